From an optimization exercise on the open Yosys and OpenROAD flow, aimed at small area and a short achievable clock period; shortcuts taken in it are not production practice. The RTL was checked by simulation tests, not by an equivalence proof against the original design. The runs stand in the order in which they began. Some may have run side by side, so a run need not build on the results above it, and the first need not be the original design. Not every run is shown, and edits may drop behaviour that the tests do not exercise.

**design/flow/run.sh**
```bash
#!/bin/bash
# synth_recipe.tcl (not shown) runs the flow's synth.tcl, then flattens the netlist and writes it again
# the make line also repeats each setting of config.mk as NAME=value (left out here)
make -C /OpenROAD-flow-scripts/flow DESIGN_CONFIG=/design/flow/config.mk WORK_HOME=/design/flow/orfs CLKGATE_MAP_FILE= SYNTH_SCRIPT=/design/flow/synth_recipe.tcl finish
```
**design/flow/config.mk**
```make
export PLATFORM = sky130hd
export DESIGN_NAME = cordic_unit
export DESIGN_NICKNAME = cordic_unit
export VERILOG_FILES = /design/flow/design.v
export SDC_FILE = /design/flow/constraint.sdc
export NUM_CORES = 4
export LEC_CHECK = 0
export CAP_MARGIN = 20
export CORE_MARGIN = 2
export CORE_UTILIZATION = 40
export SLEW_MARGIN = 20
```
**design/flow/constraint.sdc**
```tcl
create_clock -name core_clock -period 32.0 [get_ports {clk}]
set_input_delay 6.4000 -clock core_clock [delete_from_list [all_inputs] [get_ports {clk}]]
set_output_delay 6.4000 -clock core_clock [all_outputs]
set_load 0.01 [all_outputs]
```
**design/flow/design.v**
```verilog
module cordic_step (
  input  wire               vec,     
  input  wire [4:0]         i,       
  input  wire signed [43:0] x_in,
  input  wire signed [43:0] y_in,
  input  wire        [39:0] z_in,
  output wire signed [43:0] x_out,
  output wire signed [43:0] y_out,
  output wire        [39:0] z_out
);
  function [39:0] atan_tab(input [4:0] k);    
    case (k)
      5'd0: atan_tab = 40'd137438953472;
      5'd1: atan_tab = 40'd81134951838;
      5'd2: atan_tab = 40'd42869480287;
      5'd3: atan_tab = 40'd21761217566;
      5'd4: atan_tab = 40'd10922836750;
      5'd5: atan_tab = 40'd5466743129;
      5'd6: atan_tab = 40'd2734038620;
      5'd7: atan_tab = 40'd1367102738;
      5'd8: atan_tab = 40'd683561799;
      5'd9: atan_tab = 40'd341782203;
      5'd10: atan_tab = 40'd170891265;
      5'd11: atan_tab = 40'd85445653;
      5'd12: atan_tab = 40'd42722829;
      5'd13: atan_tab = 40'd21361415;
      5'd14: atan_tab = 40'd10680707;
      5'd15: atan_tab = 40'd5340354;
      5'd16: atan_tab = 40'd2670177;
      5'd17: atan_tab = 40'd1335088;
      5'd18: atan_tab = 40'd667544;
      5'd19: atan_tab = 40'd333772;
      5'd20: atan_tab = 40'd166886;
      5'd21: atan_tab = 40'd83443;
      5'd22: atan_tab = 40'd41722;
      5'd23: atan_tab = 40'd20861;
      5'd24: atan_tab = 40'd10430;
      5'd25: atan_tab = 40'd5215;
      5'd26: atan_tab = 40'd2608;
      5'd27: atan_tab = 40'd1304;
      5'd28: atan_tab = 40'd652;
      5'd29: atan_tab = 40'd326;
      5'd30: atan_tab = 40'd163;
      5'd31: atan_tab = 40'd81;
      default: atan_tab = 40'd0;
    endcase
  endfunction
  wire signed [43:0] xs = x_in >>> i;
  wire signed [43:0] ys = y_in >>> i;
  wire [39:0] a = atan_tab(i);
  wire d_pos = vec ? y_in[43] : ~z_in[39];
  assign x_out = d_pos ? x_in - ys : x_in + ys;
  assign y_out = d_pos ? y_in + xs : y_in - xs;
  assign z_out = d_pos ? z_in - a  : z_in + a;
endmodule
module cordic_unit (
  input  wire        clk,
  input  wire        rst,        
  input  wire        start,      
  input  wire        vec,        
  input  wire [31:0] x_in,       
  input  wire [31:0] y_in,       
  input  wire [31:0] theta_in,   
  output reg         busy,
  output reg  [63:0] r0,
  output reg  [63:0] r1
);
  localparam [35:0] KGAIN = 36'd41730103940;   
  function [4:0] rsb(input [31:0] v);
    integer k;
    reg done;
    begin
      rsb  = 5'd0;
      done = 1'b0;
      for (k = 30; k >= 0; k = k - 1) begin
        if (!done && v[k] == v[31]) rsb = rsb + 5'd1;
        else done = 1'b1;
      end
    end
  endfunction
  wire [4:0] rsb_x = rsb(x_in);
  wire [4:0] rsb_y = rsb(y_in);
  wire [4:0] sh    = (rsb_x < rsb_y) ? rsb_x : rsb_y;
  wire signed [31:0] xn = $signed(x_in) <<< sh;
  wire signed [31:0] yn = $signed(y_in) <<< sh;
  wire signed [43:0] xw = {{2{xn[31]}}, xn, 10'd0};
  wire signed [43:0] yw = {{2{yn[31]}}, yn, 10'd0};
  wire [1:0]  quad = theta_in[31:30] + {1'b0, theta_in[29]};
  wire [31:0] resid = theta_in - {quad, 30'd0};    
  reg signed [43:0] x0, y0;
  reg        [39:0] z0;
  always @* begin
    if (vec) begin
      if (xw < 0) begin
        x0 = -xw; y0 = -yw; z0 = 40'h80_0000_0000;   
      end else begin
        x0 = xw;  y0 = yw;  z0 = 40'd0;
      end
    end else begin
      z0 = {resid, 8'd0};
      case (quad)
        2'd0: begin x0 = xw;  y0 = yw;  end
        2'd1: begin x0 = -yw; y0 = xw;  end
        2'd2: begin x0 = -xw; y0 = -yw; end
        default: begin x0 = yw; y0 = -xw; end
      endcase
    end
  end
  reg signed [43:0] x, y;
  reg        [39:0] z;
  reg        [4:0]  cnt;      
  reg        [4:0]  shift;    
  reg               mode;     
  reg               zero;     
  wire signed [43:0] x1, y1, x2, y2;
  wire        [39:0] z1, z2;
  cordic_step s_a (.vec(mode), .i({cnt[3:0], 1'b0}), .x_in(x),  .y_in(y),  .z_in(z),
                   .x_out(x1), .y_out(y1), .z_out(z1));
  cordic_step s_b (.vec(mode), .i({cnt[3:0], 1'b1}), .x_in(x1), .y_in(y1), .z_in(z1),
                   .x_out(x2), .y_out(y2), .z_out(z2));
  wire signed [80:0] px = x * $signed({1'b0, KGAIN});
  wire signed [80:0] py = y * $signed({1'b0, KGAIN});
  wire [6:0] rs = 7'd45 + {2'd0, shift};
  wire signed [80:0] qx = px >>> rs;
  wire signed [80:0] qy = py >>> rs;
  wire signed [80:0] rx = (qx + 81'sd1) >>> 1;
  wire signed [80:0] ry = (qy + 81'sd1) >>> 1;
  wire [39:0] zr = z + 40'd128;
  always @(posedge clk) begin
    if (rst) begin
      busy <= 1'b0;
      r0   <= 64'd0;
      r1   <= 64'd0;
      cnt  <= 5'd0;
    end else if (!busy) begin
      if (start) begin
        busy  <= 1'b1;
        cnt   <= 5'd0;
        x     <= x0;
        y     <= y0;
        z     <= z0;
        shift <= sh;
        mode  <= vec;
        zero  <= (x_in == 32'd0) && (y_in == 32'd0);
      end
    end else if (cnt != 5'd16) begin
      x   <= x2;
      y   <= y2;
      z   <= z2;
      cnt <= cnt + 5'd1;
    end else begin
      busy <= 1'b0;
      r0   <= rx[63:0];
      if (mode)
        r1 <= zero ? 64'd0 : {32'd0, zr[39:8]};
      else
        r1 <= ry[63:0];
    end
  end
endmodule
```
==> reports/results.ini, run 1 <==
[setup_path]
critical-path-slowest-cell = clkdlybuf4s50_1
reg2reg_depth = 53
end_kind = flip-flop
crit_type = in2reg
max_stage_delay_ns = 0.51
cpMostUsedCell = ha_1
cp_max_fo = 8
crit_cells = 119
path_buf_inv = 11
worstPathRequired_ns = 32.45
crit_path_start_kind = input port
critPathArrivalTime_ns = 31.06
crit_family = adder cells

[synthesis]
synth_ff_type = dfxtp_1
synthesis.nets = 17300
async_flop_share = 0
synth.distinct_cells = 128
synth_seq_cells = 325
yosys.area_share.simple = 0.150
netlist_area_um2 = 120000
synthesis.instances = 14500
synth-xor-area-share = 0.0673
synthDominantCellAreaShare = 0.240
syn_area_per_cell_um2 = 8.32
ys_warn_count = 2
synth_top_area_cell = fa_1
ys_seq_area_frac = 0.0653
synth_comb_area_leader = adder cells
synth_edf_count = 135
synth-adder-area-share = 0.373
yosys-mux-area-fraction = 0.0703
synth_compound_area_frac = 0.191
synth_area_leaders = fa_1 (24%), ha_1 (13%), inv_1 (5.8%), xnor2_1 (3.9%), a21oi_1 (3.8%)

[cts]
hold_buffers = 0
numCtsBuffers = 44
cts_tree = built
root_buffer = clkbuf_16
cts_max_level = 2
cts_max_path_buffers = 3
cts_sinks = 325
clk_latency_ns = 0.71
clk_pin_slew_ns = 0.06

[sta]
relSlewSlack = 0.157
hold_violations = 0
slew_violations = 0
fmax_ghz = 0.0327
hold_ws_ns = 0.450
fin_skew_ns = 0.0780
fin_crit_sh = 0.957
period_needed_ns = 30.61
worstMarginPinSlew_ns = 1.26
setup_viol = 0

[cells_and_area]
design_area_um2 = 131000
utilization = 0.436
nets = 17400
final_cell_mix = inv_1 (1863), fa_1 (1446), ha_1 (1262), nand2_1 (1114), nor2_1 (1013)
drive_gt1_frac = 0.0735
layout_commonest_cell = inv_1
area_growth_pct = 8.50

[drt]
drc = 0
vias = 113000
first_iter_violations = 12400
dr.pass1.iters = 6
wl_per_cell_um = 27.3
drt-total-wl_mm = 506
antenna_left = 0
vias_per_cell = 6.07

[floorplanning]
ios = 229
fp.coreArea_um2 = 300000
initial_core_util = 0.402
die-area_um2 = 305000
rows = 201
die_x_um = 553
die_h_um = 553

[hold_path]
min_path_type = reg2reg
holdPathStages = 2

[grt]
grt_pass1_wl_mm = 746
grt_max_degree = 93
grt_usage = 0.323
grt-ovfl-total = 0
antenna_found_initial = 13
first_global_vias = 110000

[placed_design]
dp_hpwl_mm = 417
dpl_cell_area_um2 = 129000
gp_congestion = 1.05
io_buffers = 228

[run_status]
status = no timing/DRC/antenna violations

[run]
maxCapViolCount = 0

[worst paths after layout]
check | start | to | slack (ns)
max reg2reg | cnt[0]$_SDFFE_PP0P_ | z[38]$_DFFE_PP_ | 15.63
min reg2reg | r0[6]$_SDFFE_PP0P_ | r0[6]$_SDFFE_PP0P_ | 0.45
min | r0[6]$_SDFFE_PP0P_ | r0[6]$_SDFFE_PP0P_ | 0.45
max | y_in[30] | x[43]$_DFFE_PP_ | 1.39
[area by class of cell]
type | count | area [um^2]
timing repair buffer | 718 | 6150
antenna | 7 | 17.5
clock buffer | 60 | 1270
fill | 30100 | 169000
inverter | 1880 | 7070
multi-input combinational | 11600 | 103000
sequential | 325 | 7880
clock inverter | 22 | 245
tap | 3958 | 4950
[synthesized netlist by cell type (all sizes together), types with 249 or more instances]
library cell     n
nand3          336
o21ai          734
fa            1446
xnor2          539
nor3           308
inv           1874
nand2         1116
a211oi         249
a21oi          923
xor2           337
clkbuf         508
ha            1266
mux2i          404
nor2          1025
[worst reg2reg max path, delay by kind of cell (launching register included)]
family | cells | cell delay (ns)
AO/OA/AOI/OAI | 31 | 7.75
XOR/XNOR | 2 | 0.76
adder cells (fa/ha/maj) | 2 | 0.62
buffers and inverters | 2 | 1.45
flip-flops | 1 | 0.79
multiplexers | 1 | 0.67
AND/OR/NAND/NOR | 15 | 4.02
[cell families (layout without fill, tap and decap cells)]
group | count (synthesis) | in the layout
flops | 325 | 325
buf+inv | 2570 | 2680
xor+xnor | 893 | 893
compound gates | 3502 | 3502
fa+ha+maj | 2724 | 2724
mux | 652 | 652
simple gates | 3807 | 3807
other cells | 0 | 7
[state kept, by name, indices dropped and copies added, names as in the netlist]
name   cells
mode       1
r1        64
shift      5
r0        64
y         44
cnt        5
s_b.a     29
busy       1
x         44
zero       1
s_a.a     27
z         40
[what timing repair did]
item	CTS	global route
setup endpoints to repair	0	67
setup buffers	0	15
resized for setup	0	57
[through the flow]
stage | instances | setup slack [ns] | TNS [ns]
2_1_floorplan | 14500 | 1.60 | 0
3_3_place_gp | 18400 | 0.481 | 0
3_5_place_dp | 18400 | 0.254 | 0
4_1_cts | 18500 | 0.890 | 0
5_1_grt | 18500 | -0.205 | -2.21
6_report | 18500 | 1.39 | 0
[routing by layer]
layer,GRT usage,wire length (um),part of all wire
met4,0.182,34000,0.067
met1,0.419,204000,0.40
met3,0.0610,46500,0.092
met5,0,41,0.000081
met2,0.505,222000,0.44
Power of run 1 is left out: the tool's default activity adds up to more than one toggle a clock period on the data nets, which glitch-free logic cannot reach.
==> inputs of run 2 (changes only) <==
==> design/flow/design.v (replaced) <==
module cordic_step (
  input  wire               vec,     
  input  wire        [4:0]  shx,     
  input  wire        [4:0]  shy,     
  input  wire        [39:0] a,       
  input  wire signed [39:0] x_in,
  input  wire signed [39:0] y_in,
  input  wire        [39:0] z_in,
  output wire signed [39:0] xs,
  output wire signed [39:0] ys,
  output wire signed [39:0] x_out,
  output wire signed [39:0] y_out,
  output wire        [39:0] z_out
);
  assign xs = x_in >>> shx;
  assign ys = y_in >>> shy;
  wire d_pos = vec ? y_in[39] : ~z_in[39];
  assign x_out = x_in + (ys ^ {40{d_pos}}) + {39'd0, d_pos};
  assign y_out = y_in + (xs ^ {40{~d_pos}}) + {39'd0, ~d_pos};
  assign z_out = z_in + (a ^ {40{d_pos}}) + {39'd0, d_pos};
endmodule
module cordic_atan (
  input  wire [4:0]  k,
  output reg  [39:0] a
);
  always @* begin
    case (k)
      5'd0: a = 40'd137438953472;
      5'd1: a = 40'd81134951838;
      5'd2: a = 40'd42869480287;
      5'd3: a = 40'd21761217566;
      5'd4: a = 40'd10922836750;
      5'd5: a = 40'd5466743129;
      5'd6: a = 40'd2734038620;
      5'd7: a = 40'd1367102738;
      5'd8: a = 40'd683561799;
      5'd9: a = 40'd341782203;
      5'd10: a = 40'd170891265;
      5'd11: a = 40'd85445653;
      5'd12: a = 40'd42722829;
      5'd13: a = 40'd21361415;
      5'd14: a = 40'd10680707;
      5'd15: a = 40'd5340354;
      5'd16: a = 40'd2670177;
      5'd17: a = 40'd1335088;
      5'd18: a = 40'd667544;
      5'd19: a = 40'd333772;
      5'd20: a = 40'd166886;
      5'd21: a = 40'd83443;
      5'd22: a = 40'd41722;
      5'd23: a = 40'd20861;
      5'd24: a = 40'd10430;
      5'd25: a = 40'd5215;
      5'd26: a = 40'd2608;
      5'd27: a = 40'd1304;
      5'd28: a = 40'd652;
      5'd29: a = 40'd326;
      5'd30: a = 40'd163;
      5'd31: a = 40'd81;
      default: a = 40'd0;
    endcase
  end
endmodule
module cordic_gain (
  input  wire [39:0] t,
  output wire [32:0] r
);
  wire w1 = t[2] ^ t[4];
  wire w2 = t[2] & t[4];
  wire w3 = t[3] ^ t[5] ^ ~t[8];
  wire w4 = (t[3] & t[5]) | (t[3] & ~t[8]) | (t[5] & ~t[8]);
  wire w5 = t[4] ^ t[6];
  wire w6 = t[4] & t[6];
  wire w7 = t[5] ^ t[7];
  wire w8 = t[5] & t[7];
  wire w9 = t[6] ^ t[8];
  wire w10 = t[6] & t[8];
  wire w11 = t[1] ^ t[3] ^ ~t[6];
  wire w12 = (t[1] & t[3]) | (t[1] & ~t[6]) | (t[3] & ~t[6]);
  wire w13 = ~t[9] ^ ~t[12] ^ t[14];
  wire w14 = (~t[9] & ~t[12]) | (~t[9] & t[14]) | (~t[12] & t[14]);
  wire w15 = ~t[7] ^ ~t[10] ^ ~t[13];
  wire w16 = (~t[7] & ~t[10]) | (~t[7] & ~t[13]) | (~t[10] & ~t[13]);
  wire w17 = t[15] ^ t[17] ^ ~t[21];
  wire w18 = (t[15] & t[17]) | (t[15] & ~t[21]) | (t[17] & ~t[21]);
  wire w19 = ~t[24] ^ ~t[26] ^ t[28];
  wire w20 = (~t[24] & ~t[26]) | (~t[24] & t[28]) | (~t[26] & t[28]);
  wire w21 = ~t[11] ^ ~t[14] ^ t[16];
  wire w22 = (~t[11] & ~t[14]) | (~t[11] & t[16]) | (~t[14] & t[16]);
  wire w23 = t[18] ^ ~t[22] ^ ~t[25];
  wire w24 = (t[18] & ~t[22]) | (t[18] & ~t[25]) | (~t[22] & ~t[25]);
  wire w25 = ~t[27] ^ t[29] ^ t[31];
  wire w26 = (~t[27] & t[29]) | (~t[27] & t[31]) | (t[29] & t[31]);
  wire w27 = t[36] ^ 1'b1;
  wire w28 = t[36] & 1'b1;
  wire w29 = ~t[9] ^ ~t[12] ^ ~t[15];
  wire w30 = (~t[9] & ~t[12]) | (~t[9] & ~t[15]) | (~t[12] & ~t[15]);
  wire w31 = t[17] ^ t[19] ^ ~t[23];
  wire w32 = (t[17] & t[19]) | (t[17] & ~t[23]) | (t[19] & ~t[23]);
  wire w33 = ~t[26] ^ ~t[28] ^ t[30];
  wire w34 = (~t[26] & ~t[28]) | (~t[26] & t[30]) | (~t[28] & t[30]);
  wire w35 = t[32] ^ t[37] ^ w4;
  wire w36 = (t[32] & t[37]) | (t[32] & w4) | (t[37] & w4);
  wire w37 = ~t[10] ^ ~t[13] ^ ~t[16];
  wire w38 = (~t[10] & ~t[13]) | (~t[10] & ~t[16]) | (~t[13] & ~t[16]);
  wire w39 = t[18] ^ t[20] ^ ~t[24];
  wire w40 = (t[18] & t[20]) | (t[18] & ~t[24]) | (t[20] & ~t[24]);
  wire w41 = ~t[27] ^ ~t[29] ^ t[31];
  wire w42 = (~t[27] & ~t[29]) | (~t[27] & t[31]) | (~t[29] & t[31]);
  wire w43 = t[33] ^ t[38] ^ w6;
  wire w44 = (t[33] & t[38]) | (t[33] & w6) | (t[38] & w6);
  wire w45 = ~t[11] ^ ~t[14] ^ ~t[17];
  wire w46 = (~t[11] & ~t[14]) | (~t[11] & ~t[17]) | (~t[14] & ~t[17]);
  wire w47 = t[19] ^ t[21] ^ ~t[25];
  wire w48 = (t[19] & t[21]) | (t[19] & ~t[25]) | (t[21] & ~t[25]);
  wire w49 = ~t[28] ^ ~t[30] ^ t[32];
  wire w50 = (~t[28] & ~t[30]) | (~t[28] & t[32]) | (~t[30] & t[32]);
  wire w51 = t[34] ^ ~t[39] ^ w8;
  wire w52 = (t[34] & ~t[39]) | (t[34] & w8) | (~t[39] & w8);
  wire w53 = t[7] ^ t[9] ^ ~t[12];
  wire w54 = (t[7] & t[9]) | (t[7] & ~t[12]) | (t[9] & ~t[12]);
  wire w55 = ~t[15] ^ ~t[18] ^ t[20];
  wire w56 = (~t[15] & ~t[18]) | (~t[15] & t[20]) | (~t[18] & t[20]);
  wire w57 = t[22] ^ ~t[26] ^ ~t[29];
  wire w58 = (t[22] & ~t[26]) | (t[22] & ~t[29]) | (~t[26] & ~t[29]);
  wire w59 = ~t[31] ^ t[33] ^ t[35];
  wire w60 = (~t[31] & t[33]) | (~t[31] & t[35]) | (t[33] & t[35]);
  wire w61 = t[8] ^ t[10] ^ ~t[13];
  wire w62 = (t[8] & t[10]) | (t[8] & ~t[13]) | (t[10] & ~t[13]);
  wire w63 = ~t[16] ^ ~t[19] ^ t[21];
  wire w64 = (~t[16] & ~t[19]) | (~t[16] & t[21]) | (~t[19] & t[21]);
  wire w65 = t[23] ^ ~t[27] ^ ~t[30];
  wire w66 = (t[23] & ~t[27]) | (t[23] & ~t[30]) | (~t[27] & ~t[30]);
  wire w67 = ~t[32] ^ t[34];
  wire w68 = ~t[32] & t[34];
  wire w69 = t[9] ^ t[11] ^ ~t[14];
  wire w70 = (t[9] & t[11]) | (t[9] & ~t[14]) | (t[11] & ~t[14]);
  wire w71 = ~t[17] ^ ~t[20] ^ t[22];
  wire w72 = (~t[17] & ~t[20]) | (~t[17] & t[22]) | (~t[20] & t[22]);
  wire w73 = t[24] ^ ~t[28] ^ ~t[31];
  wire w74 = (t[24] & ~t[28]) | (t[24] & ~t[31]) | (~t[28] & ~t[31]);
  wire w75 = ~t[33] ^ t[35];
  wire w76 = ~t[33] & t[35];
  wire w77 = t[10] ^ t[12] ^ ~t[15];
  wire w78 = (t[10] & t[12]) | (t[10] & ~t[15]) | (t[12] & ~t[15]);
  wire w79 = ~t[18] ^ ~t[21] ^ t[23];
  wire w80 = (~t[18] & ~t[21]) | (~t[18] & t[23]) | (~t[21] & t[23]);
  wire w81 = t[25] ^ ~t[29] ^ ~t[32];
  wire w82 = (t[25] & ~t[29]) | (t[25] & ~t[32]) | (~t[29] & ~t[32]);
  wire w83 = ~t[34] ^ t[36];
  wire w84 = ~t[34] & t[36];
  wire w85 = t[11] ^ t[13] ^ ~t[16];
  wire w86 = (t[11] & t[13]) | (t[11] & ~t[16]) | (t[13] & ~t[16]);
  wire w87 = ~t[19] ^ ~t[22] ^ t[24];
  wire w88 = (~t[19] & ~t[22]) | (~t[19] & t[24]) | (~t[22] & t[24]);
  wire w89 = t[26] ^ ~t[30] ^ ~t[33];
  wire w90 = (t[26] & ~t[30]) | (t[26] & ~t[33]) | (~t[30] & ~t[33]);
  wire w91 = ~t[35] ^ t[37] ^ ~t[39];
  wire w92 = (~t[35] & t[37]) | (~t[35] & ~t[39]) | (t[37] & ~t[39]);
  wire w93 = t[12] ^ t[14] ^ ~t[17];
  wire w94 = (t[12] & t[14]) | (t[12] & ~t[17]) | (t[14] & ~t[17]);
  wire w95 = ~t[20] ^ ~t[23] ^ t[25];
  wire w96 = (~t[20] & ~t[23]) | (~t[20] & t[25]) | (~t[23] & t[25]);
  wire w97 = t[27] ^ ~t[31] ^ ~t[34];
  wire w98 = (t[27] & ~t[31]) | (t[27] & ~t[34]) | (~t[31] & ~t[34]);
  wire w99 = ~t[36] ^ t[38];
  wire w100 = ~t[36] & t[38];
  wire w101 = t[13] ^ t[15] ^ ~t[18];
  wire w102 = (t[13] & t[15]) | (t[13] & ~t[18]) | (t[15] & ~t[18]);
  wire w103 = ~t[21] ^ ~t[24] ^ t[26];
  wire w104 = (~t[21] & ~t[24]) | (~t[21] & t[26]) | (~t[24] & t[26]);
  wire w105 = t[28] ^ ~t[32] ^ ~t[35];
  wire w106 = (t[28] & ~t[32]) | (t[28] & ~t[35]) | (~t[32] & ~t[35]);
  wire w107 = t[14] ^ t[16] ^ ~t[19];
  wire w108 = (t[14] & t[16]) | (t[14] & ~t[19]) | (t[16] & ~t[19]);
  wire w109 = ~t[22] ^ ~t[25] ^ t[27];
  wire w110 = (~t[22] & ~t[25]) | (~t[22] & t[27]) | (~t[25] & t[27]);
  wire w111 = t[29] ^ ~t[33];
  wire w112 = t[29] & ~t[33];
  wire w113 = t[15] ^ t[17] ^ ~t[20];
  wire w114 = (t[15] & t[17]) | (t[15] & ~t[20]) | (t[17] & ~t[20]);
  wire w115 = ~t[23] ^ ~t[26] ^ t[28];
  wire w116 = (~t[23] & ~t[26]) | (~t[23] & t[28]) | (~t[26] & t[28]);
  wire w117 = t[16] ^ t[18] ^ ~t[21];
  wire w118 = (t[16] & t[18]) | (t[16] & ~t[21]) | (t[18] & ~t[21]);
  wire w119 = ~t[24] ^ ~t[27];
  wire w120 = ~t[24] & ~t[27];
  wire w121 = t[17] ^ t[19] ^ ~t[22];
  wire w122 = (t[17] & t[19]) | (t[17] & ~t[22]) | (t[19] & ~t[22]);
  wire w123 = t[18] ^ t[20];
  wire w124 = t[18] & t[20];
  wire w125 = t[19] ^ t[21];
  wire w126 = t[19] & t[21];
  wire w127 = t[16] ^ ~t[20] ^ ~t[23];
  wire w128 = (t[16] & ~t[20]) | (t[16] & ~t[23]) | (~t[20] & ~t[23]);
  wire w129 = ~t[25] ^ t[27];
  wire w130 = ~t[25] & t[27];
  wire w131 = t[30] ^ t[35] ^ 1'b1;
  wire w132 = (t[30] & t[35]) | (t[30] & 1'b1) | (t[35] & 1'b1);
  wire w133 = w1 ^ w12 ^ w14;
  wire w134 = (w1 & w12) | (w1 & w14) | (w12 & w14);
  wire w135 = w15 ^ w17;
  wire w136 = w15 & w17;
  wire w137 = w2 ^ w3 ^ w16;
  wire w138 = (w2 & w3) | (w2 & w16) | (w3 & w16);
  wire w139 = w18 ^ w20 ^ w21;
  wire w140 = (w18 & w20) | (w18 & w21) | (w20 & w21);
  wire w141 = w23 ^ w25 ^ w27;
  wire w142 = (w23 & w25) | (w23 & w27) | (w25 & w27);
  wire w143 = w5 ^ w22 ^ w24;
  wire w144 = (w5 & w22) | (w5 & w24) | (w22 & w24);
  wire w145 = w26 ^ w28 ^ w29;
  wire w146 = (w26 & w28) | (w26 & w29) | (w28 & w29);
  wire w147 = w31 ^ w33 ^ w35;
  wire w148 = (w31 & w33) | (w31 & w35) | (w33 & w35);
  wire w149 = w7 ^ w30 ^ w32;
  wire w150 = (w7 & w30) | (w7 & w32) | (w30 & w32);
  wire w151 = w34 ^ w36 ^ w37;
  wire w152 = (w34 & w36) | (w34 & w37) | (w36 & w37);
  wire w153 = w39 ^ w41 ^ w43;
  wire w154 = (w39 & w41) | (w39 & w43) | (w41 & w43);
  wire w155 = w9 ^ w38 ^ w40;
  wire w156 = (w9 & w38) | (w9 & w40) | (w38 & w40);
  wire w157 = w42 ^ w44 ^ w45;
  wire w158 = (w42 & w44) | (w42 & w45) | (w44 & w45);
  wire w159 = w47 ^ w49 ^ w51;
  wire w160 = (w47 & w49) | (w47 & w51) | (w49 & w51);
  wire w161 = w10 ^ w46 ^ w48;
  wire w162 = (w10 & w46) | (w10 & w48) | (w46 & w48);
  wire w163 = w50 ^ w52 ^ w53;
  wire w164 = (w50 & w52) | (w50 & w53) | (w52 & w53);
  wire w165 = w55 ^ w57 ^ w59;
  wire w166 = (w55 & w57) | (w55 & w59) | (w57 & w59);
  wire w167 = t[36] ^ w54 ^ w56;
  wire w168 = (t[36] & w54) | (t[36] & w56) | (w54 & w56);
  wire w169 = w58 ^ w60 ^ w61;
  wire w170 = (w58 & w60) | (w58 & w61) | (w60 & w61);
  wire w171 = w63 ^ w65 ^ w67;
  wire w172 = (w63 & w65) | (w63 & w67) | (w65 & w67);
  wire w173 = t[37] ^ w62 ^ w64;
  wire w174 = (t[37] & w62) | (t[37] & w64) | (w62 & w64);
  wire w175 = w66 ^ w68 ^ w69;
  wire w176 = (w66 & w68) | (w66 & w69) | (w68 & w69);
  wire w177 = w71 ^ w73 ^ w75;
  wire w178 = (w71 & w73) | (w71 & w75) | (w73 & w75);
  wire w179 = t[38] ^ w70 ^ w72;
  wire w180 = (t[38] & w70) | (t[38] & w72) | (w70 & w72);
  wire w181 = w74 ^ w76 ^ w77;
  wire w182 = (w74 & w76) | (w74 & w77) | (w76 & w77);
  wire w183 = w79 ^ w81 ^ w83;
  wire w184 = (w79 & w81) | (w79 & w83) | (w81 & w83);
  wire w185 = 1'b1 ^ w78 ^ w80;
  wire w186 = (1'b1 & w78) | (1'b1 & w80) | (w78 & w80);
  wire w187 = w82 ^ w84 ^ w85;
  wire w188 = (w82 & w84) | (w82 & w85) | (w84 & w85);
  wire w189 = w87 ^ w89 ^ w91;
  wire w190 = (w87 & w89) | (w87 & w91) | (w89 & w91);
  wire w191 = 1'b1 ^ w86 ^ w88;
  wire w192 = (1'b1 & w86) | (1'b1 & w88) | (w86 & w88);
  wire w193 = w90 ^ w92 ^ w93;
  wire w194 = (w90 & w92) | (w90 & w93) | (w92 & w93);
  wire w195 = w95 ^ w97 ^ w99;
  wire w196 = (w95 & w97) | (w95 & w99) | (w97 & w99);
  wire w197 = ~t[37] ^ ~t[39] ^ w94;
  wire w198 = (~t[37] & ~t[39]) | (~t[37] & w94) | (~t[39] & w94);
  wire w199 = w96 ^ w98 ^ w100;
  wire w200 = (w96 & w98) | (w96 & w100) | (w98 & w100);
  wire w201 = w101 ^ w103 ^ w105;
  wire w202 = (w101 & w103) | (w101 & w105) | (w103 & w105);
  wire w203 = ~t[36] ^ ~t[38] ^ 1'b1;
  wire w204 = (~t[36] & ~t[38]) | (~t[36] & 1'b1) | (~t[38] & 1'b1);
  wire w205 = w102 ^ w104 ^ w106;
  wire w206 = (w102 & w104) | (w102 & w106) | (w104 & w106);
  wire w207 = w107 ^ w109 ^ w111;
  wire w208 = (w107 & w109) | (w107 & w111) | (w109 & w111);
  wire w209 = t[30] ^ ~t[34] ^ ~t[37];
  wire w210 = (t[30] & ~t[34]) | (t[30] & ~t[37]) | (~t[34] & ~t[37]);
  wire w211 = t[39] ^ w108 ^ w110;
  wire w212 = (t[39] & w108) | (t[39] & w110) | (w108 & w110);
  wire w213 = w112 ^ w113 ^ w115;
  wire w214 = (w112 & w113) | (w112 & w115) | (w113 & w115);
  wire w215 = t[29] ^ t[31] ^ ~t[35];
  wire w216 = (t[29] & t[31]) | (t[29] & ~t[35]) | (t[31] & ~t[35]);
  wire w217 = ~t[38] ^ 1'b1 ^ w114;
  wire w218 = (~t[38] & 1'b1) | (~t[38] & w114) | (1'b1 & w114);
  wire w219 = w116 ^ w117 ^ w119;
  wire w220 = (w116 & w117) | (w116 & w119) | (w117 & w119);
  wire w221 = ~t[25] ^ ~t[28] ^ t[30];
  wire w222 = (~t[25] & ~t[28]) | (~t[25] & t[30]) | (~t[28] & t[30]);
  wire w223 = t[32] ^ ~t[36] ^ t[39];
  wire w224 = (t[32] & ~t[36]) | (t[32] & t[39]) | (~t[36] & t[39]);
  wire w225 = w118 ^ w120 ^ w121;
  wire w226 = (w118 & w120) | (w118 & w121) | (w120 & w121);
  wire w227 = ~t[23] ^ ~t[26] ^ ~t[29];
  wire w228 = (~t[23] & ~t[26]) | (~t[23] & ~t[29]) | (~t[26] & ~t[29]);
  wire w229 = t[31] ^ t[33] ^ ~t[37];
  wire w230 = (t[31] & t[33]) | (t[31] & ~t[37]) | (t[33] & ~t[37]);
  wire w231 = 1'b1 ^ w122 ^ w123;
  wire w232 = (1'b1 & w122) | (1'b1 & w123) | (w122 & w123);
  wire w233 = ~t[24] ^ ~t[27] ^ ~t[30];
  wire w234 = (~t[24] & ~t[27]) | (~t[24] & ~t[30]) | (~t[27] & ~t[30]);
  wire w235 = t[32] ^ t[34] ^ ~t[38];
  wire w236 = (t[32] & t[34]) | (t[32] & ~t[38]) | (t[34] & ~t[38]);
  wire w237 = 1'b1 ^ w124 ^ w125;
  wire w238 = (1'b1 & w124) | (1'b1 & w125) | (w124 & w125);
  wire w239 = t[20] ^ t[22] ^ ~t[25];
  wire w240 = (t[20] & t[22]) | (t[20] & ~t[25]) | (t[22] & ~t[25]);
  wire w241 = ~t[28] ^ ~t[31] ^ t[33];
  wire w242 = (~t[28] & ~t[31]) | (~t[28] & t[33]) | (~t[31] & t[33]);
  wire w243 = t[35] ^ t[39] ^ w126;
  wire w244 = (t[35] & t[39]) | (t[35] & w126) | (t[39] & w126);
  wire w245 = t[21] ^ t[23] ^ ~t[26];
  wire w246 = (t[21] & t[23]) | (t[21] & ~t[26]) | (t[23] & ~t[26]);
  wire w247 = ~t[29] ^ ~t[32] ^ t[34];
  wire w248 = (~t[29] & ~t[32]) | (~t[29] & t[34]) | (~t[32] & t[34]);
  wire w249 = t[36] ^ 1'b1;
  wire w250 = t[36] & 1'b1;
  wire w251 = t[22] ^ t[24] ^ ~t[27];
  wire w252 = (t[22] & t[24]) | (t[22] & ~t[27]) | (t[24] & ~t[27]);
  wire w253 = ~t[30] ^ ~t[33] ^ t[35];
  wire w254 = (~t[30] & ~t[33]) | (~t[30] & t[35]) | (~t[33] & t[35]);
  wire w255 = t[37] ^ 1'b1;
  wire w256 = t[37] & 1'b1;
  wire w257 = t[23] ^ t[25] ^ ~t[28];
  wire w258 = (t[23] & t[25]) | (t[23] & ~t[28]) | (t[25] & ~t[28]);
  wire w259 = ~t[31] ^ ~t[34] ^ t[36];
  wire w260 = (~t[31] & ~t[34]) | (~t[31] & t[36]) | (~t[34] & t[36]);
  wire w261 = t[38] ^ 1'b1;
  wire w262 = t[38] & 1'b1;
  wire w263 = t[24] ^ t[26] ^ ~t[29];
  wire w264 = (t[24] & t[26]) | (t[24] & ~t[29]) | (t[26] & ~t[29]);
  wire w265 = ~t[32] ^ ~t[35] ^ t[37];
  wire w266 = (~t[32] & ~t[35]) | (~t[32] & t[37]) | (~t[35] & t[37]);
  wire w267 = t[25] ^ t[27] ^ ~t[30];
  wire w268 = (t[25] & t[27]) | (t[25] & ~t[30]) | (t[27] & ~t[30]);
  wire w269 = ~t[33] ^ ~t[36];
  wire w270 = ~t[33] & ~t[36];
  wire w271 = t[26] ^ t[28] ^ ~t[31];
  wire w272 = (t[26] & t[28]) | (t[26] & ~t[31]) | (t[28] & ~t[31]);
  wire w273 = t[27] ^ t[29];
  wire w274 = t[27] & t[29];
  wire w275 = t[29] ^ t[34] ^ w11;
  wire w276 = (t[29] & t[34]) | (t[29] & w11) | (t[34] & w11);
  wire w277 = w19 ^ w128 ^ w130;
  wire w278 = (w19 & w128) | (w19 & w130) | (w128 & w130);
  wire w279 = w131 ^ w133;
  wire w280 = w131 & w133;
  wire w281 = w132 ^ w134 ^ w136;
  wire w282 = (w132 & w134) | (w132 & w136) | (w134 & w136);
  wire w283 = w137 ^ w139 ^ w141;
  wire w284 = (w137 & w139) | (w137 & w141) | (w139 & w141);
  wire w285 = w138 ^ w140 ^ w142;
  wire w286 = (w138 & w140) | (w138 & w142) | (w140 & w142);
  wire w287 = w143 ^ w145 ^ w147;
  wire w288 = (w143 & w145) | (w143 & w147) | (w145 & w147);
  wire w289 = w144 ^ w146 ^ w148;
  wire w290 = (w144 & w146) | (w144 & w148) | (w146 & w148);
  wire w291 = w149 ^ w151 ^ w153;
  wire w292 = (w149 & w151) | (w149 & w153) | (w151 & w153);
  wire w293 = w150 ^ w152 ^ w154;
  wire w294 = (w150 & w152) | (w150 & w154) | (w152 & w154);
  wire w295 = w155 ^ w157 ^ w159;
  wire w296 = (w155 & w157) | (w155 & w159) | (w157 & w159);
  wire w297 = w156 ^ w158 ^ w160;
  wire w298 = (w156 & w158) | (w156 & w160) | (w158 & w160);
  wire w299 = w161 ^ w163 ^ w165;
  wire w300 = (w161 & w163) | (w161 & w165) | (w163 & w165);
  wire w301 = w162 ^ w164 ^ w166;
  wire w302 = (w162 & w164) | (w162 & w166) | (w164 & w166);
  wire w303 = w167 ^ w169 ^ w171;
  wire w304 = (w167 & w169) | (w167 & w171) | (w169 & w171);
  wire w305 = w168 ^ w170 ^ w172;
  wire w306 = (w168 & w170) | (w168 & w172) | (w170 & w172);
  wire w307 = w173 ^ w175 ^ w177;
  wire w308 = (w173 & w175) | (w173 & w177) | (w175 & w177);
  wire w309 = w174 ^ w176 ^ w178;
  wire w310 = (w174 & w176) | (w174 & w178) | (w176 & w178);
  wire w311 = w179 ^ w181 ^ w183;
  wire w312 = (w179 & w181) | (w179 & w183) | (w181 & w183);
  wire w313 = w180 ^ w182 ^ w184;
  wire w314 = (w180 & w182) | (w180 & w184) | (w182 & w184);
  wire w315 = w185 ^ w187 ^ w189;
  wire w316 = (w185 & w187) | (w185 & w189) | (w187 & w189);
  wire w317 = w186 ^ w188 ^ w190;
  wire w318 = (w186 & w188) | (w186 & w190) | (w188 & w190);
  wire w319 = w191 ^ w193 ^ w195;
  wire w320 = (w191 & w193) | (w191 & w195) | (w193 & w195);
  wire w321 = w192 ^ w194 ^ w196;
  wire w322 = (w192 & w194) | (w192 & w196) | (w194 & w196);
  wire w323 = w197 ^ w199 ^ w201;
  wire w324 = (w197 & w199) | (w197 & w201) | (w199 & w201);
  wire w325 = w198 ^ w200 ^ w202;
  wire w326 = (w198 & w200) | (w198 & w202) | (w200 & w202);
  wire w327 = w203 ^ w205 ^ w207;
  wire w328 = (w203 & w205) | (w203 & w207) | (w205 & w207);
  wire w329 = w204 ^ w206 ^ w208;
  wire w330 = (w204 & w206) | (w204 & w208) | (w206 & w208);
  wire w331 = w209 ^ w211 ^ w213;
  wire w332 = (w209 & w211) | (w209 & w213) | (w211 & w213);
  wire w333 = w210 ^ w212 ^ w214;
  wire w334 = (w210 & w212) | (w210 & w214) | (w212 & w214);
  wire w335 = w215 ^ w217 ^ w219;
  wire w336 = (w215 & w217) | (w215 & w219) | (w217 & w219);
  wire w337 = w216 ^ w218 ^ w220;
  wire w338 = (w216 & w218) | (w216 & w220) | (w218 & w220);
  wire w339 = w221 ^ w223 ^ w225;
  wire w340 = (w221 & w223) | (w221 & w225) | (w223 & w225);
  wire w341 = w222 ^ w224 ^ w226;
  wire w342 = (w222 & w224) | (w222 & w226) | (w224 & w226);
  wire w343 = w227 ^ w229 ^ w231;
  wire w344 = (w227 & w229) | (w227 & w231) | (w229 & w231);
  wire w345 = w228 ^ w230 ^ w232;
  wire w346 = (w228 & w230) | (w228 & w232) | (w230 & w232);
  wire w347 = w233 ^ w235 ^ w237;
  wire w348 = (w233 & w235) | (w233 & w237) | (w235 & w237);
  wire w349 = w234 ^ w236 ^ w238;
  wire w350 = (w234 & w236) | (w234 & w238) | (w236 & w238);
  wire w351 = w239 ^ w241 ^ w243;
  wire w352 = (w239 & w241) | (w239 & w243) | (w241 & w243);
  wire w353 = w240 ^ w242 ^ w244;
  wire w354 = (w240 & w242) | (w240 & w244) | (w242 & w244);
  wire w355 = w245 ^ w247 ^ w249;
  wire w356 = (w245 & w247) | (w245 & w249) | (w247 & w249);
  wire w357 = w246 ^ w248 ^ w250;
  wire w358 = (w246 & w248) | (w246 & w250) | (w248 & w250);
  wire w359 = w251 ^ w253 ^ w255;
  wire w360 = (w251 & w253) | (w251 & w255) | (w253 & w255);
  wire w361 = w252 ^ w254 ^ w256;
  wire w362 = (w252 & w254) | (w252 & w256) | (w254 & w256);
  wire w363 = w257 ^ w259 ^ w261;
  wire w364 = (w257 & w259) | (w257 & w261) | (w259 & w261);
  wire w365 = ~t[39] ^ w258 ^ w260;
  wire w366 = (~t[39] & w258) | (~t[39] & w260) | (w258 & w260);
  wire w367 = w262 ^ w263 ^ w265;
  wire w368 = (w262 & w263) | (w262 & w265) | (w263 & w265);
  wire w369 = t[38] ^ 1'b1 ^ w264;
  wire w370 = (t[38] & 1'b1) | (t[38] & w264) | (1'b1 & w264);
  wire w371 = w266 ^ w267 ^ w269;
  wire w372 = (w266 & w267) | (w266 & w269) | (w267 & w269);
  wire w373 = ~t[34] ^ ~t[37] ^ ~t[39];
  wire w374 = (~t[34] & ~t[37]) | (~t[34] & ~t[39]) | (~t[37] & ~t[39]);
  wire w375 = w268 ^ w270 ^ w271;
  wire w376 = (w268 & w270) | (w268 & w271) | (w270 & w271);
  wire w377 = ~t[32] ^ ~t[35] ^ ~t[38];
  wire w378 = (~t[32] & ~t[35]) | (~t[32] & ~t[38]) | (~t[35] & ~t[38]);
  wire w379 = 1'b1 ^ w272 ^ w273;
  wire w380 = (1'b1 & w272) | (1'b1 & w273) | (w272 & w273);
  wire w381 = t[28] ^ t[30] ^ ~t[33];
  wire w382 = (t[28] & t[30]) | (t[28] & ~t[33]) | (t[30] & ~t[33]);
  wire w383 = ~t[36] ^ t[39] ^ w274;
  wire w384 = (~t[36] & t[39]) | (~t[36] & w274) | (t[39] & w274);
  wire w385 = t[29] ^ t[31] ^ ~t[34];
  wire w386 = (t[29] & t[31]) | (t[29] & ~t[34]) | (t[31] & ~t[34]);
  wire w387 = ~t[37] ^ 1'b1;
  wire w388 = ~t[37] & 1'b1;
  wire w389 = t[30] ^ t[32] ^ ~t[35];
  wire w390 = (t[30] & t[32]) | (t[30] & ~t[35]) | (t[32] & ~t[35]);
  wire w391 = ~t[38] ^ 1'b1;
  wire w392 = ~t[38] & 1'b1;
  wire w393 = t[31] ^ t[33] ^ ~t[36];
  wire w394 = (t[31] & t[33]) | (t[31] & ~t[36]) | (t[33] & ~t[36]);
  wire w395 = t[32] ^ t[34];
  wire w396 = t[32] & t[34];
  wire w397 = t[33] ^ t[35];
  wire w398 = t[33] & t[35];
  wire w399 = w13 ^ w127;
  wire w400 = w13 & w127;
  wire w401 = w135 ^ w276 ^ w277;
  wire w402 = (w135 & w276) | (w135 & w277) | (w276 & w277);
  wire w403 = w278 ^ w280 ^ w281;
  wire w404 = (w278 & w280) | (w278 & w281) | (w280 & w281);
  wire w405 = w282 ^ w284 ^ w285;
  wire w406 = (w282 & w284) | (w282 & w285) | (w284 & w285);
  wire w407 = w286 ^ w288 ^ w289;
  wire w408 = (w286 & w288) | (w286 & w289) | (w288 & w289);
  wire w409 = w290 ^ w292 ^ w293;
  wire w410 = (w290 & w292) | (w290 & w293) | (w292 & w293);
  wire w411 = w294 ^ w296 ^ w297;
  wire w412 = (w294 & w296) | (w294 & w297) | (w296 & w297);
  wire w413 = w298 ^ w300 ^ w301;
  wire w414 = (w298 & w300) | (w298 & w301) | (w300 & w301);
  wire w415 = w302 ^ w304 ^ w305;
  wire w416 = (w302 & w304) | (w302 & w305) | (w304 & w305);
  wire w417 = w306 ^ w308 ^ w309;
  wire w418 = (w306 & w308) | (w306 & w309) | (w308 & w309);
  wire w419 = w310 ^ w312 ^ w313;
  wire w420 = (w310 & w312) | (w310 & w313) | (w312 & w313);
  wire w421 = w314 ^ w316 ^ w317;
  wire w422 = (w314 & w316) | (w314 & w317) | (w316 & w317);
  wire w423 = w318 ^ w320 ^ w321;
  wire w424 = (w318 & w320) | (w318 & w321) | (w320 & w321);
  wire w425 = w322 ^ w324 ^ w325;
  wire w426 = (w322 & w324) | (w322 & w325) | (w324 & w325);
  wire w427 = w326 ^ w328 ^ w329;
  wire w428 = (w326 & w328) | (w326 & w329) | (w328 & w329);
  wire w429 = w330 ^ w332 ^ w333;
  wire w430 = (w330 & w332) | (w330 & w333) | (w332 & w333);
  wire w431 = w334 ^ w336 ^ w337;
  wire w432 = (w334 & w336) | (w334 & w337) | (w336 & w337);
  wire w433 = w338 ^ w340 ^ w341;
  wire w434 = (w338 & w340) | (w338 & w341) | (w340 & w341);
  wire w435 = w342 ^ w344 ^ w345;
  wire w436 = (w342 & w344) | (w342 & w345) | (w344 & w345);
  wire w437 = w346 ^ w348 ^ w349;
  wire w438 = (w346 & w348) | (w346 & w349) | (w348 & w349);
  wire w439 = w350 ^ w352 ^ w353;
  wire w440 = (w350 & w352) | (w350 & w353) | (w352 & w353);
  wire w441 = w354 ^ w356 ^ w357;
  wire w442 = (w354 & w356) | (w354 & w357) | (w356 & w357);
  wire w443 = w358 ^ w360 ^ w361;
  wire w444 = (w358 & w360) | (w358 & w361) | (w360 & w361);
  wire w445 = w362 ^ w364 ^ w365;
  wire w446 = (w362 & w364) | (w362 & w365) | (w364 & w365);
  wire w447 = w366 ^ w368 ^ w369;
  wire w448 = (w366 & w368) | (w366 & w369) | (w368 & w369);
  wire w449 = w370 ^ w372 ^ w373;
  wire w450 = (w370 & w372) | (w370 & w373) | (w372 & w373);
  wire w451 = w374 ^ w376 ^ w377;
  wire w452 = (w374 & w376) | (w374 & w377) | (w376 & w377);
  wire w453 = w378 ^ w380 ^ w381;
  wire w454 = (w378 & w380) | (w378 & w381) | (w380 & w381);
  wire w455 = w382 ^ w384 ^ w385;
  wire w456 = (w382 & w384) | (w382 & w385) | (w384 & w385);
  wire w457 = w386 ^ w388 ^ w389;
  wire w458 = (w386 & w388) | (w386 & w389) | (w388 & w389);
  wire w459 = t[39] ^ w390 ^ w392;
  wire w460 = (t[39] & w390) | (t[39] & w392) | (w390 & w392);
  wire w461 = ~t[37] ^ 1'b1 ^ w394;
  wire w462 = (~t[37] & 1'b1) | (~t[37] & w394) | (1'b1 & w394);
  wire w463 = ~t[38] ^ 1'b1 ^ w396;
  wire w464 = (~t[38] & 1'b1) | (~t[38] & w396) | (1'b1 & w396);
  wire w465 = t[34] ^ t[36] ^ t[39];
  wire w466 = (t[34] & t[36]) | (t[34] & t[39]) | (t[36] & t[39]);
  wire w467 = t[35] ^ t[37];
  wire w468 = t[35] & t[37];
  wire w469 = t[36] ^ t[38];
  wire w470 = t[36] & t[38];
  wire w471 = w129 ^ w275;
  wire w472 = w129 & w275;
  wire w473 = w279 ^ w400 ^ w401;
  wire w474 = (w279 & w400) | (w279 & w401) | (w400 & w401);
  wire w475 = w283 ^ w402 ^ w403;
  wire w476 = (w283 & w402) | (w283 & w403) | (w402 & w403);
  wire w477 = w287 ^ w404 ^ w405;
  wire w478 = (w287 & w404) | (w287 & w405) | (w404 & w405);
  wire w479 = w291 ^ w406 ^ w407;
  wire w480 = (w291 & w406) | (w291 & w407) | (w406 & w407);
  wire w481 = w295 ^ w408 ^ w409;
  wire w482 = (w295 & w408) | (w295 & w409) | (w408 & w409);
  wire w483 = w299 ^ w410 ^ w411;
  wire w484 = (w299 & w410) | (w299 & w411) | (w410 & w411);
  wire w485 = w303 ^ w412 ^ w413;
  wire w486 = (w303 & w412) | (w303 & w413) | (w412 & w413);
  wire w487 = w307 ^ w414 ^ w415;
  wire w488 = (w307 & w414) | (w307 & w415) | (w414 & w415);
  wire w489 = w311 ^ w416 ^ w417;
  wire w490 = (w311 & w416) | (w311 & w417) | (w416 & w417);
  wire w491 = w315 ^ w418 ^ w419;
  wire w492 = (w315 & w418) | (w315 & w419) | (w418 & w419);
  wire w493 = w319 ^ w420 ^ w421;
  wire w494 = (w319 & w420) | (w319 & w421) | (w420 & w421);
  wire w495 = w323 ^ w422 ^ w423;
  wire w496 = (w323 & w422) | (w323 & w423) | (w422 & w423);
  wire w497 = w327 ^ w424 ^ w425;
  wire w498 = (w327 & w424) | (w327 & w425) | (w424 & w425);
  wire w499 = w331 ^ w426 ^ w427;
  wire w500 = (w331 & w426) | (w331 & w427) | (w426 & w427);
  wire w501 = w335 ^ w428 ^ w429;
  wire w502 = (w335 & w428) | (w335 & w429) | (w428 & w429);
  wire w503 = w339 ^ w430 ^ w431;
  wire w504 = (w339 & w430) | (w339 & w431) | (w430 & w431);
  wire w505 = w343 ^ w432 ^ w433;
  wire w506 = (w343 & w432) | (w343 & w433) | (w432 & w433);
  wire w507 = w347 ^ w434 ^ w435;
  wire w508 = (w347 & w434) | (w347 & w435) | (w434 & w435);
  wire w509 = w351 ^ w436 ^ w437;
  wire w510 = (w351 & w436) | (w351 & w437) | (w436 & w437);
  wire w511 = w355 ^ w438 ^ w439;
  wire w512 = (w355 & w438) | (w355 & w439) | (w438 & w439);
  wire w513 = w359 ^ w440 ^ w441;
  wire w514 = (w359 & w440) | (w359 & w441) | (w440 & w441);
  wire w515 = w363 ^ w442 ^ w443;
  wire w516 = (w363 & w442) | (w363 & w443) | (w442 & w443);
  wire w517 = w367 ^ w444 ^ w445;
  wire w518 = (w367 & w444) | (w367 & w445) | (w444 & w445);
  wire w519 = w371 ^ w446 ^ w447;
  wire w520 = (w371 & w446) | (w371 & w447) | (w446 & w447);
  wire w521 = w375 ^ w448 ^ w449;
  wire w522 = (w375 & w448) | (w375 & w449) | (w448 & w449);
  wire w523 = w379 ^ w450 ^ w451;
  wire w524 = (w379 & w450) | (w379 & w451) | (w450 & w451);
  wire w525 = w383 ^ w452 ^ w453;
  wire w526 = (w383 & w452) | (w383 & w453) | (w452 & w453);
  wire w527 = w387 ^ w454 ^ w455;
  wire w528 = (w387 & w454) | (w387 & w455) | (w454 & w455);
  wire w529 = w391 ^ w456 ^ w457;
  wire w530 = (w391 & w456) | (w391 & w457) | (w456 & w457);
  wire w531 = w393 ^ w458 ^ w459;
  wire w532 = (w393 & w458) | (w393 & w459) | (w458 & w459);
  wire w533 = w395 ^ w460 ^ w461;
  wire w534 = (w395 & w460) | (w395 & w461) | (w460 & w461);
  wire w535 = w397 ^ w462 ^ w463;
  wire w536 = (w397 & w462) | (w397 & w463) | (w462 & w463);
  wire w537 = w398 ^ w464 ^ w465;
  wire w538 = (w398 & w464) | (w398 & w465) | (w464 & w465);
  wire w539 = 1'b1 ^ w466 ^ w467;
  wire w540 = (1'b1 & w466) | (1'b1 & w467) | (w466 & w467);
  wire w541 = 1'b1 ^ w468 ^ w469;
  wire w542 = (1'b1 & w468) | (1'b1 & w469) | (w468 & w469);
  wire w543 = t[37] ^ ~t[39] ^ w470;
  wire w544 = (t[37] & ~t[39]) | (t[37] & w470) | (~t[39] & w470);
  wire w545 = t[38] ^ 1'b1;
  wire w546 = t[38] & 1'b1;
  wire [38:0] ra = {~t[39], w544, w542, w540, w538, w536, w534, w532, w530, w528, w526, w524, w522, w520, w518, w516, w514, w512, w510, w508, w506, w504, w502, w500, w498, w496, w494, w492, w490, w488, w486, w484, w482, w480, w478, w476, w474, w472, w399};
  wire [38:0] rb = {w546, w545, w543, w541, w539, w537, w535, w533, w531, w529, w527, w525, w523, w521, w519, w517, w515, w513, w511, w509, w507, w505, w503, w501, w499, w497, w495, w493, w491, w489, w487, w485, w483, w481, w479, w477, w475, w473, w471};
  wire [38:0] s = ra + rb;
  assign r = s[38:6];
endmodule
module cordic_unit (
  input  wire        clk,
  input  wire        rst,        
  input  wire        start,      
  input  wire        vec,        
  input  wire [31:0] x_in,       
  input  wire [31:0] y_in,       
  input  wire [31:0] theta_in,   
  output reg         busy,
  output wire [63:0] r0,
  output wire [63:0] r1
);
  function [39:0] rev40(input [39:0] v);
    integer k;
    for (k = 0; k < 40; k = k + 1) rev40[k] = v[39 - k];
  endfunction
  reg signed [39:0] x, y;
  reg        [39:0] z;
  reg        [4:0]  cnt;      
  reg        [3:0]  c;        
  reg        [4:0]  sxa;      
  reg        [4:0]  sya_n;    
  reg        [3:0]  cxb;      
  reg        [3:0]  cyb_n;    
  reg        [4:0]  shift;    
  reg               mode;     
  reg               flip;     
  reg               zero;     
  reg               p_cnt;    
  reg               p_nrm;    
  reg               p_fin;    
  assign r0 = {{31{x[39]}}, x[39:7]};
  assign r1 = {{31{y[39]}}, y[39:7]};
  wire [39:0] xw = {{2{x_in[31]}}, x_in, 6'd0};
  wire [39:0] yw = {{2{y_in[31]}}, y_in, 6'd0};
  wire        fl = theta_in[31] ^ theta_in[30];
  wire [39:0] xo = rev40(x);
  wire [39:0] yo = rev40(y);
  wire [31:0] xr = xo[37:6];
  wire [31:0] yr = yo[37:6];
  wire [31:0] u  = {((xr[30:0] ^ {31{xr[31]}}) | (yr[30:0] ^ {31{yr[31]}})), 1'b1};
  wire        s4 = ~|u[31:16];
  wire [15:0] v4 = s4 ? u[15:0] : u[31:16];
  wire        s3 = ~|v4[15:8];
  wire [7:0]  v3 = s3 ? v4[7:0] : v4[15:8];
  wire        s2 = ~|v3[7:4];
  wire [3:0]  v2 = s2 ? v3[3:0] : v3[7:4];
  wire        s1 = ~|v2[3:2];
  wire [1:0]  v1 = s1 ? v2[1:0] : v2[3:2];
  wire        s0 = ~v1[1];
  wire [4:0]  sh = {s4, s3, s2, s1, s0};
  wire [39:0] a_a, a_b;
  cordic_atan t_a (.k({c, 1'b0}), .a(a_a));
  cordic_atan t_b (.k({c, 1'b1}), .a(a_b));
  wire signed [39:0] xs_a, ys_a, xs_b, ys_b, x1, y1, x2, y2;
  wire        [39:0] z1, z2;
  cordic_step s_a (.vec(mode), .shx(sxa), .shy(~sya_n), .a(a_a),
                   .x_in(x), .y_in(y), .z_in(z),
                   .xs(xs_a), .ys(ys_a), .x_out(x1), .y_out(y1), .z_out(z1));
  cordic_step s_b (.vec(mode), .shx({cxb, 1'b1}), .shy({~cyb_n, 1'b1}), .a(a_b),
                   .x_in(x1), .y_in(y1), .z_in(z1),
                   .xs(xs_b), .ys(ys_b), .x_out(x2), .y_out(y2), .z_out(z2));
  wire [39:0] xn  = rev40(xs_a);
  wire [39:0] yn  = rev40(ys_a);
  wire        neg = xn[39];
  wire signed [32:0] gx, gy;
  cordic_gain g_x (.t(xs_a ^ {40{flip}}), .r(gx));
  cordic_gain g_y (.t(y ^ {40{flip}}),    .r(gy));
  wire [32:0] res1 = mode ? (zero ? 33'd0 : {1'b0, z[39:8]}) : gy;
  wire [3:0] c_nx = c + 4'd1;
  always @(posedge clk) begin
    if (rst) begin
      busy  <= 1'b0;
      x     <= 40'd0;
      y     <= 40'd0;
      p_cnt <= 1'b0;
      p_nrm <= 1'b0;
      p_fin <= 1'b0;
    end else if (!busy) begin
      if (start) begin
        busy  <= 1'b1;
        x     <= vec ? rev40(xw) : xw;
        y     <= vec ? rev40(yw) : yw;
        p_cnt <= vec;
      end
    end else begin
      p_cnt <= 1'b0;
      p_nrm <= p_cnt;
      p_fin <= (cnt == 5'd15);
      if (p_fin) begin
        busy <= 1'b0;
        x    <= {gx, 7'd0};
        y    <= {res1, 7'd0};
      end else if (p_nrm) begin
        x <= xn ^ {40{neg}};
        y <= yn ^ {40{neg}};
      end else if (!p_cnt) begin
        x <= x2;
        y <= y2;
      end
    end
  end
  always @(posedge clk) begin
    if (!busy) begin
      cnt   <= 5'd0;
      c     <= 4'd0;
      sxa   <= 5'd0;
      sya_n <= 5'h1f;
      cxb   <= 4'd0;
      cyb_n <= 4'hf;
      mode  <= vec;
      flip  <= ~vec & fl;
      z     <= {theta_in[31] ^ fl, theta_in[30:0], 8'd0};
    end else begin
      cnt <= cnt + 5'd1;
      if (p_cnt) begin
        shift <= sh;
        zero  <= (x == 40'd0) && (y == 40'd0);
        sxa   <= sh;
        sya_n <= ~sh;
      end else if (p_nrm) begin
        z     <= {neg, 39'd0};
        sxa   <= 5'd0;
        sya_n <= 5'h1f;
      end else begin
        z     <= z2;
        c     <= c_nx;
        cxb   <= c_nx;
        cyb_n <= ~c_nx;
        if (cnt == 5'd15) begin
          sxa   <= mode ? shift : 5'd0;
          sya_n <= 5'h1f;
        end else begin
          sxa   <= {c_nx, 1'b0};
          sya_n <= ~{c_nx, 1'b0};
        end
      end
    end
  end
endmodule
==> run 2 against run 1 <==
  * Still clean on timing, DRC and antenna
  * Synthesized cell count decreased by 54%
  * Core utilization grew 0.19 points
  * Wire length fell by 49%
  * Non-clock buffer count shrank 315
  * Cell count shrank 55%
  * Register-to-register slack improved by 3.5 ns
  * Setup slack improved by 18 ns
  * Via count fell by 54%
  * Hold slack worse by 0.013 ns
  * Die area shrank 56%
  * Critical path type is now reg2reg
  * Critical endpoint is now y[36]$_SDFFE_PP0P_
  * Largest cell class unchanged
  * Highest routed layer unchanged
==> reports/results.ini, run 2 <==
[drt]
vias = 51700
wl_per_cell_um = 30.6
vias_per_cell = 6.16
drc = 0
dr.pass1.iters = 6
antenna_left = 0
first_iter_violations = 7300
drt-total-wl_mm = 257

[cts]
clk_latency_ns = 0.65
hold_buffers = 0
cts_resized = 0
cts_tree = built
clk_pin_slew_ns = 0.07
cts_max_level = 1
numCtsBuffers = 29
cts_sinks = 211
cts_setup_buffers = 0
root_buffer = clkbuf_16
cts_max_path_buffers = 3

[synthesis]
synth_ff_type = dfxtp_1
synthesis.instances = 6700
synth.distinct_cells = 108
ys_seq_area_frac = 0.0886
synthesis.nets = 7575
syn_area_per_cell_um2 = 7.79
synth_seq_cells = 211
ys_warn_count = 2
synthDominantCellAreaShare = 0.149
ys_top_cells_by_count = xnor2_1 (665), inv_1 (653), a21oi_1 (609), nand2_1 (524), nor2_1 (476)
synth_area_leaders = fa_1 (15%), xnor2_1 (11%), ha_1 (9.3%), dfxtp_1 (6.6%), a21oi_1 (5.8%)
async_flop_share = 0
netlist_area_um2 = 52200
synth_edf_count = 40
yosysMostFrequentCell = xnor2_1
synth_top_area_cell = fa_1

[floorplanning]
die_x_um = 365
initial_core_util = 0.403
ios = 229
die_h_um = 365
rows = 132
die-area_um2 = 133000
fp.coreArea_um2 = 129000

[setup_path]
cp_max_fo = 34
critical-path-slowest-cell = o311ai_0
crit_type = reg2reg
worstPathRequired_ns = 32.56
cpMostUsedCell = o21ai_0
critPathArrivalTime_ns = 13.41
max_stage_delay_ns = 0.98
crit_path_start_kind = flip-flop
end_kind = flip-flop

[sta]
relSlewSlack = 0.112
fin_skew_ns = 0.0207
period_needed_ns = 12.85
fin_setup_tns_ns = 0
setup_viol = 0
slew_violations = 0
worstMarginPinSlew_ns = 1.32
hold_violations = 0
fmax_ghz = 0.0778
fin_crit_sh = 0.402
rsz0062_at_grt = false

[cells_and_area]
nets = 7508
drive_gt1_frac = 0.0670
layout_commonest_cell = xnor2_1
area_growth_pct = 8.63
reg.largest.list = x (40), y (40), z (40)
final_cell_mix = xnor2_1 (662), inv_1 (652), a21oi_1 (608), nand2_1 (523), nor2_1 (475)

[placed_design]
io_buffers = 228
gp_congestion = 1.08
dp_hpwl_mm = 208

[grt]
grt_max_degree = 82
antenna_found_initial = 11
grt-ovfl-total = 0
grt_pass1_wl_mm = 358
grt_usage = 0.375
first_global_vias = 48200

[run]
maxCapViolCount = 0

[run_status]
status = no timing/DRC/antenna violations

[hold_path]
min_path_type = reg2reg

==> run 2: cell count changes after synthesis, moves of 132 or more <==
| cell | previous run | this run |
|---|---|---|
| inv_1 | 1868 | 653 |
| clkbuf_1 | 507 | 256 |
| fa_1 | 1446 | 387 |
| xor2_1 | 337 | 205 |
| a211oi_1 | 248 | 89 |
| nor2_1 | 1024 | 476 |
| a21oi_1 | 921 | 609 |
| ha_1 | 1266 | 388 |
| nand2_1 | 1115 | 524 |
| nand3_1 | 335 | 102 |
| nor3_1 | 300 | 109 |
| o21ai_0 | 710 | 398 |
| mux2i_1 | 402 | 184 |
==> run 2: final timing paths <==
check,end,slack [ns],startpoint,cells after the start
worst max-delay path,y[36]$_SDFFE_PP0P_,19.15,mode$_DFFE_PN_,43
worst min register to register,cnt[0]$_SDFF_PN0_,0.44,cnt[0]$_SDFF_PN0_,1
worst min-delay path,cnt[0]$_SDFF_PN0_,0.44,cnt[0]$_SDFF_PN0_,1
worst max register to register,y[36]$_SDFFE_PP0P_,19.15,mode$_DFFE_PN_,43
==> run 2: critical path, delay by kind of cell (launching register included) <==
family                   cells  cell delay, ns
AND/OR/NAND/NOR              9            2.42
XOR/XNOR                     4            1.38
adder cells (fa/ha/maj)      2            0.86
AO/OA/AOI/OAI               21            5.54
multiplexers                 3            0.67
buffers and inverters        4            1.41
flip-flops                   1            0.33
==> run 2: per-stage QoR <==
step / hold slack, ns / instance area (um^2) / cells / util / worst slack, ns
2_1_floorplan: 0.402 / 52200 / 6700 / - / 21.60
3_3_place_gp: 0.420 / 55700 / 8344 / 0.430 / 19.53
3_5_place_dp: 0.431 / 55700 / 8344 / 0.430 / 19.55
4_1_cts: 0.439 / 56600 / 8396 / 0.437 / 19.43
5_1_grt: 0.470 / 56700 / 8397 / 0.438 / 18.57
6_report: 0.436 / 56700 / 8404 / 0.438 / 19.15
==> run 2: routing by layer <==
metal | vias up | part of all wire | track usage
met3 | 556 | 0.13 | 0.107
met5 | - | 0.00034 | 0
li1 | 22800 | - | -
met2 | 3328 | 0.39 | 0.523
met4 | 10 | 0.062 | 0.185
met1 | 25000 | 0.42 | 0.523
==> run 2: final cells by class <==
type | count | area (um^2)
multi-input combinational | 5313 | 42700
antenna | 8 | 20.0
clock inverter | 17 | 161
clock buffer | 35 | 800
inverter | 675 | 2530
fill | 13300 | 72800
sequential | 211 | 4650
tap | 1742 | 2180
timing repair buffer | 403 | 3620
==> run 2: logic make-up (layout without fill, tap and decap cells) <==
family | Yosys count | count (layout) | share of synthesized area
AND/OR/NAND/NOR | 1568 | 1568 | 0.137
AO/OA/AOI/OAI | 1777 | 1777 | 0.216
flip-flops | 211 | 211 | 0.0886
multiplexers | 304 | 304 | 0.0726
other | 0 | 8 | 0
XOR/XNOR | 870 | 870 | 0.146
adder cells (fa/ha/maj) | 794 | 794 | 0.245
buffers and inverters | 1176 | 1130 | 0.0946
Power of run 2 is left out for the same reason.
==> inputs of run 3 (changes only) <==
--- a/design/flow/design.v
+++ b/design/flow/design.v
@@ -1,6 +1,3 @@
-module cordic_step (
+module cordic_step2 (
   input  wire               vec,     
-  input  wire        [4:0]  shx,     
-  input  wire        [4:0]  shy,     
-  input  wire        [39:0] a,       
   input  wire signed [39:0] x_in,
@@ -8,4 +5,10 @@
   input  wire        [39:0] z_in,
-  output wire signed [39:0] xs,
-  output wire signed [39:0] ys,
+  input  wire               dpa_x,   
+  input  wire               dpa_y_n, 
+  input  wire signed [39:0] xs,      
+  input  wire signed [39:0] ys,      
+  input  wire signed [39:0] xss,     
+  input  wire signed [39:0] yss,     
+  input  wire        [39:0] a_a,     
+  input  wire        [39:0] a_b,     
   output wire signed [39:0] x_out,
@@ -14,8 +17,25 @@
 );
-  assign xs = x_in >>> shx;
-  assign ys = y_in >>> shy;
-  wire d_pos = vec ? y_in[39] : ~z_in[39];
-  assign x_out = x_in + (ys ^ {40{d_pos}}) + {39'd0, d_pos};
-  assign y_out = y_in + (xs ^ {40{~d_pos}}) + {39'd0, ~d_pos};
-  assign z_out = z_in + (a ^ {40{d_pos}}) + {39'd0, d_pos};
+  wire [39:0] y1 = y_in + (xs ^ {40{dpa_y_n}}) + {39'd0, dpa_y_n};
+  wire [39:0] z1 = z_in + (a_a ^ {40{dpa_x}}) + {39'd0, dpa_x};
+  wire dp_b = vec ? y1[39] : ~z1[39];
+  assign z_out = z1 + (a_b ^ {40{dp_b}}) + {39'd0, dp_b};
+  wire e = ~(dpa_x ^ dp_b);           
+  wire [39:0] xs1 = {xs[39], xs[39:1]};
+  wire [39:0] ys1 = {ys[39], ys[39:1]};
+  wire [39:0] xt1 = ys ^ {40{dpa_x}};
+  wire [39:0] xt2 = ys1 ^ {40{dp_b}};
+  wire [39:0] xt3 = xss ^ {40{e}};
+  wire [39:0] xp1 = x_in ^ xt1 ^ xt2;
+  wire [39:0] xg1 = {(x_in[38:0] & xt1[38:0]) | (x_in[38:0] & xt2[38:0]) | (xt1[38:0] & xt2[38:0]), dpa_x};
+  wire [39:0] xp2 = xp1 ^ xg1 ^ xt3;
+  wire [39:0] xg2 = {(xp1[38:0] & xg1[38:0]) | (xp1[38:0] & xt3[38:0]) | (xg1[38:0] & xt3[38:0]), dp_b};
+  assign x_out = xp2 + xg2 + {39'd0, e};
+  wire [39:0] yt1 = xs ^ {40{dpa_y_n}};
+  wire [39:0] yt2 = xs1 ^ {40{~dp_b}};
+  wire [39:0] yt3 = yss ^ {40{e}};
+  wire [39:0] yp1 = y_in ^ yt1 ^ yt2;
+  wire [39:0] yg1 = {(y_in[38:0] & yt1[38:0]) | (y_in[38:0] & yt2[38:0]) | (yt1[38:0] & yt2[38:0]), dpa_y_n};
+  wire [39:0] yp2 = yp1 ^ yg1 ^ yt3;
+  wire [39:0] yg2 = {(yp1[38:0] & yg1[38:0]) | (yp1[38:0] & yt3[38:0]) | (yg1[38:0] & yt3[38:0]), ~dp_b};
+  assign y_out = yp2 + yg2 + {39'd0, e};
 endmodule
@@ -645,2 +665,5 @@
   reg               flip;     
+  reg               flip_y_n; 
+  reg               dpa_x;    
+  reg               dpa_y_n;  
   reg               zero;     
@@ -672,10 +695,11 @@
   cordic_atan t_b (.k({c, 1'b1}), .a(a_b));
-  wire signed [39:0] xs_a, ys_a, xs_b, ys_b, x1, y1, x2, y2;
-  wire        [39:0] z1, z2;
-  cordic_step s_a (.vec(mode), .shx(sxa), .shy(~sya_n), .a(a_a),
-                   .x_in(x), .y_in(y), .z_in(z),
-                   .xs(xs_a), .ys(ys_a), .x_out(x1), .y_out(y1), .z_out(z1));
-  cordic_step s_b (.vec(mode), .shx({cxb, 1'b1}), .shy({~cyb_n, 1'b1}), .a(a_b),
-                   .x_in(x1), .y_in(y1), .z_in(z1),
-                   .xs(xs_b), .ys(ys_b), .x_out(x2), .y_out(y2), .z_out(z2));
+  wire signed [39:0] xs_a = x >>> sxa;
+  wire signed [39:0] ys_a = y >>> (~sya_n);
+  wire signed [39:0] xss  = x >>> {cxb, 2'b01};
+  wire signed [39:0] yss  = y >>> {~cyb_n, 2'b01};
+  wire signed [39:0] x2, y2;
+  wire        [39:0] z2;
+  cordic_step2 s_ab (.vec(mode), .x_in(x), .y_in(y), .z_in(z), .dpa_x(dpa_x), .dpa_y_n(dpa_y_n),
+                     .xs(xs_a), .ys(ys_a), .xss(xss), .yss(yss), .a_a(a_a), .a_b(a_b),
+                     .x_out(x2), .y_out(y2), .z_out(z2));
   wire [39:0] xn  = rev40(xs_a);
@@ -685,3 +709,3 @@
   cordic_gain g_x (.t(xs_a ^ {40{flip}}), .r(gx));
-  cordic_gain g_y (.t(y ^ {40{flip}}),    .r(gy));
+  cordic_gain g_y (.t(y ^ {40{~flip_y_n}}), .r(gy));
   wire [32:0] res1 = mode ? (zero ? 33'd0 : {1'b0, z[39:8]}) : gy;
@@ -730,2 +754,5 @@
       flip  <= ~vec & fl;
+      flip_y_n <= ~(~vec & fl);
+      dpa_x    <= ~theta_in[30];
+      dpa_y_n  <= theta_in[30];
       z     <= {theta_in[31] ^ fl, theta_in[30:0], 8'd0};
@@ -733,2 +760,4 @@
       cnt <= cnt + 5'd1;
+      dpa_x   <=  (p_nrm ? (yn[39] ^ neg) : (mode ? y2[39] : ~z2[39]));
+      dpa_y_n <= ~(p_nrm ? (yn[39] ^ neg) : (mode ? y2[39] : ~z2[39]));
       if (p_cnt) begin
--- a/design/flow/config.mk
+++ b/design/flow/config.mk
@@ -7,5 +7,6 @@
 export LEC_CHECK = 0
+export ABC_AREA = 1
 export CAP_MARGIN = 20
 export CORE_MARGIN = 2
-export CORE_UTILIZATION = 40
+export CORE_UTILIZATION = 55
 export SLEW_MARGIN = 20
==> run 3 against run 2 <==
  * Still clean
  * Design area rose by 0.62%
  * Wire length rose by 1.4%
  * Clock skew up 0.016 ns
  * First-iteration DRC count up 37%
  * Non-clock buffer count up 12
  * Critical path type unchanged
==> reports/results.ini, run 3 <==
[run_status]
status = no timing/DRC/antenna violations

[floorplanning]
ios = 229
die_h_um = 314
rows = 113
die_x_um = 314
fp.coreArea_um2 = 95300
initial_core_util = 0.556
die-area_um2 = 98800

[placed_design]
dp_hpwl_mm = 211
io_buffers = 228
dpl_worst_slack_ns = 21.11
gp_congestion = 1.15

[grt]
grt_max_degree = 79
grt-ovfl-total = 0
grt_usage = 0.514
first_global_vias = 54000
grt_pass1_wl_mm = 369
antenna_found_initial = 26

[sta]
worstMarginPinSlew_ns = 1.28
setup_viol = 0
fmax_ghz = 0.0870
hold_violations = 0
slew_violations = 0
fin_crit_sh = 0.359
hold_ws_ns = 0.472
period_needed_ns = 11.50
setup_ws_ns = 20.50
fin_skew_ns = 0.0365
rsz0062_at_grt = false
relSlewSlack = 0.136
fin_setup_tns_ns = 0

[setup_path]
crit_path_start_kind = flip-flop
critical-path-slowest-cell = buf_4
cpMostUsedCell = nand2_1
crit_type = reg2reg
end_kind = flip-flop
worstPathRequired_ns = 32.47
max_stage_delay_ns = 0.85
cp_max_fo = 52
critPathArrivalTime_ns = 11.97

[cells_and_area]
layout_commonest_cell = inv_1
final_cell_mix = inv_1 (1303), nand2_1 (1199), o21ai_0 (782), a21oi_1 (652), fa_1 (541)
seqCellArea_um2 = 4710
fillCellCount = 9001
reg.largest.list = x (40), y (40), z (40)
nets = 8588
multi_input_area_um2 = 41100
area_growth_pct = 7.63
drive_gt1_frac = 0.0459

[drt]
vias = 57400
drt-total-wl_mm = 261
drc = 0
first_iter_violations = 9977
wl_per_cell_um = 29.3
dr.pass1.iters = 10
vias_per_cell = 6.45
antenna_left = 0

[synthesis]
netlist_area_um2 = 53000
synth_ff_type = dfxtp_1
synth_area_leaders = fa_1 (20%), inv_1 (9.2%), nand2_1 (8.5%), ha_1 (8.1%), xor2_1 (7.5%)
synth_edf_count = 41
synthesis.instances = 7612
synth_top_area_cell = fa_1
synth.distinct_cells = 71
syn_area_per_cell_um2 = 6.96
synthDominantCellAreaShare = 0.204
ys_top_cells_by_count = inv_1 (1305), nand2_1 (1200), o21ai_0 (786), a21oi_1 (653), fa_1 (541)
ys_warn_count = 2
async_flop_share = 0
yosysMostFrequentCell = inv_1
ys_seq_area_frac = 0.0886
synthesis.nets = 8596
synth_seq_cells = 214

[cts]
cts_max_path_buffers = 3
hold_buffers = 0
clk_latency_ns = 0.67
cts_sinks = 214
cts_max_level = 1
cts_setup_buffers = 0
clk_pin_slew_ns = 0.07
cts_tree = built
cts_resized = 0
root_buffer = clkbuf_16
numCtsBuffers = 29

[run]
maxCapViolCount = 0

[hold_path]
min_path_type = reg2reg

==> run 3: worst paths after layout <==
check	slack, ns	endpoint	cells past startpoint	start
min	0.47	cnt[0]$_SDFF_PN0_	1	cnt[0]$_SDFF_PN0_
max reg2reg	20.50	x[24]$_SDFFE_PP0P_	46	x[39]$_SDFFE_PP0P_
min reg2reg	0.47	cnt[0]$_SDFF_PN0_	1	cnt[0]$_SDFF_PN0_
max	20.50	x[24]$_SDFFE_PP0P_	46	x[39]$_SDFFE_PP0P_
==> run 3: cells by family (layout without fill, tap and decap cells) <==
logic type | Yosys count | after routing | share of synthesized area
adders and majority gates | 885 | 885 | 0.286
DFF | 214 | 214 | 0.0886
and+or+nand+nor | 2116 | 2116 | 0.166
xor gates and xnor gates | 642 | 642 | 0.106
buffers and inverters | 1785 | 1799 | 0.138
AOI/OAI and AO/OA | 1882 | 1882 | 0.199
muxes | 88 | 88 | 0.0166
other | 0 | 19 | 0
==> run 3: final cells by class <==
cell class | instances | share of cell area
multi-input cells | 5613 | 0.720
inverters | 1331 | 0.0878
flip-flops and latches | 214 | 0.0826
repair buffers | 415 | 0.0645
well taps | 1265 | 0.0278
clock buffers | 38 | 0.0144
clock inverters | 15 | 0.00222
diodes | 19 | 0.000834
==> run 3: critical path: cells and delay by family (launching register included) <==
kind | cells | cell delay [ns]
AO/OA/AOI/OAI | 18 | 3.44
AND/OR/NAND/NOR | 15 | 2.67
buffers and inverters | 7 | 2.46
adder cells (fa/ha/maj) | 4 | 1.86
XOR/XNOR | 2 | 0.39
flip-flops | 1 | 0.33
==> run 3: routing by layer <==
layer / track usage / up-vias / part of all wire
met4: 0.289 / 36 / 0.073
li1: - / 24500 / -
met3: 0.262 / 1155 / 0.18
met5: 0 / - / 0.00089
met1: 0.663 / 26900 / 0.37
met2: 0.687 / 4812 / 0.38
==> run 3: per-stage QoR <==
step / util / instance area [um^2] / instances
floorplan: - / 53000 / 7612
global placement: 0.587 / 55900 / 8832
detailed placement: 0.587 / 56000 / 8835
CTS: 0.597 / 56900 / 8888
global route: 0.598 / 57000 / 8892
finish: 0.598 / 57000 / 8910
Power of run 3 is left out for the same reason.
==> inputs of run 4 (changes only) <==
--- a/design/flow/design.v
+++ b/design/flow/design.v
@@ -7,2 +7,3 @@
   input  wire               dpa_y_n, 
+  input  wire               dpa_zm,  
   input  wire signed [39:0] xs,      
@@ -17,7 +18,16 @@
 );
-  wire [39:0] y1 = y_in + (xs ^ {40{dpa_y_n}}) + {39'd0, dpa_y_n};
-  wire [39:0] z1 = z_in + (a_a ^ {40{dpa_x}}) + {39'd0, dpa_x};
-  wire dp_b = vec ? y1[39] : ~z1[39];
-  assign z_out = z1 + (a_b ^ {40{dp_b}}) + {39'd0, dp_b};
-  wire e = ~(dpa_x ^ dp_b);           
+  wire dpa_z = dpa_zm ^ ~vec;
+  wire [39:0] z1 = z_in + (a_a ^ {40{dpa_z}}) + {39'd0, dpa_z};
+  wire [39:0] y1p = y_in + xs;         
+  wire [39:0] y1m = y_in - xs;         
+  wire [39:0] z1p = z_in - a_a;        
+  wire [39:0] z1m = z_in + a_a;        
+  wire s1p = vec ? y1p[39] : ~z1p[39];
+  wire s1m = vec ? y1m[39] : ~z1m[39];
+  wire dpb_x = dpa_x ? s1p : s1m;
+  wire dpb_y = dpa_y_n ? s1m : s1p;
+  wire dpb_z = dpa_z ? s1p : s1m;
+  assign z_out = z1 + (a_b ^ {40{dpb_z}}) + {39'd0, dpb_z};
+  wire e_x = ~(dpa_x ^ dpb_x);        
+  wire e_y = dpa_y_n ^ dpb_y;         
   wire [39:0] xs1 = {xs[39], xs[39:1]};
@@ -25,4 +35,4 @@
   wire [39:0] xt1 = ys ^ {40{dpa_x}};
-  wire [39:0] xt2 = ys1 ^ {40{dp_b}};
-  wire [39:0] xt3 = xss ^ {40{e}};
+  wire [39:0] xt2 = ys1 ^ {40{dpb_x}};
+  wire [39:0] xt3 = xss ^ {40{e_x}};
   wire [39:0] xp1 = x_in ^ xt1 ^ xt2;
@@ -30,7 +40,7 @@
   wire [39:0] xp2 = xp1 ^ xg1 ^ xt3;
-  wire [39:0] xg2 = {(xp1[38:0] & xg1[38:0]) | (xp1[38:0] & xt3[38:0]) | (xg1[38:0] & xt3[38:0]), dp_b};
-  assign x_out = xp2 + xg2 + {39'd0, e};
+  wire [39:0] xg2 = {(xp1[38:0] & xg1[38:0]) | (xp1[38:0] & xt3[38:0]) | (xg1[38:0] & xt3[38:0]), dpb_x};
+  assign x_out = xp2 + xg2 + {39'd0, e_x};
   wire [39:0] yt1 = xs ^ {40{dpa_y_n}};
-  wire [39:0] yt2 = xs1 ^ {40{~dp_b}};
-  wire [39:0] yt3 = yss ^ {40{e}};
+  wire [39:0] yt2 = xs1 ^ {40{~dpb_y}};
+  wire [39:0] yt3 = yss ^ {40{e_y}};
   wire [39:0] yp1 = y_in ^ yt1 ^ yt2;
@@ -38,4 +48,4 @@
   wire [39:0] yp2 = yp1 ^ yg1 ^ yt3;
-  wire [39:0] yg2 = {(yp1[38:0] & yg1[38:0]) | (yp1[38:0] & yt3[38:0]) | (yg1[38:0] & yt3[38:0]), ~dp_b};
-  assign y_out = yp2 + yg2 + {39'd0, e};
+  wire [39:0] yg2 = {(yp1[38:0] & yg1[38:0]) | (yp1[38:0] & yt3[38:0]) | (yg1[38:0] & yt3[38:0]), ~dpb_y};
+  assign y_out = yp2 + yg2 + {39'd0, e_y};
 endmodule
@@ -668,2 +678,4 @@
   reg               dpa_y_n;  
+  reg               dpa_zm;   
+  reg               x39a, x39b_n, y39a, y39b_n;   
   reg               zero;     
@@ -695,9 +707,9 @@
   cordic_atan t_b (.k({c, 1'b1}), .a(a_b));
-  wire signed [39:0] xs_a = x >>> sxa;
-  wire signed [39:0] ys_a = y >>> (~sya_n);
-  wire signed [39:0] xss  = x >>> {cxb, 2'b01};
-  wire signed [39:0] yss  = y >>> {~cyb_n, 2'b01};
+  wire signed [39:0] xs_a = $signed({x39a, x[38:0]}) >>> sxa;
+  wire signed [39:0] ys_a = $signed({y39a, y[38:0]}) >>> (~sya_n);
+  wire signed [39:0] xss  = $signed({~x39b_n, x[38:0]}) >>> {cxb, 2'b01};
+  wire signed [39:0] yss  = $signed({~y39b_n, y[38:0]}) >>> {~cyb_n, 2'b01};
   wire signed [39:0] x2, y2;
   wire        [39:0] z2;
-  cordic_step2 s_ab (.vec(mode), .x_in(x), .y_in(y), .z_in(z), .dpa_x(dpa_x), .dpa_y_n(dpa_y_n),
+  cordic_step2 s_ab (.vec(mode), .x_in(x), .y_in(y), .z_in(z), .dpa_x(dpa_x), .dpa_y_n(dpa_y_n), .dpa_zm(dpa_zm),
                      .xs(xs_a), .ys(ys_a), .xss(xss), .yss(yss), .a_a(a_a), .a_b(a_b),
@@ -712,2 +724,20 @@
   wire [3:0] c_nx = c + 4'd1;
+  wire [39:0] x_d = rst ? 40'd0 :
+                    !busy ? (start ? (vec ? rev40(xw) : xw) : x) :
+                    p_fin ? {gx, 7'd0} :
+                    p_nrm ? (xn ^ {40{neg}}) :
+                    p_cnt ? x : x2;
+  wire [39:0] y_d = rst ? 40'd0 :
+                    !busy ? (start ? (vec ? rev40(yw) : yw) : y) :
+                    p_fin ? {res1, 7'd0} :
+                    p_nrm ? (yn ^ {40{neg}}) :
+                    p_cnt ? y : y2;
+  always @(posedge clk) begin
+    x      <= x_d;
+    y      <= y_d;
+    x39a   <= x_d[39];
+    x39b_n <= ~x_d[39];
+    y39a   <= y_d[39];
+    y39b_n <= ~y_d[39];
+  end
   always @(posedge clk) begin
@@ -715,4 +745,2 @@
       busy  <= 1'b0;
-      x     <= 40'd0;
-      y     <= 40'd0;
       p_cnt <= 1'b0;
@@ -723,4 +751,2 @@
         busy  <= 1'b1;
-        x     <= vec ? rev40(xw) : xw;
-        y     <= vec ? rev40(yw) : yw;
         p_cnt <= vec;
@@ -731,13 +757,3 @@
       p_fin <= (cnt == 5'd15);
-      if (p_fin) begin
-        busy <= 1'b0;
-        x    <= {gx, 7'd0};
-        y    <= {res1, 7'd0};
-      end else if (p_nrm) begin
-        x <= xn ^ {40{neg}};
-        y <= yn ^ {40{neg}};
-      end else if (!p_cnt) begin
-        x <= x2;
-        y <= y2;
-      end
+      if (p_fin) busy <= 1'b0;
     end
@@ -757,2 +773,3 @@
       dpa_y_n  <= theta_in[30];
+      dpa_zm   <= ~theta_in[30] ^ ~vec;
       z     <= {theta_in[31] ^ fl, theta_in[30:0], 8'd0};
@@ -762,2 +779,3 @@
       dpa_y_n <= ~(p_nrm ? (yn[39] ^ neg) : (mode ? y2[39] : ~z2[39]));
+      dpa_zm  <=  (p_nrm ? (yn[39] ^ neg) : (mode ? y2[39] : ~z2[39])) ^ ~mode;
       if (p_cnt) begin
==> run 4 against run 3 <==
  * Still clean on timing, DRC and antenna
  * Clock skew increased by 0.012 ns
  * Critical path depth rose by 1
  * Area after synthesis is 2.6% higher
  * Sequential cell count up 3
  * Cell count rose by 2.0%
  * Wire length hardly changed
  * Via count down 0.40%
  * Hold slack worse by 0.017 ns
==> reports/results.ini, run 4 <==
[synthesis]
synth_ff_type = dfxtp_1
synth_edf_count = 41
async_flop_share = 0
synth.distinct_cells = 77
synthDominantCellAreaShare = 0.213
ys_seq_area_frac = 0.0874
synth_area_leaders = fa_1 (21%), ha_1 (9.6%), inv_1 (8.8%), nand2_1 (8.8%), o21ai_0 (7.5%)
syn_area_per_cell_um2 = 7.00
ys_top_cells_by_count = inv_1 (1276), nand2_1 (1272), o21ai_0 (811), a21oi_1 (623), fa_1 (578)
synthesis.nets = 8867
netlist_area_um2 = 54400
synth_top_area_cell = fa_1
yosysMostFrequentCell = inv_1
ys_warn_count = 2
synthesis.instances = 7771
synth_seq_cells = 217

[cts]
cts_setup_buffers = 0
cts_resized = 0
root_buffer = clkbuf_16
clk_latency_ns = 0.65
numCtsBuffers = 29
cts_max_path_buffers = 3
cts_max_level = 1
hold_buffers = 0
cts_sinks = 217
clk_pin_slew_ns = 0.06
cts_tree = built

[cells_and_area]
nets = 8862
drive_gt1_frac = 0.0479
final_cell_mix = inv_1 (1274), nand2_1 (1270), o21ai_0 (792), a21oi_1 (622), fa_1 (578)
utilization = 0.596
layout_commonest_cell = inv_1
fillCellCount = 9396
reg.largest.list = x (40), y (40), z (40)
area_growth_pct = 7.64

[sta]
rsz0062_at_grt = false
worstMarginPinSlew_ns = 1.36
relSlewSlack = 0.0871
fmax_ghz = 0.0919
fin_crit_sh = 0.340
slew_violations = 0
fin_skew_ns = 0.0488
setup_viol = 0
period_needed_ns = 10.88
fin_setup_tns_ns = 0
hold_violations = 0

[setup_path]
critPathArrivalTime_ns = 11.39
critical-path-slowest-cell = dfxtp_1
path_buf_inv = 7
crit_type = reg2reg
crit_family = simple AND/OR/NAND/NOR gates
cp_max_fo = 39
cpMostUsedCell = a21oi_1
reg2reg_depth = 47
worstPathRequired_ns = 32.51
crit_cells = 47
crit_path_start_kind = flip-flop
end_kind = flip-flop
max_stage_delay_ns = 0.99

[grt]
antenna_found_initial = 10
grt-ovfl-total = 0
grt_pass1_wl_mm = 370
first_global_vias = 53400
grt_usage = 0.503
grt_max_degree = 79

[floorplanning]
rows = 115
initial_core_util = 0.554
die_x_um = 318
ios = 229
die_h_um = 318
fp.coreArea_um2 = 98100
die-area_um2 = 101000

[run]
maxCapViolCount = 0

[run_status]
status = no timing/DRC/antenna violations

[hold_path]
holdPathStages = 1
min_path_type = reg2reg

[placed_design]
dp_hpwl_mm = 210
gp_congestion = 1.13
io_buffers = 228

[drt]
vias_per_cell = 6.30
dr.pass1.iters = 8
drt-total-wl_mm = 261
drc = 0
wl_per_cell_um = 28.7
antenna_left = 0
vias = 57200
first_iter_violations = 9192

==> run 4: worst paths after layout <==
| kind | startpoint | end | slack [ns] |
|---|---|---|---|
| worst min register to register | cnt[0]$_SDFF_PN0_ | cnt[0]$_SDFF_PN0_ | 0.45 |
| worst max register to register | sxa[1]$_SDFF_PN0_ | x[16]$_SDFFE_PP0P_ | 21.12 |
| worst min-delay path | cnt[0]$_SDFF_PN0_ | cnt[0]$_SDFF_PN0_ | 0.45 |
| worst max-delay path | sxa[1]$_SDFF_PN0_ | x[16]$_SDFFE_PP0P_ | 21.12 |
==> run 4: stage by stage <==
stage	cells	instance area (um^2)	setup WS, ns	hold slack [ns]
after floorplan	7771	54400	23.83	0.418
after global placement	9019	57400	21.68	0.434
after detailed placement	9019	57500	21.67	0.438
after CTS	9073	58500	21.62	0.453
after global routing	9076	58500	20.69	0.469
final	9089	58500	21.12	0.455
==> run 4: metal layers <==
metal  share of wire  routed length [um]  global-route usage
met1            0.37               97500               0.664
met2            0.38              100000               0.686
met5         0.00092                 239                   0
met3            0.16               42900               0.200
met4           0.078               20200               0.302
==> run 4: kinds of logic (layout without fill, tap and decap cells) <==
| kind of cell | count (synthesis) | in the layout | share of synthesized area |
|---|---|---|---|
| and+or+nand+nor | 2293 | 2293 | 0.173 |
| adders and majority gates | 996 | 996 | 0.309 |
| muxes | 86 | 86 | 0.0158 |
| buffers and inverters | 1762 | 1780 | 0.134 |
| AOI/OAI and AO/OA | 1807 | 1807 | 0.182 |
| xor gates and xnor gates | 610 | 610 | 0.0985 |
| DFF | 217 | 217 | 0.0874 |
| other | 0 | 13 | 0 |
==> run 4: area by class of cell <==
cell class                 count  area (um^2)  share of cell area
clock buffer                  35          800              0.0137
tap                         1287         1610              0.0275
inverter                    1307         4920              0.0841
clock inverter                19          203             0.00346
antenna                       13         32.5            0.000556
sequential                   217         4770              0.0815
multi-input combinational   5792        42500               0.726
timing repair buffer         419         3710              0.0634
Power of run 4 is left out for the same reason.
==> inputs of run 5 (changes only) <==
--- a/design/flow/design.v
+++ b/design/flow/design.v
@@ -16,3 +16,4 @@
   output wire signed [39:0] y_out,
-  output wire        [39:0] z_out
+  output wire        [39:0] z_out,
+  output wire               dpb      
 );
@@ -29,2 +30,3 @@
   wire dpb_z = dpa_z ? s1p : s1m;
+  assign dpb = dpb_x;
   assign z_out = z1 + (a_b ^ {40{dpb_z}}) + {39'd0, dpb_z};
@@ -95,2 +97,4 @@
   input  wire [39:0] t,
+  input  wire [4:0]  ca,
+  input  wire        ci,
   output wire [32:0] r
@@ -179,4 +183,4 @@
   wire w82 = (t[25] & ~t[29]) | (t[25] & ~t[32]) | (~t[29] & ~t[32]);
-  wire w83 = ~t[34] ^ t[36];
-  wire w84 = ~t[34] & t[36];
+  wire w83 = ~t[34] ^ t[36] ^ t[38];
+  wire w84 = (~t[34] & t[36]) | (~t[34] & t[38]) | (t[36] & t[38]);
   wire w85 = t[11] ^ t[13] ^ ~t[16];
@@ -187,4 +191,4 @@
   wire w90 = (t[26] & ~t[30]) | (t[26] & ~t[33]) | (~t[30] & ~t[33]);
-  wire w91 = ~t[35] ^ t[37] ^ ~t[39];
-  wire w92 = (~t[35] & t[37]) | (~t[35] & ~t[39]) | (t[37] & ~t[39]);
+  wire w91 = ~t[35] ^ t[37];
+  wire w92 = ~t[35] & t[37];
   wire w93 = t[12] ^ t[14] ^ ~t[17];
@@ -275,4 +279,4 @@
   wire w178 = (w71 & w73) | (w71 & w75) | (w73 & w75);
-  wire w179 = t[38] ^ w70 ^ w72;
-  wire w180 = (t[38] & w70) | (t[38] & w72) | (w70 & w72);
+  wire w179 = 1'b1 ^ w70 ^ w72;
+  wire w180 = (1'b1 & w70) | (1'b1 & w72) | (w70 & w72);
   wire w181 = w74 ^ w76 ^ w77;
@@ -281,4 +285,4 @@
   wire w184 = (w79 & w81) | (w79 & w83) | (w81 & w83);
-  wire w185 = 1'b1 ^ w78 ^ w80;
-  wire w186 = (1'b1 & w78) | (1'b1 & w80) | (w78 & w80);
+  wire w185 = ~t[39] ^ w78 ^ w80;
+  wire w186 = (~t[39] & w78) | (~t[39] & w80) | (w78 & w80);
   wire w187 = w82 ^ w84 ^ w85;
@@ -643,4 +647,82 @@
   wire w546 = t[38] & 1'b1;
-  wire [38:0] ra = {~t[39], w544, w542, w540, w538, w536, w534, w532, w530, w528, w526, w524, w522, w520, w518, w516, w514, w512, w510, w508, w506, w504, w502, w500, w498, w496, w494, w492, w490, w488, w486, w484, w482, w480, w478, w476, w474, w472, w399};
-  wire [38:0] rb = {w546, w545, w543, w541, w539, w537, w535, w533, w531, w529, w527, w525, w523, w521, w519, w517, w515, w513, w511, w509, w507, w505, w503, w501, w499, w497, w495, w493, w491, w489, w487, w485, w483, w481, w479, w477, w475, w473, w471};
+  wire w547 = w480 ^ w481;
+  wire w548 = w480 & w481;
+  wire w549 = w482 ^ w483;
+  wire w550 = w482 & w483;
+  wire w551 = w484 ^ w485;
+  wire w552 = w484 & w485;
+  wire w553 = w486 ^ w487;
+  wire w554 = w486 & w487;
+  wire w555 = w488 ^ w489;
+  wire w556 = w488 & w489;
+  wire w557 = ca[0] ^ ci;
+  wire w558 = ca[0] & ci;
+  wire w559 = ca[1] ^ w548 ^ w549;
+  wire w560 = (ca[1] & w548) | (ca[1] & w549) | (w548 & w549);
+  wire w561 = ca[2] ^ w550 ^ w551;
+  wire w562 = (ca[2] & w550) | (ca[2] & w551) | (w550 & w551);
+  wire w563 = ca[3] ^ w552 ^ w553;
+  wire w564 = (ca[3] & w552) | (ca[3] & w553) | (w552 & w553);
+  wire w565 = ~ca[4] ^ w554 ^ w555;
+  wire w566 = (~ca[4] & w554) | (~ca[4] & w555) | (w554 & w555);
+  wire w567 = w490 ^ w491 ^ w556;
+  wire w568 = (w490 & w491) | (w490 & w556) | (w491 & w556);
+  wire w569 = w492 ^ w493;
+  wire w570 = w492 & w493;
+  wire w571 = w494 ^ w495;
+  wire w572 = w494 & w495;
+  wire w573 = w496 ^ w497;
+  wire w574 = w496 & w497;
+  wire w575 = w498 ^ w499;
+  wire w576 = w498 & w499;
+  wire w577 = w500 ^ w501;
+  wire w578 = w500 & w501;
+  wire w579 = w502 ^ w503;
+  wire w580 = w502 & w503;
+  wire w581 = w504 ^ w505;
+  wire w582 = w504 & w505;
+  wire w583 = w506 ^ w507;
+  wire w584 = w506 & w507;
+  wire w585 = w508 ^ w509;
+  wire w586 = w508 & w509;
+  wire w587 = w510 ^ w511;
+  wire w588 = w510 & w511;
+  wire w589 = w512 ^ w513;
+  wire w590 = w512 & w513;
+  wire w591 = w514 ^ w515;
+  wire w592 = w514 & w515;
+  wire w593 = w516 ^ w517;
+  wire w594 = w516 & w517;
+  wire w595 = w518 ^ w519;
+  wire w596 = w518 & w519;
+  wire w597 = w520 ^ w521;
+  wire w598 = w520 & w521;
+  wire w599 = w522 ^ w523;
+  wire w600 = w522 & w523;
+  wire w601 = w524 ^ w525;
+  wire w602 = w524 & w525;
+  wire w603 = w526 ^ w527;
+  wire w604 = w526 & w527;
+  wire w605 = w528 ^ w529;
+  wire w606 = w528 & w529;
+  wire w607 = w530 ^ w531;
+  wire w608 = w530 & w531;
+  wire w609 = w532 ^ w533;
+  wire w610 = w532 & w533;
+  wire w611 = w534 ^ w535;
+  wire w612 = w534 & w535;
+  wire w613 = w536 ^ w537;
+  wire w614 = w536 & w537;
+  wire w615 = w538 ^ w539;
+  wire w616 = w538 & w539;
+  wire w617 = w540 ^ w541;
+  wire w618 = w540 & w541;
+  wire w619 = w542 ^ w543;
+  wire w620 = w542 & w543;
+  wire w621 = w544 ^ w545;
+  wire w622 = w544 & w545;
+  wire w623 = ~t[39] ^ w546;
+  wire w624 = ~t[39] & w546;
+  wire [38:0] ra = {w622, w620, w618, w616, w614, w612, w610, w608, w606, w604, w602, w600, w598, w596, w594, w592, w590, w588, w586, w584, w582, w580, w578, w576, w574, w572, w570, w568, w566, w564, w562, w560, w558, w547, w478, w476, w474, w472, w399};
+  wire [38:0] rb = {w623, w621, w619, w617, w615, w613, w611, w609, w607, w605, w603, w601, w599, w597, w595, w593, w591, w589, w587, w585, w583, w581, w579, w577, w575, w573, w571, w569, w567, w565, w563, w561, w559, w557, w479, w477, w475, w473, w471};
   wire [38:0] s = ra + rb;
@@ -648,2 +730,141 @@
 endmodule
+module cordic_kx (
+  input  wire [6:0] xt,
+  output reg  [4:0] k1,
+  output reg  [4:0] k3
+);
+  always @* begin
+    case (xt)
+      7'd0: begin k1 = 5'd0; k3 = 5'd0; end
+      7'd1: begin k1 = 5'd0; k3 = 5'd0; end
+      7'd2: begin k1 = 5'd0; k3 = 5'd0; end
+      7'd3: begin k1 = 5'd0; k3 = 5'd1; end
+      7'd4: begin k1 = 5'd0; k3 = 5'd1; end
+      7'd5: begin k1 = 5'd0; k3 = 5'd1; end
+      7'd6: begin k1 = 5'd0; k3 = 5'd1; end
+      7'd7: begin k1 = 5'd1; k3 = 5'd2; end
+      7'd8: begin k1 = 5'd1; k3 = 5'd2; end
+      7'd9: begin k1 = 5'd1; k3 = 5'd2; end
+      7'd10: begin k1 = 5'd1; k3 = 5'd2; end
+      7'd11: begin k1 = 5'd1; k3 = 5'd3; end
+      7'd12: begin k1 = 5'd1; k3 = 5'd3; end
+      7'd13: begin k1 = 5'd1; k3 = 5'd3; end
+      7'd14: begin k1 = 5'd1; k3 = 5'd3; end
+      7'd15: begin k1 = 5'd1; k3 = 5'd3; end
+      7'd16: begin k1 = 5'd1; k3 = 5'd4; end
+      7'd17: begin k1 = 5'd1; k3 = 5'd4; end
+      7'd18: begin k1 = 5'd1; k3 = 5'd4; end
+      7'd19: begin k1 = 5'd1; k3 = 5'd4; end
+      7'd20: begin k1 = 5'd2; k3 = 5'd5; end
+      7'd21: begin k1 = 5'd2; k3 = 5'd5; end
+      7'd22: begin k1 = 5'd2; k3 = 5'd5; end
+      7'd23: begin k1 = 5'd2; k3 = 5'd5; end
+      7'd24: begin k1 = 5'd2; k3 = 5'd5; end
+      7'd25: begin k1 = 5'd2; k3 = 5'd6; end
+      7'd26: begin k1 = 5'd2; k3 = 5'd6; end
+      7'd27: begin k1 = 5'd2; k3 = 5'd6; end
+      7'd28: begin k1 = 5'd2; k3 = 5'd6; end
+      7'd29: begin k1 = 5'd2; k3 = 5'd7; end
+      7'd30: begin k1 = 5'd2; k3 = 5'd7; end
+      7'd31: begin k1 = 5'd2; k3 = 5'd7; end
+      7'd32: begin k1 = 5'd2; k3 = 5'd7; end
+      7'd33: begin k1 = 5'd3; k3 = 5'd8; end
+      7'd34: begin k1 = 5'd3; k3 = 5'd8; end
+      7'd35: begin k1 = 5'd3; k3 = 5'd8; end
+      7'd36: begin k1 = 5'd3; k3 = 5'd8; end
+      7'd37: begin k1 = 5'd3; k3 = 5'd8; end
+      7'd38: begin k1 = 5'd3; k3 = 5'd9; end
+      7'd39: begin k1 = 5'd3; k3 = 5'd9; end
+      7'd40: begin k1 = 5'd3; k3 = 5'd9; end
+      7'd41: begin k1 = 5'd3; k3 = 5'd9; end
+      7'd42: begin k1 = 5'd3; k3 = 5'd10; end
+      7'd43: begin k1 = 5'd3; k3 = 5'd10; end
+      7'd44: begin k1 = 5'd3; k3 = 5'd10; end
+      7'd45: begin k1 = 5'd3; k3 = 5'd10; end
+      7'd46: begin k1 = 5'd4; k3 = 5'd11; end
+      7'd47: begin k1 = 5'd4; k3 = 5'd11; end
+      7'd48: begin k1 = 5'd4; k3 = 5'd11; end
+      7'd49: begin k1 = 5'd4; k3 = 5'd11; end
+      7'd50: begin k1 = 5'd4; k3 = 5'd11; end
+      7'd51: begin k1 = 5'd4; k3 = 5'd12; end
+      7'd52: begin k1 = 5'd4; k3 = 5'd12; end
+      7'd53: begin k1 = 5'd4; k3 = 5'd12; end
+      7'd54: begin k1 = 5'd4; k3 = 5'd12; end
+      7'd55: begin k1 = 5'd4; k3 = 5'd13; end
+      7'd56: begin k1 = 5'd4; k3 = 5'd13; end
+      7'd57: begin k1 = 5'd4; k3 = 5'd13; end
+      7'd58: begin k1 = 5'd4; k3 = 5'd13; end
+      7'd59: begin k1 = 5'd4; k3 = 5'd13; end
+      7'd60: begin k1 = 5'd5; k3 = 5'd14; end
+      7'd61: begin k1 = 5'd5; k3 = 5'd14; end
+      7'd62: begin k1 = 5'd5; k3 = 5'd14; end
+      7'd63: begin k1 = 5'd5; k3 = 5'd14; end
+      7'd64: begin k1 = 5'd27; k3 = 5'd17; end
+      7'd65: begin k1 = 5'd27; k3 = 5'd18; end
+      7'd66: begin k1 = 5'd27; k3 = 5'd18; end
+      7'd67: begin k1 = 5'd27; k3 = 5'd18; end
+      7'd68: begin k1 = 5'd27; k3 = 5'd18; end
+      7'd69: begin k1 = 5'd28; k3 = 5'd19; end
+      7'd70: begin k1 = 5'd28; k3 = 5'd19; end
+      7'd71: begin k1 = 5'd28; k3 = 5'd19; end
+      7'd72: begin k1 = 5'd28; k3 = 5'd19; end
+      7'd73: begin k1 = 5'd28; k3 = 5'd19; end
+      7'd74: begin k1 = 5'd28; k3 = 5'd20; end
+      7'd75: begin k1 = 5'd28; k3 = 5'd20; end
+      7'd76: begin k1 = 5'd28; k3 = 5'd20; end
+      7'd77: begin k1 = 5'd28; k3 = 5'd20; end
+      7'd78: begin k1 = 5'd28; k3 = 5'd21; end
+      7'd79: begin k1 = 5'd28; k3 = 5'd21; end
+      7'd80: begin k1 = 5'd28; k3 = 5'd21; end
+      7'd81: begin k1 = 5'd28; k3 = 5'd21; end
+      7'd82: begin k1 = 5'd28; k3 = 5'd21; end
+      7'd83: begin k1 = 5'd29; k3 = 5'd22; end
+      7'd84: begin k1 = 5'd29; k3 = 5'd22; end
+      7'd85: begin k1 = 5'd29; k3 = 5'd22; end
+      7'd86: begin k1 = 5'd29; k3 = 5'd22; end
+      7'd87: begin k1 = 5'd29; k3 = 5'd23; end
+      7'd88: begin k1 = 5'd29; k3 = 5'd23; end
+      7'd89: begin k1 = 5'd29; k3 = 5'd23; end
+      7'd90: begin k1 = 5'd29; k3 = 5'd23; end
+      7'd91: begin k1 = 5'd29; k3 = 5'd24; end
+      7'd92: begin k1 = 5'd29; k3 = 5'd24; end
+      7'd93: begin k1 = 5'd29; k3 = 5'd24; end
+      7'd94: begin k1 = 5'd29; k3 = 5'd24; end
+      7'd95: begin k1 = 5'd29; k3 = 5'd24; end
+      7'd96: begin k1 = 5'd30; k3 = 5'd25; end
+      7'd97: begin k1 = 5'd30; k3 = 5'd25; end
+      7'd98: begin k1 = 5'd30; k3 = 5'd25; end
+      7'd99: begin k1 = 5'd30; k3 = 5'd25; end
+      7'd100: begin k1 = 5'd30; k3 = 5'd26; end
+      7'd101: begin k1 = 5'd30; k3 = 5'd26; end
+      7'd102: begin k1 = 5'd30; k3 = 5'd26; end
+      7'd103: begin k1 = 5'd30; k3 = 5'd26; end
+      7'd104: begin k1 = 5'd30; k3 = 5'd27; end
+      7'd105: begin k1 = 5'd30; k3 = 5'd27; end
+      7'd106: begin k1 = 5'd30; k3 = 5'd27; end
+      7'd107: begin k1 = 5'd30; k3 = 5'd27; end
+      7'd108: begin k1 = 5'd30; k3 = 5'd27; end
+      7'd109: begin k1 = 5'd31; k3 = 5'd28; end
+      7'd110: begin k1 = 5'd31; k3 = 5'd28; end
+      7'd111: begin k1 = 5'd31; k3 = 5'd28; end
+      7'd112: begin k1 = 5'd31; k3 = 5'd28; end
+      7'd113: begin k1 = 5'd31; k3 = 5'd29; end
+      7'd114: begin k1 = 5'd31; k3 = 5'd29; end
+      7'd115: begin k1 = 5'd31; k3 = 5'd29; end
+      7'd116: begin k1 = 5'd31; k3 = 5'd29; end
+      7'd117: begin k1 = 5'd31; k3 = 5'd29; end
+      7'd118: begin k1 = 5'd31; k3 = 5'd30; end
+      7'd119: begin k1 = 5'd31; k3 = 5'd30; end
+      7'd120: begin k1 = 5'd31; k3 = 5'd30; end
+      7'd121: begin k1 = 5'd31; k3 = 5'd30; end
+      7'd122: begin k1 = 5'd0; k3 = 5'd31; end
+      7'd123: begin k1 = 5'd0; k3 = 5'd31; end
+      7'd124: begin k1 = 5'd0; k3 = 5'd31; end
+      7'd125: begin k1 = 5'd0; k3 = 5'd31; end
+      7'd126: begin k1 = 5'd0; k3 = 5'd0; end
+      7'd127: begin k1 = 5'd0; k3 = 5'd0; end
+      default: begin k1 = 5'd0; k3 = 5'd0; end
+    endcase
+  end
+endmodule
 module cordic_unit (
@@ -684,2 +905,3 @@
   reg               p_fin;    
+  reg               p_16;     
   assign r0 = {{31{x[39]}}, x[39:7]};
@@ -712,2 +934,3 @@
   wire signed [39:0] x2, y2;
+  wire               dpb;
   wire        [39:0] z2;
@@ -715,3 +938,3 @@
                      .xs(xs_a), .ys(ys_a), .xss(xss), .yss(yss), .a_a(a_a), .a_b(a_b),
-                     .x_out(x2), .y_out(y2), .z_out(z2));
+                     .x_out(x2), .y_out(y2), .z_out(z2), .dpb(dpb));
   wire [39:0] xn  = rev40(xs_a);
@@ -719,6 +942,13 @@
   wire        neg = xn[39];
-  wire signed [32:0] gx, gy;
-  cordic_gain g_x (.t(xs_a ^ {40{flip}}), .r(gx));
-  cordic_gain g_y (.t(y ^ {40{~flip_y_n}}), .r(gy));
-  wire [32:0] res1 = mode ? (zero ? 33'd0 : {1'b0, z[39:8]}) : gy;
+  wire        [4:0]  k1, k3;
+  cordic_kx t_kx (.xt({~x39b_n, x[38:33]}), .k1(k1), .k3(k3));
+  wire        [12:0] zb  = z[12:0] + (dpa_x ? -13'd163 : 13'd163);
+  wire               db  = ~zb[12];
+  wire               cneg = ~dpa_x ^ flip;                   
+  wire        [4:0]  cs  = (dpa_x ^ db) ? k1 : k3;
+  wire        [4:0]  ca  = p_16 ? (cs ^ {5{cneg}}) : 5'd0;
+  wire               ci  = p_16 & cneg;
+  wire signed [32:0] g;
+  cordic_gain g_u (.t((p_16 ? y : xs_a) ^ {40{flip}}), .ca(ca), .ci(ci), .r(g));
+  wire [32:0] res1 = zero ? 33'd0 : {1'b0, z[39:8]};
   wire [3:0] c_nx = c + 4'd1;
@@ -726,3 +956,3 @@
                     !busy ? (start ? (vec ? rev40(xw) : xw) : x) :
-                    p_fin ? {gx, 7'd0} :
+                    p_fin ? {g, 7'd0} :
                     p_nrm ? (xn ^ {40{neg}}) :
@@ -731,3 +961,4 @@
                     !busy ? (start ? (vec ? rev40(yw) : yw) : y) :
-                    p_fin ? {res1, 7'd0} :
+                    p_16  ? {g, 7'd0} :
+                    p_fin ? (mode ? {res1, 7'd0} : y) :
                     p_nrm ? (yn ^ {40{neg}}) :
@@ -748,2 +979,3 @@
       p_fin <= 1'b0;
+      p_16  <= 1'b0;
     end else if (!busy) begin
@@ -757,2 +989,3 @@
       p_fin <= (cnt == 5'd15);
+      p_16  <= ~mode & (cnt == 5'd14);
       if (p_fin) busy <= 1'b0;
==> run 5 against run 4 <==
  * Die area shrank 12%
  * Sequential cell count is the same
  * Clock skew down 0.019 ns
  * Setup slack lost 1.1 ns
  * Hold slack better by 0.015 ns
  * Via count decreased by 8.6%
  * Core utilization grew 0.69 points
  * Critical path type unchanged
  * Non-clock buffer count is 29 lower
==> reports/results.ini, run 5 <==
[floorplanning]
die_h_um = 298
initial_core_util = 0.557
rows = 107
ios = 229
die_x_um = 298
fp.coreArea_um2 = 85400
die-area_um2 = 88900

[setup_path]
cp-startpoint = x[35]$_SDFFE_PP0P_
crit_cells = 44
path_buf_inv = 9
crit_end = y[28]$_SDFFE_PP0P_
cp_max_fo = 11
r2r-end = y[28]$_SDFFE_PP0P_
critPathArrivalTime_ns = 12.47
max_stage_delay_ns = 0.91
ff2ff_setup_slack_ns = 20.01
crit_path_start_kind = flip-flop
rr_startpoint = x[35]$_SDFFE_PP0P_
crit_type = reg2reg
worstPathRequired_ns = 32.48
reg2reg_depth = 44
crit_family = compound AO/OA/AOI/OAI gates
cpMostUsedCell = inv_1
end_kind = flip-flop
critical-path-slowest-cell = o21ai_0

[placed_design]
dp_hpwl_mm = 195
gp_congestion = 1.21
dpl_cell_area_um2 = 50400
io_buffers = 228

[synthesis]
synth-xor-area-share = 0.0851
syn_area_per_cell_um2 = 6.93
synth_ff_type = dfxtp_1
ys_top_cells_by_count = nand2_1 (1183), inv_1 (1040), o21ai_0 (772), a21oi_1 (544), fa_1 (432)
synth.distinct_cells = 73
async_flop_share = 0
synth_seq_cells = 217
synthesis.nets = 7807
netlist_area_um2 = 47600
ys_warn_count = 3
yosys.area_share.simple = 0.183
synth_edf_count = 40
synth_top_area_cell = fa_1
synth_compound_area_frac = 0.197
synth_comb_area_leader = adder cells
synthDominantCellAreaShare = 0.182
yosysMostFrequentCell = nand2_1
ys_seq_area_frac = 0.0997
synth_area_leaders = fa_1 (18%), ha_1 (11%), nand2_1 (9.3%), inv_1 (8.2%), o21ai_0 (8.1%)
synth-adder-area-share = 0.289
synthesis.instances = 6866
yosys-mux-area-fraction = 0.0156

[cts]
numCtsBuffers = 29
cts_max_path_buffers = 3
cts_sinks = 217
root_buffer = clkbuf_16
cts_setup_buffers = 0
cts_resized = 0
clk_pin_slew_ns = 0.07
hold_buffers = 0
cts_max_level = 1
clk_latency_ns = 0.63
cts_tree = built

[sta]
worstMarginPinSlew_ns = 1.39
relSlewSlack = 0.0637
fin_skew_ns = 0.0298
hold_violations = 0
period_needed_ns = 11.99
slew_violations = 0
setup_viol = 0
fin_setup_tns_ns = 0
fin_crit_sh = 0.375
rsz0062_at_grt = false
fmax_ghz = 0.0834

[grt]
grt_max_degree = 80
first_global_vias = 48900
grt-ovfl-total = 0
antenna_found_initial = 24
grt_usage = 0.543
grt_pass1_wl_mm = 348

[cells_and_area]
design_area_um2 = 51500
area_growth_pct = 8.25
layout_commonest_cell = nand2_1
drive_gt1_frac = 0.0508
final_cell_mix = nand2_1 (1181), inv_1 (1035), o21ai_0 (753), a21oi_1 (541), fa_1 (432)
reg.largest.list = x (40), y (40), z (40)
fillCellCount = 8245
nets = 7802

[run]
maxCapViolCount = 0

[drt]
vias = 52300
vias_per_cell = 6.50
drt-total-wl_mm = 247
antenna_left = 0
wl_per_cell_um = 30.7
first_iter_violations = 8460
dr.pass1.iters = 12
drc = 0

[hold_path]
min_path_type = reg2reg

[run_status]
status = no timing/DRC/antenna violations

## run 5: cell count changes after synthesis, sizes merged, moves of 12 or more
cell and delta:
inv -235, nor2 -153, fa -146, xnor2 -103
nand2 -88, a21oi -76, xor2 -46, nand3 +29
o21ai -27, buf -21, o211ai +17, mux2i -12
## run 5: per-stage QoR
| step | std cells | hold slack [ns] | setup slack, ns | utilization |
|---|---|---|---|---|
| final | 8042 | 0.469 | 20.01 | 0.603 |
| after global routing | 8030 | 0.492 | 19.76 | 0.603 |
| after CTS | 8023 | 0.460 | 20.79 | 0.602 |
| after detailed placement | 7969 | 0.451 | 20.85 | 0.590 |
| after global placement | 7968 | 0.440 | 21.02 | 0.590 |
| after floorplan | 6866 | 0.430 | 22.99 | - |
## run 5: logic make-up (layout without fill, tap and decap cells)
group | Yosys count | count (layout)
compound gates | 1697 | 1697
buf+inv | 1495 | 1513
fa+ha+maj | 841 | 841
xor+xnor | 461 | 461
mux | 74 | 74
other cells | 0 | 14
simple gates | 2081 | 2081
flops | 217 | 217
## run 5: cell type report
class | instances | area, um^2 | area share
Multi-Input combinational cell | 5154 | 36800 | 0.713
Sequential cell | 217 | 4760 | 0.0923
Inverter | 1069 | 4020 | 0.0781
Timing Repair Buffer | 390 | 3520 | 0.0682
Tap cell | 1144 | 1430 | 0.0278
Clock buffer | 31 | 753 | 0.0146
Clock inverter | 23 | 256 | 0.00498
Antenna cell | 14 | 35.0 | 0.000680
## run 5: worst min path at each step
| stage | endpoint | cells past startpoint | slack (ns) | startpoint |
|---|---|---|---|---|
| 6_report | p_16$_SDFFE_PP0P_ | 1 | 0.47 | cnt[4]$_SDFF_PN0_ |
| 5_1_grt | cnt[0]$_SDFF_PN0_ | 1 | 0.49 | cnt[0]$_SDFF_PN0_ |
| 4_1_cts | p_16$_SDFFE_PP0P_ | 1 | 0.46 | cnt[4]$_SDFF_PN0_ |
| 3_5_place_dp | p_16$_SDFFE_PP0P_ | 1 | 0.45 | cnt[4]$_SDFF_PN0_ |
| 3_3_place_gp | p_16$_SDFFE_PP0P_ | 1 | 0.44 | cnt[4]$_SDFF_PN0_ |
| 2_1_floorplan | cnt[0]$_SDFF_PN0_ | 1 | 0.43 | cnt[0]$_SDFF_PN0_ |
## run 5: routing by layer
metal | global-route usage | vias to the layer above | wire length [um] | part of all wire
met3 | 0.292 | 1311 | 42400 | 0.17
met4 | 0.420 | 20 | 25900 | 0.10
met1 | 0.629 | 24300 | 84000 | 0.34
met2 | 0.742 | 4450 | 94300 | 0.38
met5 | 0.00812 | - | 366 | 0.0015
li1 | - | 22200 | - | -
## run 5: worst register-to-register path, delay by kind of cell (launching register included)
family                   cells  cell delay, ns
AO/OA/AOI/OAI               18            4.38
XOR/XNOR                     1            0.81
adder cells (fa/ha/maj)      7            3.32
buffers and inverters        9            1.33
flip-flops                   1            0.69
AND/OR/NAND/NOR              9            1.32
Power of run 5 is left out for the same reason.

port drivers added, routing unchanged:
The flow's constraints put no driver on any port. The routed layouts listed below were extracted and timed again, unchanged, in two steps.
Step 1 assumes that a clkbuf_16 drives the clock port and a buf_2 every other input.
Step 2 moves the port delays by t, midway between the first and last clock arrival at a register: inputs arrive t later, outputs are due t later. That takes back most of the time a late clock gives input paths.
Three values: ideal, step 1, step 2; two values: the first two.
run	t (ns)	setup WS [ns]	worst setup path after step 2	slew at the worst register clock pin (ns)
run 1	0.752	1.387 / 1.438 / 0.686	input to register	0.08 / 0.08
run 2	0.704	19.150 / 19.150 / 19.150	register to register	0.07 / 0.07
run 3	0.724	20.501 / 20.501 / 20.501	register to register	0.09 / 0.09
run 4	0.699	21.117 / 21.117 / 21.117	register to register	0.07 / 0.07
run 5	0.689	20.013 / 20.013 / 20.013	register to register	0.07 / 0.07
After both steps every run listed still meets setup and hold. The setup slack of run 1, which loses most, moves by +0.051 ns with the drivers and by -0.701 ns with both steps.
